What follows belongs to an exercise in optimizing a design on an open flow for small area, a short achievable clock period and few clock cycles per item; a production flow would make more cautious choices. Where RTL was checked, it was by simulation tests only, not by an equivalence proof against the original. Runs are listed by start time; runs that overlapped did not see each other's results, and the first one shown may already differ from the original design. Some runs may be left out. An edit can pass the tests and still lose a function that they never use. For runs 6 to 9, only the layout was checked, not whether the RTL still works. Power and IR drop assume default switching activity.

[design/flow/run.sh]
#!/bin/bash
# synth_recipe.tcl (not shown) runs the flow's synth.tcl, then flattens the netlist and writes it again
# the make line also repeats each setting of config.mk as NAME=value (left out here)
make -C /OpenROAD-flow-scripts/flow DESIGN_CONFIG=/design/flow/config.mk WORK_HOME=/design/flow/orfs CLKGATE_MAP_FILE= SYNTH_SCRIPT=/design/flow/synth_recipe.tcl finish
[design/flow/config.mk]
export PLATFORM = sky130hd
export DESIGN_NAME = rowq8
export DESIGN_NICKNAME = rowq8
export VERILOG_FILES = /design/flow/design.v
export SDC_FILE = /design/flow/constraint.sdc
export NUM_CORES = 4
export LEC_CHECK = 0
export CAP_MARGIN = 20
export CORE_MARGIN = 2
export CORE_UTILIZATION = 40
export SLEW_MARGIN = 20
export SYNTH_MEMORY_MAX_BITS = 8192
[design/flow/constraint.sdc]
create_clock -name core_clock -period 14.0 [get_ports {clk}]
set_input_delay 2.8000 -clock core_clock [delete_from_list [all_inputs] [get_ports {clk}]]
set_output_delay 2.8000 -clock core_clock [all_outputs]
set_load 0.01 [all_outputs]
[design/flow/design.v]
module rowq8 (
  input  wire        clk,
  input  wire        rst,             
  input  wire        in_valid,
  output wire        in_ready,
  input  wire [31:0] in_data,         
  output wire        out_valid,
  input  wire        out_ready,
  output wire [7:0]  out_q,           
  output wire        out_last,        
  output wire [31:0] out_scale,       
  output wire [7:0]  out_nonfinite,   
  output wire [7:0]  out_zero
);
  localparam N = 128;
  localparam [1:0] S_IN    = 2'd0,    
                   S_SCALE = 2'd1,    
                   S_OUT   = 2'd2;    
  reg  [1:0]  state;
  reg  [6:0]  idx;
  reg  [30:0] max_mag;       
  reg  [7:0]  scale_bexp;    
  reg  [7:0]  nonfinite_cnt;
  reg  [7:0]  zero_cnt;
  reg  [31:0] row_buf [0:N-1];
  wire [7:0]  max_exp  = max_mag[30:23];
  wire [22:0] max_frac = max_mag[22:0];
  reg  [8:0]  new_bexp;
  always @(*) begin
    if (max_mag == 31'd0)
      new_bexp = 9'd127;
    else if (max_exp == 8'd0)
      new_bexp = 9'd1;
    else begin
      if (max_frac <= 23'h7E0000)
        new_bexp = {1'b0, max_exp} - 9'd6;
      else
        new_bexp = {1'b0, max_exp} - 9'd5;
      if (new_bexp[8] || new_bexp == 9'd0)
        new_bexp = 9'd1;
    end
  end
  wire [31:0] elem      = row_buf[idx];
  wire        e_sign    = elem[31];
  wire [7:0]  e_exp     = elem[30:23];
  wire [22:0] e_frac    = elem[22:0];
  wire        e_special = (e_exp == 8'hFF);
  wire        e_is_zero = (elem[30:0] == 31'd0);
  wire        e_is_nan  = e_special && (e_frac != 23'd0);
  wire [23:0] e_mant    = {e_exp != 8'd0, e_frac};
  wire [7:0]  e_exp_eff = (e_exp == 8'd0) ? 8'd1 : e_exp;
  wire signed [10:0] shift_raw = $signed({3'b0, scale_bexp}) + 11'sd23
                                 - $signed({3'b0, e_exp_eff});
  wire [4:0]  shift = (shift_raw > 11'sd26) ? 5'd26 : shift_raw[4:0];
  wire [49:0] shifted   = {e_mant, 26'd0} >> shift;
  wire [23:0] int_part  = shifted[49:26];
  wire        guard     = shifted[25];
  wire        sticky    = |shifted[24:0];
  wire        round_up  = guard && (sticky || int_part[0]);
  wire [7:0]  mag       = int_part[7:0] + {7'd0, round_up};
  reg  [7:0]  q;
  always @(*) begin
    if (e_special)
      q = e_is_nan ? 8'd0 : (e_sign ? -8'sd127 : 8'sd127);
    else
      q = e_sign ? -mag : mag;
  end
  wire elem_nonfinite = e_special;
  wire elem_zero      = !e_special && !e_is_zero && (mag == 8'd0);
  wire in_fire  = in_valid && in_ready;
  wire out_fire = out_valid && out_ready;
  assign in_ready  = (state == S_IN);
  assign out_valid = (state == S_OUT);
  assign out_q     = q;
  assign out_last  = (idx == N - 1);
  assign out_scale = {1'b0, scale_bexp, 23'd0};
  assign out_nonfinite = nonfinite_cnt + {7'd0, elem_nonfinite};
  assign out_zero      = zero_cnt + {7'd0, elem_zero};
  always @(posedge clk) begin
    if (in_fire)
      row_buf[idx] <= in_data;
  end
  always @(posedge clk) begin
    if (rst) begin
      state         <= S_IN;
      idx           <= 7'd0;
      max_mag       <= 31'd0;
      scale_bexp    <= 8'd127;
      nonfinite_cnt <= 8'd0;
      zero_cnt      <= 8'd0;
    end else begin
      case (state)
        S_IN: begin
          if (in_fire) begin
            if (in_data[30:23] != 8'hFF && in_data[30:0] > max_mag)
              max_mag <= in_data[30:0];
            idx <= idx + 7'd1;
            if (idx == N - 1)
              state <= S_SCALE;
          end
        end
        S_SCALE: begin
          scale_bexp    <= new_bexp[7:0];
          nonfinite_cnt <= 8'd0;
          zero_cnt      <= 8'd0;
          idx           <= 7'd0;
          state         <= S_OUT;
        end
        S_OUT: begin
          if (out_fire) begin
            nonfinite_cnt <= out_nonfinite;
            zero_cnt      <= out_zero;
            idx           <= idx + 7'd1;
            if (idx == N - 1) begin
              max_mag <= 31'd0;
              state   <= S_IN;
            end
          end
        end
        default: state <= S_IN;
      endcase
    end
  end
endmodule
==> summary.txt, run 1 <==
- The run finished with no timing, DRC or antenna violations.
- The synthesized area is around 170000 µm².
- The portion of the post-synthesis area used by sequential elements is 75.3%.
- The detailed-placement wirelength estimate is roughly 300000 µm.
- The average detailed-routed wire length per instance is roughly 35 µm.
- The number of endpoints failing setup at the final stage is 0.
- Leaving out fill and tap cells, the most frequent cell in the layout is edfxtp_1.
- The count of buffers inserted at the top-level ports is 70.
- The number of buffers and inverters on the critical path is 6.
- The total power per unit cell area is between 100 and 150 nW/µm².
- The via count normalized by instance count is 6.08.
- The maximum fanout along the worst path is 24.
- The total number of vias is 90500.
- Max-cap violations in this run came to 0.
- During I/O placement, the number of pins put on the boundary was 95.
- In the final design database the tool counted 9160 nets.
- The sort of element at the start of the critical path is a register.
- The most frequent cell on the critical path is ha_1.
- With fillers left out, the area of the finished cells amounts to 189000 µm².
- The leftover overflow at the end of global routing is 0.
- The class of the most critical setup path is reg -> out.
- Among all flip-flop cells after synthesis, the most frequent one is edfxtp_1.
- The number of antenna-violating nets in the routed design is 0.
- The post-cts hold buffer count is 0.
- The critical path's slowest cell is nor2b_2.
- The wire length of the first global-routing pass is approximately 710000 µm.
- The worst voltage drop across the vdd grid is 0.138 mV.
- Data arrives at the worst endpoint at 10620 ps.
- The count of mapped cells out of synthesis is about 8600.
- The number of unique standard cell types used by synthesis is 87.
- The worst-case setup slack after placement is 751 ps.
- The upper clock frequency limit is between 70 and 80 MHz.
- The actual transition at the worst max-transition pin is 1220 ps.
- From left edge to right edge, the die measures 647 µm.
- The total clock buffers created by CTS is 421.
- For this run, the detailed router's first-pass iteration total came to 6.
- The core region is between 400000 and 500000 µm².
- No sink is reached through more buffers than the 4 on the longest clock path.
- The top cell types in the final layout, fill and taps aside, are 4096 x edfxtp_1, 1105 x mux2i_1, 561 x mux4_2, 530 x a22oi_1, 465 x buf_4.
- The count of unresolved DRC violations after routing is 0.
- The largest stage delay on the critical path is 840 ps.
- The top cell family by delay on the critical path is simple AND/OR/NAND/NOR gates.
- The total number of yosys warnings is 1.
- The final wirelength is 526000 µm.
- In this run, synthesis produced a sequential element count of around 4200.
- The number of pins exceeding their max-slew limit in the final report is 0.
- The number of global-route vias before repair is 87700.
- The share of synthesized flip-flops with an asynchronous set or reset is 0%.
- The worst path meets setup with approximately 600 ps of slack.
- The startpoint identified for the worst hold timing path is nonfinite_cnt[0].
- The TritonCTS clock tree is built.
- The cell row count is roughly 240.
- After clock tree synthesis, the clock-pin slew on the worst setup and hold paths is roughly 60 ps.
- The layout overhead on the synthesized area is 14.2%.
- The placer's final routability congestion estimate is 0.948.
- The clock net sink count is roughly 4200.
- The endpoint class of the critical path is an output pin.
- Entering global routing, the biggest net connects 123 pins.
- The overall die height is 647 µm.
- The clock arrives with roughly 60 ps of skew.
- The later pin in the worst-skew pair is clocked with a latency of 980 ps.
- The worst slew margin relative to its limit is 18.1%.
- The die outline area is roughly 420000 µm².
- The final total negative setup slack is 0 ps.
- The average cell area after synthesis is 19.2 µm².
- The number of hold violations in the final report is 0.
- The number of DRC violations after detailed-routing iteration 0 is 13300.
- The number of antenna violations at the first check in global routing is slightly below 50.
- The path class of the tightest hold or removal check is reg -> reg.
- The share of post-route cells with drive strength above 1 is 20.3%.
- For this configuration, the core starts out at a cell density of 40.2%.
- Global routing used about a quarter of the available tracks across all layers.
- The clock tree root buffer cell is clkbuf_16.
- At the worst endpoint, the required time is roughly 11000 ps.
- The count of flip-flops with a built-in enable after synthesis is 4096.
- The final period utilization is 95.8%.
- In this run the static leakage power is around 58 nW.
- Subtracting the final worst setup slack from the clock period gives 13420 ps.
- The H-tree was split into 5 levels.
- The cell area after placement is 175000 µm².
==> stage by stage <==
| stage | hold slack [ps] | instances | util, % | total power [mW] |
|---|---|---|---|---|
| 2_1_floorplan | 495 | 8618 | - | 15.7 |
| 6_report | 559 | 14900 | 45.9 | 27.7 |
| 3_3_place_gp | 523 | 14100 | 42.5 | 16.9 |
| 3_5_place_dp | 539 | 14100 | 42.5 | 16.9 |
| 4_1_cts | 554 | 14800 | 45.8 | 27.7 |
| 5_1_grt | 600 | 14900 | 45.9 | 28.4 |
==> cell type report <==
type | instances | area (µm²)
Inverter | 64 | 243
Clock inverter | 271 | 2320
Timing Repair Buffer | 547 | 4800
Multi-Input combinational cell | 3863 | 39000
Sequential cell | 4167 | 124000
Fill cell | 34400 | 222000
Clock buffer | 506 | 11000
Antenna cell | 6 | 15.0
Tap cell | 5451 | 6820
==> cells by family after synthesis <==
group / count (synthesis) / share of synthesized area [%]
xor+xnor: 33 / 0.175
simple gates: 891 / 2.63
flops: 4167 / 75.3
other cells: 1 / 0.00227
buf+inv: 589 / 2.04
fa+ha+maj: 60 / 0.464
compound gates: 1176 / 4.90
mux: 1678 / 14.4
==> worst reg2reg max path: cells and delay by family, from the launching register on <==
| family | cells | cell delay, ps |
|---|---|---|
| buffers and inverters | 6 | 900 |
| DFF | 1 | 520 |
| adders and majority gates | 5 | 1030 |
| and+or+nand+nor | 18 | 4680 |
| AOI/OAI and AO/OA | 13 | 2300 |
| xor gates and xnor gates | 1 | 210 |
==> per-layer routing <==
| metal | vias up | wire [µm] | track usage, % |
|---|---|---|---|
| met5 | - | 69 | 0 |
| met4 | 8 | 25800 | 10.4 |
| met3 | 867 | 56700 | 5.40 |
| met2 | 5059 | 238000 | 37.8 |
| met1 | 48200 | 205000 | 33.6 |
| li1 | 36400 | - | - |
==> power by group <==
group          switching, mW  leakage (nW)  total (mW)  internal [mW]
clock                   4.77          6.49        10.9           6.17
combinational           1.88          14.2        2.99           1.11
sequential            0.0163          37.4        13.7           13.7
total                   6.66          58.1        27.7           21.0
==> registers in the layout, summed over array words and instances, names as in the netlist, named ones only <==
name / count
max_mag: 31
zero_cnt: 8
state: 2
scale_bexp: 8
nonfinite_cnt: 8
row_buf: 4096
idx: 7
==> Yosys cell counts, types with 10 or more instances <==
library cell / n / area share [%]
edfxtp_1: 4096 / 74
mux2i_1: 1105 / 6.7
mux4_2: 561 / 7.7
a22oi_1: 530 / 2.4
nor2_1: 300 / 0.68
a21oi_1: 254 / 0.77
clkbuf_1: 219 / 0.50
nand2_1: 158 / 0.36
o22ai_1: 118 / 0.45
buf_2: 107 / 0.32
nand3_1: 97 / 0.29
buf_4: 87 / 0.40
nand4_1: 81 / 0.31
buf_6: 76 / 0.52
dfxtp_1: 71 / 0.86
inv_1: 62 / 0.14
nor3_1: 62 / 0.19
o21ai_0: 61 / 0.18
ha_1: 58 / 0.44
o41ai_1: 54 / 0.29
nor2b_1: 42 / 0.16
nor4_1: 35 / 0.13
buf_1: 25 / 0.057
nand2b_1: 25 / 0.095
a31oi_1: 20 / 0.076
a32oi_1: 19 / 0.10
and2_1: 18 / 0.068
xnor2_1: 18 / 0.095
xor2_1: 15 / 0.080
a211oi_1: 14 / 0.064
o21a_1: 12 / 0.055
nand3b_1: 11 / 0.050
o211ai_1: 11 / 0.050
mux2_2: 10 / 0.068
==> worst paths after layout <==
check        slack, ps  cells after the start          endpoint
min reg2reg        560                      2  nonfinite_cnt[0]
max                580                     39       out_zero[7]
min                560                      2  nonfinite_cnt[0]
max reg2reg       4290                     43       zero_cnt[7]
==> timing repair <==
item	in CTS	in global routing
resized for setup	7	37
pin swaps	0	7
gates cloned	1	4
endpoints found under the setup margin	6	8
setup buffers	3	22
Testbench counts, summed over its fixed seeds: cycles 32,896, rows 128.
==> inputs of run 2 (changes only) <==
==> design/flow/design.v (replaced) <==
module rowq8 (
  input  wire        clk,
  input  wire        rst,             
  input  wire        in_valid,
  output wire        in_ready,
  input  wire [31:0] in_data,         
  output wire        out_valid,
  input  wire        out_ready,
  output wire [7:0]  out_q,           
  output wire        out_last,        
  output wire [31:0] out_scale,       
  output wire [7:0]  out_nonfinite,   
  output wire [7:0]  out_zero
);
  reg        in_rdy;
  reg        ir_v;
  reg        ir_s;
  reg [7:0]  ir_e;
  reg [6:0]  ir_f;           
  reg        ir_st;          
  wire in_fire = in_valid && in_rdy;
  reg  [1279:0] ring;        
  reg  [6:0]    ph;          
  wire [9:0]    head = ring[9:0];
  reg [6:0]  in_idx;
  reg [7:0]  rmax;           
  reg        rbig;           
  reg [6:0]  tin [0:8];      
  reg [7:0]  nf_in;
  reg        full_row;
  reg [6:0]  out_idx;
  reg [6:0]  tout [0:8];
  reg [4:0]  k0;             
  reg [7:0]  s_conv;
  reg [7:0]  nf_conv;
  reg        p1_v;
  reg [9:0]  p1_code;
  reg [3:0]  p1_k;
  reg        p1_last;
  reg        o_v,  k1_v,  k2_v;
  reg [8:0]  o_d,  k1_d,  k2_d;    
  reg [7:0]  acc_z;
  reg [7:0]  fin_z;
  reg [7:0]  nf_out;
  reg [7:0]  s_out;
  function [1:0] cnt3;
    input a, b, c;
    cnt3 = {1'b0, a} + {1'b0, b} + {1'b0, c};
  endfunction
  wire [2:0] occ  = {1'b0, cnt3(o_v, k1_v, k2_v)} + {2'b0, p1_v};
  wire       take = full_row && (out_idx == ph) && (occ < 3'd3);
  wire       wr   = ir_v && (in_idx == ph) &&
                    (!full_row || (in_idx != out_idx) || take);
  wire       row_done = wr && (in_idx == 7'd127);
  wire       pop  = o_v && out_ready;
  wire       w_special = (ir_e == 8'hFF);
  wire       w_zero    = (ir_e == 8'd0) && (ir_f == 7'd0) && !ir_st;
  wire       w_nan     = w_special && ((ir_f != 7'd0) || ir_st);
  wire       w_fnz     = !w_special && !w_zero;
  wire [7:0] w_eeff    = (ir_e == 8'd0) ? 8'd1 : ir_e;
  wire [7:0] w_m8      = {ir_e != 8'd0, ir_f};
  wire       w_big     = (ir_f[6:1] == 6'h3F) && (ir_f[0] || ir_st);
  wire [8:0] w_diff    = {1'b0, rmax} - {1'b0, w_eeff};    
  wire       w_newmax  = w_fnz && w_diff[8];
  wire       w_eqmax   = w_fnz && (w_diff == 9'd0);
  wire [8:0] w_rise    = {1'b0, w_eeff} - {1'b0, rmax};    
  wire [3:0] w_rise4   = (w_rise[8:4] != 5'd0) ? 4'd15 : w_rise[3:0];
  wire [3:0] w_dl      = w_diff[8] ? 4'd0 :
                         (w_diff[7:3] != 5'd0) ? 4'd8 : {1'b0, w_diff[2:0]};
  reg  [7:0] w_y;
  reg        w_lost;
  always @(*) begin
    case (w_dl)
      4'd0: begin w_y = w_m8;               w_lost = 1'b0;              end
      4'd1: begin w_y = {1'd0, w_m8[7:1]};  w_lost = w_m8[0];           end
      4'd2: begin w_y = {2'd0, w_m8[7:2]};  w_lost = |w_m8[1:0];        end
      4'd3: begin w_y = {3'd0, w_m8[7:3]};  w_lost = |w_m8[2:0];        end
      4'd4: begin w_y = {4'd0, w_m8[7:4]};  w_lost = |w_m8[3:0];        end
      4'd5: begin w_y = {5'd0, w_m8[7:5]};  w_lost = |w_m8[4:0];        end
      4'd6: begin w_y = {6'd0, w_m8[7:6]};  w_lost = |w_m8[5:0];        end
      4'd7: begin w_y = {7'd0, w_m8[7]};    w_lost = |w_m8[6:0];        end
      default: begin w_y = 8'd0;            w_lost = 1'b1;              end
    endcase
  end
  reg [9:0] w_code;
  always @(*) begin
    if (w_special)
      w_code = w_nan ? 10'd0 : {1'b1, 8'd0, ir_s};
    else if (w_zero || w_y == 8'd0)
      w_code = {1'b0, 8'd0, !w_zero};
    else
      w_code = {ir_s, w_y, ir_st || w_lost};
  end
  wire [7:0] rmax_n = w_newmax ? w_eeff : rmax;
  wire       rbig_n = w_newmax ? w_big : (rbig || (w_eqmax && w_big));
  wire [7:0] nf_n   = nf_in + {7'd0, w_special};
  reg [6:0] ts0 [0:8];
  reg [6:0] ts1 [0:8];
  reg [6:0] ts2 [0:8];
  reg [6:0] ts3 [0:8];
  integer d;
  always @(*) begin
    for (d = 0; d < 9; d = d + 1)
      ts0[d] = (w_newmax && w_rise4[0]) ? ((d >= 1) ? tin[d-1] : in_idx) : tin[d];
    for (d = 0; d < 9; d = d + 1)
      ts1[d] = (w_newmax && w_rise4[1]) ? ((d >= 2) ? ts0[d-2] : in_idx) : ts0[d];
    for (d = 0; d < 9; d = d + 1)
      ts2[d] = (w_newmax && w_rise4[2]) ? ((d >= 4) ? ts1[d-4] : in_idx) : ts1[d];
    for (d = 0; d < 9; d = d + 1)
      ts3[d] = (w_newmax && w_rise4[3]) ? ((d >= 8) ? ts2[d-8] : in_idx) : ts2[d];
  end
  wire [8:0] sc_t   = {1'b0, rmax_n} - 9'd6 + {8'd0, rbig_n};
  wire [7:0] sc_new = (rmax_n == 8'd0) ? 8'd127 :
                      (sc_t[8] || sc_t == 9'd0) ? 8'd1 : sc_t[7:0];
  wire [8:0] k0_t   = {1'b0, sc_new} + 9'd7 - {1'b0, rmax_n};
  wire [4:0] k0_new = (rmax_n == 8'd0 || k0_t > 9'd10) ? 5'd10 : k0_t[4:0];
  reg [3:0] dcnt;
  integer j;
  always @(*) begin
    dcnt = 4'd0;
    for (j = 0; j < 9; j = j + 1)
      if (tout[j] > out_idx) dcnt = dcnt + 4'd1;
  end
  wire [5:0] k_sum = {1'b0, k0} + {2'b0, dcnt};
  wire [3:0] k_cur = (k_sum > 6'd10) ? 4'd10 : k_sum[3:0];
  wire       c_s   = p1_code[9];
  wire [7:0] c_y   = p1_code[8:1];
  wire       c_st  = p1_code[0];
  wire       c_inf = c_s && (c_y == 8'd0);
  reg [6:0] c_int;
  reg       c_g;
  reg       c_stk;
  always @(*) begin
    case (p1_k)
      4'd1: begin c_int = c_y[7:1];          c_g = c_y[0]; c_stk = 1'b0;       end
      4'd2: begin c_int = {1'd0, c_y[7:2]};  c_g = c_y[1]; c_stk = c_y[0];     end
      4'd3: begin c_int = {2'd0, c_y[7:3]};  c_g = c_y[2]; c_stk = |c_y[1:0];  end
      4'd4: begin c_int = {3'd0, c_y[7:4]};  c_g = c_y[3]; c_stk = |c_y[2:0];  end
      4'd5: begin c_int = {4'd0, c_y[7:5]};  c_g = c_y[4]; c_stk = |c_y[3:0];  end
      4'd6: begin c_int = {5'd0, c_y[7:6]};  c_g = c_y[5]; c_stk = |c_y[4:0];  end
      4'd7: begin c_int = {6'd0, c_y[7]};    c_g = c_y[6]; c_stk = |c_y[5:0];  end
      4'd8: begin c_int = 7'd0;              c_g = c_y[7]; c_stk = |c_y[6:0];  end
      default: begin c_int = 7'd0;           c_g = 1'b0;   c_stk = 1'b1;       end
    endcase
  end
  wire       c_r    = c_g && (c_stk || c_st || c_int[0]);
  wire [7:0] c_q    = c_inf ? (c_st ? 8'h81 : 8'h7F)
                    : (({1'b0, c_int} ^ {8{c_s}}) + {7'd0, c_s ^ c_r});
  wire       c_zero = !c_inf && ((c_y != 8'd0) || c_st) && (c_int == 7'd0) && !c_r;
  wire [8:0] c_d    = {c_q, p1_last};
  wire       ir_v_n     = in_fire || (ir_v && !wr);
  wire [6:0] in_idx_n   = row_done ? 7'd0 : (wr ? in_idx + 7'd1 : in_idx);
  wire [6:0] ph_n       = ph + 7'd1;
  wire       full_row_n = row_done ? 1'b1 :
                          (take && out_idx == 7'd127) ? 1'b0 : full_row;
  wire [6:0] out_idx_n  = take ? out_idx + 7'd1 : out_idx;
  wire       p1_v_n     = take;
  wire       o_v_n      = pop ? (k1_v || p1_v) : (o_v || p1_v);
  wire       k1_v_n     = pop ? (k2_v || (k1_v && p1_v)) : (k1_v || (o_v && p1_v));
  wire       k2_v_n     = pop ? (k2_v && p1_v) : (k2_v || (k1_v && p1_v));
  wire [2:0] occ_n      = {1'b0, cnt3(o_v_n, k1_v_n, k2_v_n)} + {2'b0, p1_v_n};
  wire       take_n     = full_row_n && (out_idx_n == ph_n) && (occ_n < 3'd3);
  wire       wr_n       = ir_v_n && (in_idx_n == ph_n) &&
                          (!full_row_n || (in_idx_n != out_idx_n) || take_n);
  assign in_ready      = in_rdy;
  assign out_valid     = o_v;
  assign out_q         = o_d[8:1];
  assign out_last      = o_d[0];
  assign out_scale     = {1'b0, s_out, 23'd0};
  assign out_nonfinite = nf_out;
  assign out_zero      = fin_z;
  always @(posedge clk)
    ring <= {(wr ? w_code : head), ring[1279:10]};
  always @(posedge clk) begin
    if (in_fire) begin
      ir_s  <= in_data[31];
      ir_e  <= in_data[30:23];
      ir_f  <= in_data[22:16];
      ir_st <= |in_data[15:0];
    end
    p1_code <= head;
    p1_k    <= k_cur;
    p1_last <= (out_idx == 7'd127);
    if (row_done) begin
      for (d = 0; d < 9; d = d + 1) tout[d] <= ts3[d];
      k0      <= k0_new;
      s_conv  <= sc_new;
      nf_conv <= nf_n;
    end
    if (take && out_idx == 7'd127)
      nf_out <= nf_conv;
    if (!(o_v || k1_v || k2_v || p1_v) || (pop && o_d[0]))
      s_out <= s_conv;
    if (pop) begin
      o_d  <= k1_v ? k1_d : c_d;
      k1_d <= k2_v ? k2_d : c_d;
      k2_d <= c_d;
    end else begin
      if (!o_v)  o_d  <= c_d;
      if (!k1_v) k1_d <= c_d;
      if (!k2_v) k2_d <= c_d;
    end
    if (p1_v && p1_last)
      fin_z <= acc_z + {7'd0, c_zero};
  end
  always @(posedge clk) begin
    if (rst) begin
      in_rdy   <= 1'b1;
      ir_v     <= 1'b0;
      ph       <= 7'd127;
      in_idx   <= 7'd0;
      rmax     <= 8'd0;
      rbig     <= 1'b0;
      nf_in    <= 8'd0;
      for (d = 0; d < 9; d = d + 1) tin[d] <= 7'd0;
      full_row <= 1'b0;
      out_idx  <= 7'd0;
      p1_v     <= 1'b0;
      o_v      <= 1'b0;
      k1_v     <= 1'b0;
      k2_v     <= 1'b0;
      acc_z    <= 8'd0;
    end else begin
      in_rdy   <= !ir_v_n || wr_n;
      ir_v     <= ir_v_n;
      ph       <= ph_n;
      in_idx   <= in_idx_n;
      if (row_done) begin
        rmax  <= 8'd0;
        rbig  <= 1'b0;
        nf_in <= 8'd0;
        for (d = 0; d < 9; d = d + 1) tin[d] <= 7'd0;
      end else if (wr) begin
        rmax  <= rmax_n;
        rbig  <= rbig_n;
        nf_in <= nf_n;
        for (d = 0; d < 9; d = d + 1) tin[d] <= ts3[d];
      end
      full_row <= full_row_n;
      out_idx  <= out_idx_n;
      p1_v     <= p1_v_n;
      o_v      <= o_v_n;
      k1_v     <= k1_v_n;
      k2_v     <= k2_v_n;
      if (p1_v)
        acc_z <= p1_last ? 8'd0 : acc_z + {7'd0, c_zero};
    end
  end
endmodule
==> run 2 against run 1 <==
Against the previous run: fmax increased by 78%; critical endpoint is now k0[1]; flip-flop and latch count decreased by 2604; register-to-register slack improved by 2200 ps; count of clock-buffer cells in the layout decreased by 297.
==> summary.txt, run 2 <==
- The actual transition at the worst max-transition pin is 1180 ps (was 1220 ps).
- The top-area cell type share of the netlist area is 63.2% (was 74.5%).
- The share of post-route cells with drive strength above 1 is 9.12% (was 20.3%).
- The number of endpoints failing setup at the final stage is 0 (unchanged).
- The number of antenna violations at the first check in global routing came to 6 (was 49).
- The number of maximum-capacitance constraint violations is 0 (unchanged).
- The count of buffers inserted at the top-level ports is 70 (unchanged).
- The maximum fanout along the worst path is 10 (was 24).
- The largest net degree at the start of global routing is 79 (was 123).
- The synthesized area came to 45300 µm² (was 165000 µm²).
- The clock tree root buffer cell is clkbuf_16 (unchanged).
- The worst voltage drop across the vdd grid was 0.120 mV (was 0.138 mV).
- The wire length on met3 is 7760 µm (was 56700 µm).
- The via count normalized by instance count is 4.91 (was 6.08).
- The critical path's slowest cell is or4_4 (was nor2b_2).
- The class of the most critical setup path is reg -> reg (was reg -> out).
- The number of global-route vias before repair is 24400 (was 87700).
- The total number of yosys warnings is 7 (was 1).
- The final critical path time including I/O delays and setup is 7530 ps (was 13420 ps).
- The upper clock frequency limit is 133 MHz (was 74.5 MHz).
- The average cell area after synthesis is 12.9 µm² (was 19.2 µm²).
- The worst hold margin is 288 ps (was 559 ps).
- The largest area contributor in the synthesized netlist is dfxtp_1 (was edfxtp_1).
- The register bit count reported by yosys is 1563 (was 4167).
- The count of unresolved DRC violations after routing is 0 (unchanged).
- The sort of element at the start of the critical path is a register (unchanged).
- The initial core utilization was 40.3% (was 40.2%).
- The count of instances resized after the clock tree is built came to 0 (was 7).
- Registers with the most flip-flops: ring (1280), tin (63), tout (63) (was row_buf (4096), max_mag (31)).
- The die outline area was 116000 µm² (was 418000 µm²).
- The portion of the post-synthesis area used by sequential elements is 72.1% (was 75.3%).
- The final standard cell area without fillers is 52400 µm² (was 189000 µm²).
- The total clock buffers created by CTS is 148 (was 421).
- The worst-case clock buffer depth is 3 (was 4).
- The I/O pin count is 95 (unchanged).
- The cell area after placement is 47300 µm² (was 175000 µm²).
- The worst slew margin relative to its limit is 21.0% (was 18.1%).
- The number of unique standard cell types used by synthesis was 102 (was 87).
- The clock-pin transition on the worst setup and hold timing paths came to 60 ps (about the same).
- The clock tree skew after final layout is 46.2 ps (was 58.9 ps).
- The placer's final routability congestion estimate is 0.915 (was 0.948).
- The die boundary width is 340 µm (was 647 µm).
- The global-route total usage across every layer came to 14.7% (was 24.5%).
- Run status: finished clean (unchanged).
- The arrival time reported for the critical path endpoint is 8010 ps (was 10620 ps).
- The final total negative setup slack is 0 ps (unchanged).
- The clock latency on the worst-skew pair came to 740 ps (was 980 ps).
- The average detailed-routed wire length per instance came to 16.5 µm (was 35.3 µm).
- The final wirelength is 86200 µm (was 526000 µm).
- The total number of vias came to 25600 (was 90500).
- The count of flip-flops with a built-in enable after synthesis came to 134 (was 4096).
- The leftover overflow at the end of global routing came to 0 (unchanged).
- The flip-flop count of the largest register after layout is 1280 (was 4096).
- The routed length on met2 came to 34800 µm (was 238000 µm).
- The number of antenna-violating nets in the routed design came to 0 (unchanged).
- The area of the placeable core is 112000 µm² (was 410000 µm²).
- Most area-consuming cells after synthesis: dfxtp_1 63%, edfxtp_1 8.9%, ha_1 3.4% (was edfxtp_1 74%, mux4_2 7.7%, mux2i_1 6.7%).
- The classification of the worst-slack hold path was reg -> reg (unchanged).
- The uppermost layer routed is met5 (unchanged).
- The cell row count is 123 (was 235).
- The count of mapped cells out of synthesis is 3512 (was 8595).
- The number of iterations in the first detailed-routing pass was 7 (was 6).
- The number of pins exceeding their max-slew limit in the final report came to 0 (unchanged).
- The total leakage power is 20.2 nW (was 58.1 nW).
- The sum of routed wire segments on met1 came to 40700 µm (was 205000 µm).
- The overall die height is 340 µm (was 647 µm).
- The number of post-CTS setup repair buffers came to 0 (was 3).
- The cell with the most instances after synthesis is dfxtp_1 (was edfxtp_1).
- The number of buffers and inverters on the critical path is 3 (was 6).
- The most common library cell in the layout ignoring fill and taps is dfxtp_1 (was edfxtp_1).
- The endpoint class of the critical path is a register (was output pin).
- The largest stage delay on the critical path is 610 ps (was 840 ps).
- The share of synthesized flip-flops with an asynchronous set or reset is 0% (unchanged).
- The main flop type after synthesis is dfxtp_1 (was edfxtp_1).
- The number of nets at the end of the flow was 3765 (was 9160).
- Most frequent cells after synthesis: 1429 x dfxtp_1, 196 x a21oi_1, 186 x nand2_1 (was 4096 x edfxtp_1, 1105 x mux2i_1, 561 x mux4_2).
- The total power per unit cell area is 167 nW/µm² (was 147 nW/µm²).
- Commonest cells after routing, fill and taps aside: 1429 x dfxtp_1, 196 x a21oi_1, 186 x nand2_1, 162 x nor2_1, 156 x o21ai_0 (was 4096 x edfxtp_1, 1105 x mux2i_1, 561 x mux4_2, 530 x a22oi_1, 465 x buf_4).
- The number of DRC violations after detailed-routing iteration 0 is 1967 (was 13300).
- The required time of the critical path is 14470 ps (was 11200 ps).
- The layout overhead on the synthesized area is 15.9% (was 14.2%).
- The post-cts hold buffer count is 0 (unchanged).
- The TritonCTS clock tree is built (unchanged).
- The clock net sink count is 1563 (was 4167).
- The total number of H-tree levels is 4 (was 5).
- Setup repair after global routing left no endpoint under its margin.
- The wire length of the first global-routing pass is 136000 µm (was 712000 µm).
- The final period utilization is 53.8% (was 95.8%).
- The top cell family by delay on the critical path is compound AO/OA/AOI/OAI gates (was simple AND/OR/NAND/NOR gates).
- The largest register by flop count was ring (was row_buf).
- The number of hold violations in the final report is 0 (unchanged).
- The detailed-placement wirelength estimate came to 53200 µm (was 304000 µm).
==> run 2: changes by cell type in the layout (fill, tap and decap cells not counted), moves of 56 or more <==
cell       previous run  this run
nor2_4              132         3
o21ai_0              60       156
edfxtp_1           4096       134
mux4_2              561         1
clkbuf_16           430       151
clkinv_1            122         3
buf_4               465        28
a22oi_1             530        11
ha_1                 58       122
o22ai_1             118        25
mux2i_1            1105        23
a21oi_1             252       196
clkinv_2             78        22
dfxtp_1              64      1429
==> run 2: per-layer routing <==
layer | track usage, % | vias to the layer above
met5 | 0 | -
met3 | 5.12 | 213
met1 | 20.9 | 12100
li1 | - | 12400
met2 | 20.2 | 831
met4 | 6.48 | 6
==> run 2: worst paths after layout <==
path / slack (ps) / startpoint / end / cells past startpoint
worst max register to register: 6470 / ir_e[4] / k0[1] / 32
worst max-delay path: 6470 / ir_e[4] / k0[1] / 32
worst min-delay path: 290 / ring[1079] / ring[1069] / 0
worst min register to register: 290 / ring[1079] / ring[1069] / 0
==> run 2: cell type report <==
type	count	area [µm²]
Fill cell	9977	59900
Sequential cell	1563	32600
Multi-Input combinational cell	1715	11600
Clock buffer	209	4240
Tap cell	1500	1880
Timing Repair Buffer	98	911
Clock inverter	59	893
Inverter	74	278
Antenna cell	3	7.51
==> run 2: where the power goes <==
group | internal (mW) | total [mW] | switching (mW)
registers | 4.51 | 4.53 | 0.0158
logic | 0.0692 | 0.192 | 0.123
clock network | 2.40 | 4.06 | 1.66
==> run 2: cells by family (layout without fill, tap and decap cells) <==
family | after synthesis | in the layout | share of synthesized area [%]
flops | 1563 | 1563 | 72.1
compound gates | 704 | 704 | 10.7
simple gates | 701 | 701 | 7.69
buf+inv | 258 | 440 | 2.56
fa+ha+maj | 129 | 129 | 3.67
xor+xnor | 112 | 112 | 2.23
mux | 44 | 44 | 1.08
other cells | 1 | 28 | 0.00828
==> run 2: per-stage QoR <==
stage	total power [mW]	util [%]	std cells	setup WS, ps
after floorplan	4.76	-	3536	7230
after global routing	9.12	46.7	5218	5800
after detailed placement	4.81	42.1	4950	6470
final	8.78	46.7	5221	6470
after global placement	4.81	42.1	4950	6630
after CTS	8.91	46.7	5218	6470
Testbench counts for the RTL of run 2, summed over its fixed seeds: cycles 17,432, rows 128.
==> inputs of run 3 (changes only) <==
==> design/flow/design.v (replaced) <==
module rowq8 (
  input  wire        clk,
  input  wire        rst,             
  input  wire        in_valid,
  output wire        in_ready,
  input  wire [31:0] in_data,         
  output wire        out_valid,
  input  wire        out_ready,
  output wire [7:0]  out_q,           
  output wire        out_last,        
  output wire [31:0] out_scale,       
  output wire [7:0]  out_nonfinite,   
  output wire [7:0]  out_zero
);
  reg        in_rdy;
  reg        ir_v;
  reg        ir_s;
  reg [7:0]  ir_e;           
  reg [7:0]  ir_m;           
  reg        ir_st;          
  reg        ir_spec;        
  reg        ir_nan;
  reg        ir_fnz;         
  reg        ir_big;         
  wire in_fire = in_valid && in_rdy;
  wire [7:0] d_e   = in_data[30:23];
  wire       d_enz = (d_e != 8'd0);
  wire       d_st  = |in_data[15:0];
  wire       d_fnz = (in_data[22:16] != 7'd0) || d_st;
  reg  [1279:0] ring;        
  wire [9:0]    head = ring[9:0];
  reg [6:0]  in_idx;
  reg [6:0]  out_idx;
  reg [6:0]  dist_in;        
  reg [6:0]  dist_out;       
  reg [6:0]  gap;            
  reg        in_at;          
  reg        out_at;         
  reg        gap_nz;         
  reg        full_row;       
  reg        occ_ok;         
  reg        last_at;        
  reg        in_last;        
  reg        in_first;       
  reg [7:0]  rmax;           
  reg        rbig;           
  reg [6:0]  tin [0:7];      
  reg [7:0]  tin_nz;         
  reg [7:0]  nf_in;
  reg [6:0]  tout [0:7];
  reg [7:0]  tflag;          
  reg [3:0]  k0;             
  reg [7:0]  m_out;          
  reg        big_out;
  reg [7:0]  nf_conv;
  reg        p1_v;
  reg        p1_s;
  reg [6:0]  p1_int;
  reg        p1_g;
  reg        p1_stk;
  reg        p1_inf;
  reg        p1_nz;
  reg        p1_last;
  reg        o_v,  k1_v,  k2_v;
  reg [8:0]  o_d,  k1_d,  k2_d;    
  reg [7:0]  acc_z;
  reg [7:0]  fin_z;
  reg [7:0]  nf_out;
  reg [7:0]  s_out;
  wire take     = full_row && out_at && occ_ok;
  wire wr       = ir_v && in_at && (!full_row || gap_nz || take);
  wire row_done = wr && in_last;
  wire pop      = o_v && out_ready;
  wire [8:0] w_diff    = {1'b0, rmax} - {1'b0, ir_e};    
  wire       w_newmax  = ir_fnz && w_diff[8];
  wire       w_eqmax   = ir_fnz && (rmax == ir_e);
  wire [8:0] w_rise    = {1'b0, ir_e} - {1'b0, rmax};    
  wire       w_rise8   = (w_rise[8:3] != 6'd0);
  wire [3:0] w_dl      = w_diff[8] ? 4'd0 :
                         (w_diff[7:3] != 5'd0) ? 4'd8 : {1'b0, w_diff[2:0]};
  reg  [7:0] w_y;
  reg        w_lost;
  always @(*) begin
    case (w_dl)
      4'd0: begin w_y = ir_m;               w_lost = 1'b0;              end
      4'd1: begin w_y = {1'd0, ir_m[7:1]};  w_lost = ir_m[0];           end
      4'd2: begin w_y = {2'd0, ir_m[7:2]};  w_lost = |ir_m[1:0];        end
      4'd3: begin w_y = {3'd0, ir_m[7:3]};  w_lost = |ir_m[2:0];        end
      4'd4: begin w_y = {4'd0, ir_m[7:4]};  w_lost = |ir_m[3:0];        end
      4'd5: begin w_y = {5'd0, ir_m[7:5]};  w_lost = |ir_m[4:0];        end
      4'd6: begin w_y = {6'd0, ir_m[7:6]};  w_lost = |ir_m[5:0];        end
      4'd7: begin w_y = {7'd0, ir_m[7]};    w_lost = |ir_m[6:0];        end
      default: begin w_y = 8'd0;            w_lost = 1'b1;              end
    endcase
  end
  reg [9:0] w_code;
  always @(*) begin
    if (ir_spec)
      w_code = ir_nan ? 10'd0 : {1'b1, 8'd0, ir_s};
    else if (!ir_fnz || w_y == 8'd0)
      w_code = {1'b0, 8'd0, ir_fnz};
    else
      w_code = {ir_s, w_y, ir_st || w_lost};
  end
  wire [7:0] rmax_n = w_newmax ? ir_e : rmax;
  wire       rbig_n = w_newmax ? ir_big : (rbig || (w_eqmax && ir_big));
  wire [7:0] nf_n   = nf_in + {7'd0, ir_spec};
  reg [6:0] ts0 [0:7];
  reg [6:0] ts1 [0:7];
  reg [6:0] ts2 [0:7];
  reg [6:0] ts3 [0:7];
  reg [7:0] tz0, tz1, tz2, tz3;
  integer d;
  always @(*) begin
    for (d = 0; d < 8; d = d + 1) begin
      ts0[d] = (w_newmax && w_rise[0]) ? ((d >= 1) ? tin[d-1] : in_idx) : tin[d];
      tz0[d] = (w_newmax && w_rise[0]) ? ((d >= 1) ? tin_nz[d-1] : !in_first) : tin_nz[d];
    end
    for (d = 0; d < 8; d = d + 1) begin
      ts1[d] = (w_newmax && w_rise[1]) ? ((d >= 2) ? ts0[d-2] : in_idx) : ts0[d];
      tz1[d] = (w_newmax && w_rise[1]) ? ((d >= 2) ? tz0[d-2] : !in_first) : tz0[d];
    end
    for (d = 0; d < 8; d = d + 1) begin
      ts2[d] = (w_newmax && w_rise[2]) ? ((d >= 4) ? ts1[d-4] : in_idx) : ts1[d];
      tz2[d] = (w_newmax && w_rise[2]) ? ((d >= 4) ? tz1[d-4] : !in_first) : tz1[d];
    end
    for (d = 0; d < 8; d = d + 1) begin
      ts3[d] = (w_newmax && w_rise8) ? in_idx : ts2[d];
      tz3[d] = (w_newmax && w_rise8) ? !in_first : tz2[d];
    end
  end
  wire       m_small = (rmax_n[7:3] == 5'd0) && (rmax_n[2:0] != 3'd7);    
  wire [3:0] k0_new  = (rmax_n == 8'd0) ? 4'd9 :
                       m_small ? (4'd8 - {1'b0, rmax_n[2:0]}) : {3'd0, rbig_n} + 4'd1;
  wire       mo_small = (m_out[7:3] == 5'd0) && (m_out[2:0] != 3'd7);
  wire [7:0] s_conv   = (m_out == 8'd0) ? 8'd127 :
                        mo_small ? 8'd1 : (m_out - 8'd6 + {7'd0, big_out});
  reg [3:0] dcnt;
  always @(*) begin
    casez (tflag)
      8'b1???????: dcnt = 4'd8;
      8'b01??????: dcnt = 4'd7;
      8'b001?????: dcnt = 4'd6;
      8'b0001????: dcnt = 4'd5;
      8'b00001???: dcnt = 4'd4;
      8'b000001??: dcnt = 4'd3;
      8'b0000001?: dcnt = 4'd2;
      8'b00000001: dcnt = 4'd1;
      default:     dcnt = 4'd0;
    endcase
  end
  wire [4:0] k_sum = {1'b0, k0} + {1'b0, dcnt};
  wire [3:0] k_cur = (k_sum > 5'd9) ? 4'd9 : k_sum[3:0];
  wire       h_s   = head[9];
  wire [7:0] h_y   = head[8:1];
  wire       h_st  = head[0];
  reg [6:0] h_int;
  reg       h_g;
  reg       h_stk;
  always @(*) begin
    case (k_cur)
      4'd1: begin h_int = h_y[7:1];          h_g = h_y[0]; h_stk = 1'b0;       end
      4'd2: begin h_int = {1'd0, h_y[7:2]};  h_g = h_y[1]; h_stk = h_y[0];     end
      4'd3: begin h_int = {2'd0, h_y[7:3]};  h_g = h_y[2]; h_stk = |h_y[1:0];  end
      4'd4: begin h_int = {3'd0, h_y[7:4]};  h_g = h_y[3]; h_stk = |h_y[2:0];  end
      4'd5: begin h_int = {4'd0, h_y[7:5]};  h_g = h_y[4]; h_stk = |h_y[3:0];  end
      4'd6: begin h_int = {5'd0, h_y[7:6]};  h_g = h_y[5]; h_stk = |h_y[4:0];  end
      4'd7: begin h_int = {6'd0, h_y[7]};    h_g = h_y[6]; h_stk = |h_y[5:0];  end
      4'd8: begin h_int = 7'd0;              h_g = h_y[7]; h_stk = |h_y[6:0];  end
      default: begin h_int = 7'd0;           h_g = 1'b0;   h_stk = 1'b0;       end
    endcase
  end
  wire h_yz = (h_y == 8'd0);
  wire       c_r    = p1_g && (p1_stk || p1_int[0]);
  wire [7:0] c_q    = p1_inf ? (p1_stk ? 8'h81 : 8'h7F)
                    : (({1'b0, p1_int} ^ {8{p1_s}}) + {7'd0, p1_s ^ c_r});
  wire       c_zero = p1_nz && (p1_int == 7'd0) && !c_r;
  wire [8:0] c_d    = {c_q, p1_last};
  wire       ir_v_n     = in_fire || (ir_v && !wr);
  wire       in_at_n    = wr ? in_at : (dist_in == 7'd127);
  wire       out_at_n   = take ? out_at : (dist_out == 7'd127);
  wire [6:0] gap_n      = gap + {6'd0, take} - {6'd0, wr};
  wire       full_row_n = row_done ? 1'b1 :
                          (take && last_at) ? 1'b0 : full_row;
  wire       p1_v_n     = take;
  wire       o_v_n      = pop ? (k1_v || p1_v) : (o_v || p1_v);
  wire       k1_v_n     = pop ? (k2_v || (k1_v && p1_v)) : (k1_v || (o_v && p1_v));
  wire       k2_v_n     = pop ? (k2_v && p1_v) : (k2_v || (k1_v && p1_v));
  wire       occ_ok_n   = p1_v_n ? !k1_v_n : !k2_v_n;
  wire       take_n     = full_row_n && out_at_n && occ_ok_n;
  wire       gap_nz_n   = (gap_n != 7'd0);
  wire       wr_n       = ir_v_n && in_at_n && (!full_row_n || gap_nz_n || take_n);
  wire [6:0] out_idx_p1 = out_idx + 7'd1;
  assign in_ready      = in_rdy;
  assign out_valid     = o_v;
  assign out_q         = o_d[8:1];
  assign out_last      = o_d[0];
  assign out_scale     = {1'b0, s_out, 23'd0};
  assign out_nonfinite = nf_out;
  assign out_zero      = fin_z;
  always @(posedge clk)
    ring <= {(wr ? w_code : head), ring[1279:10]};
  always @(posedge clk) begin
    if (in_fire) begin
      ir_s    <= in_data[31];
      ir_e    <= {d_e[7:1], d_e[0] || !d_enz};
      ir_m    <= {d_enz, in_data[22:16]};
      ir_st   <= d_st;
      ir_spec <= (d_e == 8'hFF);
      ir_nan  <= (d_e == 8'hFF) && d_fnz;
      ir_fnz  <= (d_e != 8'hFF) && (d_enz || d_fnz);
      ir_big  <= (in_data[22:17] == 6'h3F) && (in_data[16] || d_st);
    end
    p1_s    <= h_s;
    p1_int  <= h_int;
    p1_g    <= h_g;
    p1_stk  <= h_stk || h_st;
    p1_inf  <= h_s && h_yz;
    p1_nz   <= !h_yz || (!h_s && h_st);
    p1_last <= last_at;
    if (row_done) begin
      for (d = 0; d < 8; d = d + 1) tout[d] <= ts3[d];
      k0      <= k0_new;
      m_out   <= rmax_n;
      big_out <= rbig_n;
      nf_conv <= nf_n;
    end
    if (take && last_at)
      nf_out <= nf_conv;
    if (!(o_v || k1_v || k2_v || p1_v) || (pop && o_d[0]))
      s_out <= s_conv;
    if (pop) begin
      o_d  <= k1_v ? k1_d : c_d;
      k1_d <= k2_v ? k2_d : c_d;
      k2_d <= c_d;
    end else begin
      if (!o_v)  o_d  <= c_d;
      if (!k1_v) k1_d <= c_d;
      if (!k2_v) k2_d <= c_d;
    end
    if (p1_v && p1_last)
      fin_z <= acc_z + {7'd0, c_zero};
    if (row_done)
      tflag <= tz3;
    else if (take)
      for (d = 0; d < 8; d = d + 1)
        tflag[d] <= tflag[d] && (tout[d] != out_idx_p1);
  end
  always @(posedge clk) begin
    if (rst) begin
      in_rdy   <= 1'b1;
      ir_v     <= 1'b0;
      in_idx   <= 7'd0;
      out_idx  <= 7'd0;
      dist_in  <= 7'd127;      
      dist_out <= 7'd127;
      gap      <= 7'd0;
      in_at    <= 1'b0;
      out_at   <= 1'b0;
      gap_nz   <= 1'b0;
      full_row <= 1'b0;
      occ_ok   <= 1'b1;
      last_at  <= 1'b0;
      in_last  <= 1'b0;
      in_first <= 1'b1;
      rmax     <= 8'd0;
      rbig     <= 1'b0;
      nf_in    <= 8'd0;
      for (d = 0; d < 8; d = d + 1) tin[d] <= 7'd0;
      tin_nz   <= 8'd0;
      p1_v     <= 1'b0;
      o_v      <= 1'b0;
      k1_v     <= 1'b0;
      k2_v     <= 1'b0;
      acc_z    <= 8'd0;
    end else begin
      in_rdy   <= !ir_v_n || wr_n;
      ir_v     <= ir_v_n;
      in_idx   <= in_idx + {6'd0, wr};
      out_idx  <= out_idx + {6'd0, take};
      dist_in  <= dist_in + {6'd0, !wr};
      dist_out <= dist_out + {6'd0, !take};
      gap      <= gap_n;
      in_at    <= in_at_n;
      out_at   <= out_at_n;
      gap_nz   <= gap_nz_n;
      full_row <= full_row_n;
      occ_ok   <= occ_ok_n;
      if (take)
        last_at <= (out_idx == 7'd126);
      if (wr) begin
        in_last  <= (in_idx == 7'd126);
        in_first <= in_last;
      end
      if (row_done) begin
        rmax   <= 8'd0;
        rbig   <= 1'b0;
        nf_in  <= 8'd0;
        for (d = 0; d < 8; d = d + 1) tin[d] <= 7'd0;
        tin_nz <= 8'd0;
      end else if (wr) begin
        rmax   <= rmax_n;
        rbig   <= rbig_n;
        nf_in  <= nf_n;
        for (d = 0; d < 8; d = d + 1) tin[d] <= ts3[d];
        tin_nz <= tz3;
      end
      p1_v     <= p1_v_n;
      o_v      <= o_v_n;
      k1_v     <= k1_v_n;
      k2_v     <= k2_v_n;
      if (p1_v)
        acc_z <= p1_last ? 8'd0 : acc_z + {7'd0, c_zero};
    end
  end
endmodule
==> run 3 against run 2 <==
Against the previous run: worst setup slack better by 2800 ps; critical path type unchanged; total power increased by 6.7%; sequential power increased by 4%; clock power down 1%; still clean on timing, DRC and antenna.
==> summary.txt, run 3 <==
- Run status: finished clean (unchanged).
- Most area-consuming cells after synthesis: dfxtp_1 67%, edfxtp_1 9.7%, nand2_1 1.8% (was dfxtp_1 63%, edfxtp_1 8.9%, ha_1 3.4%).
- The largest area contributor in the synthesized netlist is dfxtp_1 (unchanged).
- The placer's final routability congestion estimate is 0.863 (was 0.915).
- The cell row count was 120 (was 123).
- The upper clock frequency limit came to 213 MHz (was 133 MHz).
- The clock tree root buffer cell is clkbuf_16 (unchanged).
- The number of antenna-violating nets in the routed design is 0 (unchanged).
- The top-area cell type share of the netlist area came to 67.3% (was 63.2%).
- The TritonCTS clock tree is built (unchanged).
- The average detailed-routed wire length per instance is 14.8 µm (was 16.5 µm).
- The count of flip-flops with a built-in enable after synthesis is 140 (was 134).
- The largest net degree at the start of global routing is 84 (was 79).
- The cell with the most instances after synthesis is dfxtp_1 (unchanged).
- The number of unique standard cell types used by synthesis was 93 (was 102).
- The global-route total usage across every layer is 12.9% (was 14.7%).
- The relative contribution of combinational cells to total power is 6.9% (was 2.2%).
- The share of total power in sequential cells is 50.5% (was 51.5%).
- The clock net sink count came to 1589 (was 1563).
- Registers with the most flip-flops: ring (1280), tin (56), tout (56) (was ring (1280), tin (63), tout (63)).
- The critical path goes through ha_1 -> inv_1 -> fa_1 -> a211oi_4 -> nor3_2 -> nor2_2 -> nand2_1 -> a21oi_2 -> nor2_1 -> a21oi_1 -> inv_1.
- The largest register by flop count is ring (unchanged).
- The number of iterations in the first detailed-routing pass is 6 (was 7).
- The worst-case setup slack after placement is 8870 ps (was 6470 ps).
- The sort of element at the start of the critical path is a register (unchanged).
- The largest family of logic cells by synthesized area is compound AO/OA/AOI/OAI gates (unchanged).
- The total leakage power is 19.5 nW (was 20.2 nW).
- The most frequent cell on the critical path is inv_1.
- The compound-cell area share of the yosys netlist came to 7.58% (was 10.7%).
- The number of nets at the end of the flow is 3403 (was 3765).
- The number of pins exceeding their max-slew limit in the final report is 0 (unchanged).
- The met2 routing resource usage after global routing is 17.9% (was 20.2%).
- The share of total power in the clock network is 42.6% (was 46.3%).
- The die boundary width was 332 µm (was 340 µm).
- The number of post-CTS setup repair buffers was 0 (unchanged).
- The average cell area after synthesis came to 13.5 µm² (was 12.9 µm²).
- The reg-to-reg endpoint is tout[5][6] (was k0[1]).
- The adder and majority gate portion of the synthesized area is 1.57% (was 3.67%).
- The required time of the critical path is 14460 ps (was 14470 ps).
- The share of the core filled with cells is 46.9% (was 46.7%).
- The launching element of the worst setup path is ir_e[0] (was ir_e[4]).
- The number of endpoints failing setup at the final stage is 0 (unchanged).
- Commonest cells after routing, fill and taps aside: 1449 x dfxtp_1, 209 x nand2_1, 160 x nor2_1, 151 x clkbuf_16, 140 x edfxtp_1 (was 1429 x dfxtp_1, 196 x a21oi_1, 186 x nand2_1, 162 x nor2_1, 156 x o21ai_0).
- The count of unresolved DRC violations after routing was 0 (unchanged).
- The overall die height is 332 µm (was 340 µm).
- The number of cells on the worst reg-to-reg path came to 11 (was 32).
- The final critical path time including I/O delays and setup is 4710 ps (was 7530 ps).
- The number of inserted filler cells in the final layout was 9416 (was 9977).
- The arrival time reported for the critical path endpoint is 5170 ps (was 8010 ps).
- The cell-internal power was 7.26 mW (was 6.98 mW).
- The largest stage delay on the critical path is 1100 ps (was 610 ps).
- Unrepaired setup endpoints after global routing: no (unchanged).
- The slack of the worst reg-to-reg path was 9290 ps (was 6470 ps).
- The number of antenna violations at the first check in global routing was 3 (was 6).
- The layout overhead on the synthesized area is 16.4% (was 15.9%).
- The clock latency on the worst-skew pair is 740 ps (about the same).
- The total number of vias is 22400 (was 25600).
- The classification of the worst-slack hold path is reg -> reg (unchanged).
- The total number of yosys warnings is 7 (unchanged).
- The actual transition at the worst max-transition pin was 1160 ps (was 1180 ps).
- The total clock buffers created by CTS is 147 (was 148).
- The total power per unit cell area is 187 nW/µm² (was 167 nW/µm²).
- The met1 layer usage reported by global route is 17.8% (was 20.9%).
- The count of buffers inserted at the top-level ports is 70 (unchanged).
- Most frequent cells after synthesis: 1449 x dfxtp_1, 210 x nand2_1, 161 x nor2_1 (was 1429 x dfxtp_1, 196 x a21oi_1, 186 x nand2_1).
- The clock tree skew after final layout is 30.7 ps (was 46.2 ps).
- The area of the placeable core was 107000 µm² (was 112000 µm²).
- The final non-filler cell total was 4836 (was 5221).
- The fraction of synthesized cell area in xor and xnor cells came to 2.58% (was 2.23%).
- The detailed-placement wirelength estimate is 42700 µm (was 53200 µm).
- The maximum fanout along the worst path is 22 (was 10).
- The clock-pin transition on the worst setup and hold timing paths was 60 ps (about the same).
- The class of the most critical setup path was reg -> reg (unchanged).
- The critical path's slowest cell is a21oi_2 (was or4_4).
- The share of synthesized flip-flops with an asynchronous set or reset is 0% (unchanged).
- The number of hold violations in the final report came to 0 (unchanged).
- The register bit count reported by yosys was 1589 (was 1563).
- The most utilized layer in the global route result is met2 (was met1).
- The diode insertion count for antenna repair is 0 (was 3).
- The count of mapped cells out of synthesis is 3195 (was 3512).
- The endpoint class of the critical path is a register (unchanged).
- The worst slew margin relative to its limit is 22.5% (was 21.0%).
- The portion of the post-synthesis area used by sequential elements is 77.0% (was 72.1%).
- The number of global-route vias before repair was 21400 (was 24400).
- The multiplexer share of the synthesized area is 1.76% (was 1.08%).
- The final total negative setup slack is 0 ps (unchanged).
- The post-synthesis share of cell area spent on and, or, nand and nor gates is 7.15% (was 7.69%).
- The final period utilization is 33.6% (was 53.8%).
- The net switching component of the power came to 2.12 mW (was 1.80 mW).
- The via count normalized by instance count is 4.64 (was 4.91).
- The number of maximum-capacitance constraint violations is 0 (unchanged).
- The final wirelength is 71500 µm (was 86200 µm).
- The total number of H-tree levels is 4 (unchanged).
- The post-layout total power was 9.38 mW (was 8.78 mW).
- The share of post-route cells with drive strength above 1 came to 9.82% (was 9.12%).
- The switching share of total power came to 22.6% (was 20.5%).
- The synthesized area is 43100 µm² (was 45300 µm²).
- The most common library cell in the layout ignoring fill and taps is dfxtp_1 (unchanged).
- The reg-to-reg critical path startpoint is ir_e[0] (was ir_e[4]).
- The wire length of the first global-routing pass came to 113000 µm (was 136000 µm).
- The cell count after placement came to 4569 (was 4950).
- The worst-case clock buffer depth is 3 (unchanged).
- The end of the critical path is tout[5][6] (was k0[1]).
- The main flop type after synthesis was dfxtp_1 (unchanged).
- The post-cts hold buffer count was 0 (unchanged).
- The smallest setup slack after layout is 9290 ps (was 6470 ps).
- The leftover overflow at the end of global routing is 0 (unchanged).
- The I/O pin count is 95 (unchanged).
- The count of instances resized after the clock tree is built is 0 (unchanged).
- The flip-flop count of the largest register after layout is 1280 (unchanged).
- The met3 demand-to-capacity share in global routing is 5.05% (was 5.12%).
- The number of DRC violations after detailed-routing iteration 0 is 1554 (was 1967).
- The initial core utilization is 40.3% (about the same).
- The die outline area is 110000 µm² (was 116000 µm²).
- The worst voltage drop across the vdd grid is 0.103 mV (was 0.120 mV).
[run 3: power groups by stage]
stage	Sequential [mW]	Clock [mW]	Combinational (mW)
2_1_floorplan	4.82	0	0.478
3_3_place_gp	4.83	0	0.625
3_5_place_dp	4.83	0	0.630
4_1_cts	4.73	4.13	0.634
5_1_grt	4.74	4.31	0.705
6_report	4.73	4.00	0.648
[run 3: logic make-up (layout without fill, tap and decap cells)]
family,after synthesis,in the layout
DFF,1589,1589
and+or+nand+nor,649,649
AOI/OAI and AO/OA,486,486
buffers and inverters,221,436
xor gates and xnor gates,126,126
muxes,71,71
adders and majority gates,52,52
other,1,24
[run 3: through the flow]
| stage | hold WS (ps) | cell area, µm² |
|---|---|---|
| CTS | 300 | 50200 |
| global route | 315 | 50200 |
| global placement | 310 | 45100 |
| finish | 314 | 50200 |
| floorplan | 310 | 43200 |
| detailed placement | 312 | 45200 |
[run 3: worst min-delay path by stage]
stage | to | cells past startpoint | startpoint
2_1_floorplan | ring[0] | 0 | ring[10]
3_3_place_gp | ring[901] | 0 | ring[911]
3_5_place_dp | ring[233] | 0 | ring[243]
4_1_cts | ring[1264] | 0 | ring[1274]
5_1_grt | ring[540] | 0 | ring[550]
6_report | ring[1264] | 0 | ring[1274]
[run 3: final cells by class]
cell class / count / area [µm²] / share of cell area, %
Inverter: 77 / 289 / 0.576
Sequential cell: 1589 / 33200 / 66.2
Tap cell: 1403 / 1760 / 3.50
Multi-Input combinational cell: 1408 / 9030 / 18.0
Clock buffer: 202 / 4190 / 8.35
Timing Repair Buffer: 93 / 892 / 1.78
Clock inverter: 64 / 825 / 1.64
[run 3: routing by layer]
layer / vias up / part of all wire, %
met3: 161 / 9.1
met1: 10600 / 48
met5: - / 0.014
met4: 2 / 2.6
li1: 11100 / -
met2: 636 / 40
[run 3: worst max-delay path, delay by kind of cell (launching register included)]
kind | cells | cell delay (ps)
compound gates | 3 | 1850
fa+ha+maj | 2 | 660
buf+inv | 2 | 210
flops | 1 | 390
simple gates | 4 | 1330
Testbench counts for the RTL of run 3, summed over its fixed seeds: cycles 17,432, rows 128.
==> inputs of run 4 (changes only) <==
--- a/design/flow/design.v
+++ b/design/flow/design.v
@@ -48,5 +48,9 @@
   reg [7:0]  tin_nz;         
+  reg [3:0]  dz;             
+  reg [7:0]  tin_gt1;        
+  reg        in_ge2;         
   reg [7:0]  nf_in;
   reg [6:0]  tout [0:7];
-  reg [7:0]  tflag;          
+  reg [7:0]  tfx;            
+  reg [3:0]  dcur;           
   reg [3:0]  k0;             
@@ -107,7 +111,4 @@
   wire [7:0] nf_n   = nf_in + {7'd0, ir_spec};
-  reg [6:0] ts0 [0:7];
-  reg [6:0] ts1 [0:7];
-  reg [6:0] ts2 [0:7];
-  reg [6:0] ts3 [0:7];
-  reg [7:0] tz0, tz1, tz2, tz3;
+  reg [7:0] w_en;
+  reg [2:0] w_off;
   integer d;
@@ -115,18 +116,8 @@
     for (d = 0; d < 8; d = d + 1) begin
-      ts0[d] = (w_newmax && w_rise[0]) ? ((d >= 1) ? tin[d-1] : in_idx) : tin[d];
-      tz0[d] = (w_newmax && w_rise[0]) ? ((d >= 1) ? tin_nz[d-1] : !in_first) : tin_nz[d];
-    end
-    for (d = 0; d < 8; d = d + 1) begin
-      ts1[d] = (w_newmax && w_rise[1]) ? ((d >= 2) ? ts0[d-2] : in_idx) : ts0[d];
-      tz1[d] = (w_newmax && w_rise[1]) ? ((d >= 2) ? tz0[d-2] : !in_first) : tz0[d];
-    end
-    for (d = 0; d < 8; d = d + 1) begin
-      ts2[d] = (w_newmax && w_rise[2]) ? ((d >= 4) ? ts1[d-4] : in_idx) : ts1[d];
-      tz2[d] = (w_newmax && w_rise[2]) ? ((d >= 4) ? tz1[d-4] : !in_first) : tz1[d];
-    end
-    for (d = 0; d < 8; d = d + 1) begin
-      ts3[d] = (w_newmax && w_rise8) ? in_idx : ts2[d];
-      tz3[d] = (w_newmax && w_rise8) ? !in_first : tz2[d];
+      w_off   = d - {29'd0, rmax[2:0]} - 1;
+      w_en[d] = w_newmax && (w_rise8 || ({1'b0, w_off} < {1'b0, w_rise[2:0]}));
     end
   end
+  wire [4:0] dz_s = {1'b0, dz} + {1'b0, w_rise[3:0]};
+  wire [3:0] dz_n = !w_newmax ? dz : (w_rise8 || dz_s[4:3] != 2'd0) ? 4'd8 : dz_s[3:0];
   wire       m_small = (rmax_n[7:3] == 5'd0) && (rmax_n[2:0] != 3'd7);    
@@ -137,17 +128,23 @@
                         mo_small ? 8'd1 : (m_out - 8'd6 + {7'd0, big_out});
-  reg [3:0] dcnt;
+  function [3:0] pop8;
+    input [7:0] v;
+    reg [1:0] a, b, c, e;
+    reg [2:0] f, g;
+    begin
+      a = {1'b0, v[0]} + {1'b0, v[1]};
+      b = {1'b0, v[2]} + {1'b0, v[3]};
+      c = {1'b0, v[4]} + {1'b0, v[5]};
+      e = {1'b0, v[6]} + {1'b0, v[7]};
+      f = {1'b0, a} + {1'b0, b};
+      g = {1'b0, c} + {1'b0, e};
+      pop8 = {1'b0, f} + {1'b0, g};
+    end
+  endfunction
+  wire [6:0] out_idx_p2 = out_idx + 7'd2;
+  reg [7:0] tfx_n;
   always @(*) begin
-    casez (tflag)
-      8'b1???????: dcnt = 4'd8;
-      8'b01??????: dcnt = 4'd7;
-      8'b001?????: dcnt = 4'd6;
-      8'b0001????: dcnt = 4'd5;
-      8'b00001???: dcnt = 4'd4;
-      8'b000001??: dcnt = 4'd3;
-      8'b0000001?: dcnt = 4'd2;
-      8'b00000001: dcnt = 4'd1;
-      default:     dcnt = 4'd0;
-    endcase
+    for (d = 0; d < 8; d = d + 1)
+      tfx_n[d] = tfx[d] && (tout[d] != out_idx_p2);
   end
-  wire [4:0] k_sum = {1'b0, k0} + {1'b0, dcnt};
+  wire [4:0] k_sum = {1'b0, k0} + {1'b0, dcur};
   wire [3:0] k_cur = (k_sum > 5'd9) ? 4'd9 : k_sum[3:0];
@@ -192,3 +189,2 @@
   wire       wr_n       = ir_v_n && in_at_n && (!full_row_n || gap_nz_n || take_n);
-  wire [6:0] out_idx_p1 = out_idx + 7'd1;
   assign in_ready      = in_rdy;
@@ -221,3 +217,3 @@
     if (row_done) begin
-      for (d = 0; d < 8; d = d + 1) tout[d] <= ts3[d];
+      for (d = 0; d < 8; d = d + 1) tout[d] <= w_en[d] ? in_idx : tin[d];
       k0      <= k0_new;
@@ -242,7 +238,11 @@
       fin_z <= acc_z + {7'd0, c_zero};
-    if (row_done)
-      tflag <= tz3;
-    else if (take)
-      for (d = 0; d < 8; d = d + 1)
-        tflag[d] <= tflag[d] && (tout[d] != out_idx_p1);
+    if (row_done) begin
+      tfx   <= w_en | tin_gt1;
+      dcur  <= dz_n;
+    end else if (take) begin
+      tfx   <= tfx_n;
+      dcur  <= pop8(tfx);
+    end
+    for (d = 0; d < 8; d = d + 1)
+      if (wr && (in_first || w_en[d])) tin[d] <= in_idx;
   end
@@ -268,4 +268,6 @@
       nf_in    <= 8'd0;
-      for (d = 0; d < 8; d = d + 1) tin[d] <= 7'd0;
       tin_nz   <= 8'd0;
+      dz       <= 4'd0;
+      tin_gt1  <= 8'd0;
+      in_ge2   <= 1'b0;
       p1_v     <= 1'b0;
@@ -298,4 +300,4 @@
         nf_in  <= 8'd0;
-        for (d = 0; d < 8; d = d + 1) tin[d] <= 7'd0;
         tin_nz <= 8'd0;
+        dz     <= 4'd0;
       end else if (wr) begin
@@ -304,4 +306,6 @@
         nf_in  <= nf_n;
-        for (d = 0; d < 8; d = d + 1) tin[d] <= ts3[d];
-        tin_nz <= tz3;
+        tin_nz <= in_first ? 8'd0 : (tin_nz | w_en);
+        dz     <= in_first ? 4'd0 : dz_n;
+        tin_gt1 <= in_first ? 8'd0 : (tin_gt1 | (w_en & {8{in_ge2}}));
+        in_ge2 <= !in_first && !in_last;
       end
==> run 4 against run 3 <==
Against the previous run: still clean; via count down 14%; clock power grew 2%; combinational power shrank about 30%; die area is 2.4% lower; register-to-register slack better by 210 ps; critical path depth decreased by 10; synthesized cell count down 13%; flip-flop and latch count is 9 higher; clock skew up 14 ps; fmax increased by 0.80%.
==> summary.txt, run 4 <==
- The number of buffers and inverters on the critical path came to 1 (was 2).
- The main flop type after synthesis is dfxtp_1 (unchanged).
- The via count normalized by instance count is 4.34 (was 4.64).
- The class of the most critical setup path is reg -> out (was reg -> reg).
- The upper clock frequency limit was 214 MHz (was 213 MHz).
- The final non-filler cell total is 4437 (was 4836).
- The TritonCTS clock tree is built (unchanged).
- The maximum fanout along the worst path is 11 (was 22).
- The number of post-CTS setup repair buffers is 0 (unchanged).
- The register bit count reported by yosys came to 1598 (was 1589).
- The total leakage power is 19.4 nW (was 19.5 nW).
- The clock tree skew after final layout is 44.2 ps (was 30.7 ps).
- The cell row count is 118 (was 120).
- The number of nets at the end of the flow is 3051 (was 3403).
- The classification of the worst-slack hold path is reg -> reg (unchanged).
- The placer's final routability congestion estimate is 0.829 (was 0.863).
- The post-layout total power is 9.37 mW (was 9.38 mW).
- The cell-internal power is 7.40 mW (was 7.26 mW).
- The number of antenna-violating nets in the routed design was 0 (unchanged).
- The cell with the most instances after synthesis is dfxtp_1 (unchanged).
- The synthesized area came to 42100 µm² (was 43100 µm²).
- The die outline area came to 108000 µm² (was 110000 µm²).
- The number of unique standard cell types used by synthesis is 82 (was 93).
- The share of synthesized flip-flops with an asynchronous set or reset is 0% (unchanged).
- Most frequent cells after synthesis: 1398 x dfxtp_1, 200 x edfxtp_1, 134 x nor2_1 (was 1449 x dfxtp_1, 210 x nand2_1, 161 x nor2_1).
- The top cell family by delay on the critical path is buffers and inverters (was compound AO/OA/AOI/OAI gates).
- The worst hold margin is 293 ps (was 314 ps).
- The number of DRC violations after detailed-routing iteration 0 is 1223 (was 1554).
- The number of inserted filler cells in the final layout is 8941 (was 9416).
- The clock net sink count is 1598 (was 1589).
- The post-cts hold buffer count is 0 (unchanged).
- The total clock buffers created by CTS came to 146 (was 147).
- The sort of element at the start of the critical path is a register (unchanged).
- The top-area cell type share of the netlist area came to 66.5% (was 67.3%).
- The die boundary width is 328 µm (was 332 µm).
- The total number of vias is 19300 (was 22400).
- The clock latency on the worst-skew pair was 720 ps (was 740 ps).
- The number of iterations in the first detailed-routing pass is 5 (was 6).
- The smallest setup slack after layout came to 9330 ps (was 9290 ps).
- The share of total power in sequential cells is 51.5% (was 50.5%).
- The arrival time reported for the critical path endpoint is 1870 ps (was 5170 ps).
- The I/O pin count is 95 (unchanged).
- The share of total power in the clock network is 43.7% (was 42.6%).
- The net switching component of the power came to 1.97 mW (was 2.12 mW).
- The largest net degree at the start of global routing was 82 (was 84).
- The area of the placeable core is 104000 µm² (was 107000 µm²).
- The final total negative setup slack was 0 ps (unchanged).
- The count of mapped cells out of synthesis is 2778 (was 3195).
- The cell count after placement is 4169 (was 4569).
- The count of instances resized after the clock tree is built is 0 (unchanged).
- The portion of the post-synthesis area used by sequential elements is 80.8% (was 77.0%).
- Registers with the most flip-flops: ring (1280), tin (56), tout (56) (unchanged).
- The total power per unit cell area is 190 nW/µm² (was 187 nW/µm²).
- The number of endpoints failing setup at the final stage is 0 (unchanged).
- The count of unresolved DRC violations after routing is 0 (unchanged).
- The cell area after placement came to 44200 µm² (was 45200 µm²).
- The combined area of the multi-input logic cells is 7380 µm² (was 9030 µm²).
- The total number of yosys warnings is 3 (was 7).
- The most common library cell in the layout ignoring fill and taps is dfxtp_1 (unchanged).
- The share of post-route cells with drive strength above 1 is 11.1% (was 9.82%).
- The endpoint class of the critical path is an output pin (was register).
- The clock tree root buffer cell is clkbuf_16 (unchanged).
- The worst voltage drop across the vdd grid was 0.143 mV (was 0.103 mV).
- The worst-case setup slack after placement is 8850 ps (was 8870 ps).
- The average cell area after synthesis is 15.2 µm² (was 13.5 µm²).
- The wire length of the first global-routing pass is 102000 µm (was 113000 µm).
- The final standard cell area without fillers was 49300 µm² (was 50200 µm²).
- The average detailed-routed wire length per instance is 14.2 µm (was 14.8 µm).
- The sequential cell area was 34000 µm² (was 33200 µm²).
- The actual transition at the worst max-transition pin is 1070 ps (was 1160 ps).
- The number of antenna violations at the first check in global routing is 1 (was 3).
- The leftover overflow at the end of global routing came to 0 (unchanged).
- The switching share of total power is 21.0% (was 22.6%).
- The clock-pin transition on the worst setup and hold timing paths was 60 ps (about the same).
- Commonest cells after routing, fill and taps aside: 1398 x dfxtp_1, 200 x edfxtp_1, 148 x clkbuf_16, 134 x nor2_1, 107 x a21oi_1 (was 1449 x dfxtp_1, 209 x nand2_1, 160 x nor2_1, 151 x clkbuf_16, 140 x edfxtp_1).
- The global-route total usage across every layer came to 11.9% (was 12.9%).
- The final critical path time including I/O delays and setup is 4670 ps (was 4710 ps).
- The worst-case clock buffer depth is 3 (unchanged).
- Cell-by-cell listing of the critical path: clkdlybuf4s50_1 (was ha_1 -> inv_1 -> fa_1 -> a211oi_4 -> nor3_2 -> nor2_2 -> nand2_1 -> a21oi_2 -> nor2_1 -> a21oi_1 -> inv_1).
- The share of the core filled with cells is 47.5% (was 46.9%).
- Run status: finished clean (unchanged).
- The largest stage delay on the critical path was 620 ps (was 1100 ps).
- The number of maximum-capacitance constraint violations is 0 (unchanged).
- The initial core utilization is 40.5% (was 40.3%).
- The count of buffers inserted at the top-level ports is 70 (unchanged).
- The diode insertion count for antenna repair came to 0 (unchanged).
- Unrepaired setup endpoints after global routing: no (unchanged).
- The number of pins exceeding their max-slew limit in the final report came to 0 (unchanged).
- The flip-flop count of the largest register after layout is 1280 (unchanged).
- The worst slew margin relative to its limit is 28.6% (was 22.5%).
- The count of flip-flops with a built-in enable after synthesis is 200 (was 140).
- The relative contribution of combinational cells to total power is 4.8% (was 6.9%).
- The largest area contributor in the synthesized netlist is dfxtp_1 (unchanged).
- Most area-consuming cells after synthesis: dfxtp_1 66%, edfxtp_1 14%, mux2_4 2.0% (was dfxtp_1 67%, edfxtp_1 9.7%, nand2_1 1.8%).
- The overall die height is 328 µm (was 332 µm).
- The required time of the critical path came to 11200 ps (was 14460 ps).
- The detailed-placement wirelength estimate is 38400 µm (was 42700 µm).
- The number of global-route vias before repair is 18700 (was 21400).
- The total number of H-tree levels is 4 (unchanged).
- The largest register by flop count is ring (unchanged).
- The final period utilization was 33.3% (was 33.6%).
- The final wirelength was 63000 µm (was 71500 µm).
- The number of hold violations in the final report is 0 (unchanged).
- The layout overhead on the synthesized area is 17.2% (was 16.4%).
- The critical path's slowest cell is clkdlybuf4s50_1 (was a21oi_2).
[run 4: final cells by class]
| type | instances | share of cell area (%) |
|---|---|---|
| clock buffer | 208 | 8.57 |
| clock inverter | 59 | 1.86 |
| inverter | 73 | 0.555 |
| multi-input combinational | 1037 | 15.0 |
| sequential | 1598 | 68.9 |
| tap | 1380 | 3.50 |
| timing repair buffer | 82 | 1.63 |
[run 4: routing by layer]
layer	up-vias	track usage, %	share of wire [%]
met5	-	0	0
li1	9627	-	-
met2	419	16.8	41
met3	129	3.11	6.2
met4	0	4.60	2.3
met1	9082	17.5	50
[run 4: cells by family (layout without fill, tap and decap cells)]
| kind of cell | after synthesis | in the layout | share of synthesized area (%) |
|---|---|---|---|
| flops | 1598 | 1598 | 80.8 |
| simple gates | 429 | 429 | 5.14 |
| compound gates | 301 | 301 | 4.47 |
| buf+inv | 166 | 422 | 1.92 |
| xor+xnor | 130 | 130 | 2.75 |
| fa+ha+maj | 78 | 78 | 2.47 |
| mux | 75 | 75 | 2.48 |
| other cells | 1 | 24 | 0.00891 |
[run 4: final timing paths]
path,endpoint,slack [ps],depth (start not counted),startpoint
max,out_valid,9330,1,o_v
min,ring[557],290,0,ring[567]
max reg2reg,tin[7][4],9500,10,rmax[0]
min reg2reg,ring[557],290,0,ring[567]
[run 4: power groups by stage]
stage / sequential, mW / combinational [mW] / clock (mW)
finish: 4.82 / 0.453 / 4.09
global route: 4.83 / 0.507 / 4.40
CTS: 4.82 / 0.453 / 4.22
detailed placement: 4.92 / 0.448 / 0
global placement: 4.92 / 0.444 / 0
floorplan: 4.90 / 0.364 / 0
Testbench counts for the RTL of run 4, summed over its fixed seeds: cycles 17,432, rows 128.
==> inputs of run 5 (changes only) <==
--- a/design/flow/config.mk
+++ b/design/flow/config.mk
@@ -9,3 +9,6 @@
 export CORE_MARGIN = 2
-export CORE_UTILIZATION = 40
+export CORE_UTILIZATION = 65
+export CTS_BUF_LIST = sky130_fd_sc_hd__clkbuf_4 sky130_fd_sc_hd__clkbuf_8
+export CTS_CLUSTER_SIZE = 30
+export PLACE_DENSITY = 0.75
 export SLEW_MARGIN = 20
==> run 5 against run 4 <==
Against the previous run: register-to-register slack improved by 70 ps; critical endpoint unchanged; routed wire length increased by 7.7%; design area decreased by 1.9%; non-clock buffer count decreased by 2; sequential share of layout area increased by 1.3 points; sequential power about the same; cell count decreased by 9.1%; worst setup slack got worse by 190 ps; largest power group unchanged; fmax decreased by 4.0%; via count increased by 4.0%; die area decreased by 38%; flip-flop and latch count unchanged.
==> summary.txt, run 5 <==
- The cell count after placement is 3642 (was 4169).
- The worst slew margin relative to its limit is 30.0% (was 28.6%).
- The top-area cell type share of the netlist area is 66.5% (unchanged).
- The count of buffers inserted at the top-level ports is 70 (unchanged).
- The final critical path time including I/O delays and setup is 4860 ps (was 4670 ps).
- The wire length of the first global-routing pass came to 109000 µm (was 102000 µm).
- The total clock buffers created by CTS is 213 (was 146).
- The worst voltage drop across the vdd grid is 0.130 mV (was 0.143 mV).
- The number of hold violations in the final report is 0 (unchanged).
- The via count normalized by instance count came to 4.97 (was 4.34).
- The capture endpoint of the worst hold path is ring[906] (was ring[557]).
- The sort of element at the start of the critical path is a register (unchanged).
- The total number of yosys warnings was 3 (unchanged).
- The required time of the critical path is 11200 ps (about the same).
- The clock net sink count was 1598 (unchanged).
- The detailed-placement wirelength estimate was 40000 µm (was 38400 µm).
- The total power per unit cell area is 187 nW/µm² (was 190 nW/µm²).
- The top cell family by delay on the critical path is buffers and inverters (unchanged).
- The final wirelength is 67800 µm (was 63000 µm).
- The I/O pin count came to 95 (unchanged).
- The largest net degree at the start of global routing is 87 (was 82).
- The share of synthesized flip-flops with an asynchronous set or reset was 0% (unchanged).
- The count of instances resized after the clock tree is built is 0 (unchanged).
- The count of mapped cells out of synthesis is 2778 (unchanged).
- The reg-to-reg endpoint is in_rdy (was tin[7][4]).
- The number of DRC violations after detailed-routing iteration 0 is 1267 (was 1223).
- The portion of the post-synthesis area used by sequential elements was 80.8% (unchanged).
- The upper clock frequency limit was 206 MHz (was 214 MHz).
- The startpoint of the tightest hold check path is ring[916] (was ring[567]).
- The total number of H-tree levels came to 4 (unchanged).
- The global-route total usage across every layer is 20.9% (was 11.9%).
- The placer's final routability congestion estimate was 0.821 (was 0.829).
- The main flop type after synthesis is dfxtp_1 (unchanged).
- Cell-by-cell listing of the critical path: clkdlybuf4s50_1 (unchanged).
- The number of post-CTS setup repair buffers is 0 (unchanged).
- The arrival time reported for the critical path endpoint came to 2060 ps (was 1870 ps).
- The number of inserted filler cells in the final layout is 3642 (was 8941).
- The number of antenna-violating nets in the routed design came to 0 (unchanged).
- The largest stage delay on the critical path is 710 ps (was 620 ps).
- The average cell area after synthesis came to 15.2 µm² (unchanged).
- The die outline area came to 66800 µm² (was 108000 µm²).
- Registers with the most flip-flops: ring (1280), tin (56), tout (56) (unchanged).
- The critical path's slowest cell is clkdlybuf4s50_1 (unchanged).
- The clock tree root buffer cell was clkbuf_8 (was clkbuf_16).
- The register bit count reported by yosys is 1598 (unchanged).
- The worst hold margin is 297 ps (was 293 ps).
- The clock-pin transition on the worst setup and hold timing paths is 70 ps (was 60 ps).
- The number of antenna violations at the first check in global routing came to 4 (was 1).
- The number of iterations in the first detailed-routing pass is 8 (was 5).
- The worst-case setup slack after placement was 8850 ps (about the same).
- Run status: finished clean (unchanged).
- The largest register by flop count was ring (unchanged).
- The cell depth of the worst min-delay path is 0 (unchanged).
- The initial core utilization is 65.5% (was 40.5%).
- The final period utilization was 34.7% (was 33.3%).
- The smallest setup slack after layout came to 9140 ps (was 9330 ps).
- The clock tree skew after final layout was 49.8 ps (was 44.2 ps).
- The area of the placeable core was 64200 µm² (was 104000 µm²).
- The largest area contributor in the synthesized netlist was dfxtp_1 (unchanged).
- The die boundary width was 258 µm (was 328 µm).
- Most frequent cells after synthesis: 1398 x dfxtp_1, 200 x edfxtp_1, 134 x nor2_1 (unchanged).
- The share of post-route cells with drive strength above 1 is 15.4% (was 11.1%).
- The total leakage power is 19.5 nW (was 19.4 nW).
- Commonest cells after routing, fill and taps aside: 1398 x dfxtp_1, 276 x clkbuf_8, 200 x edfxtp_1, 134 x nor2_1, 107 x a21oi_1 (was 1398 x dfxtp_1, 200 x edfxtp_1, 148 x clkbuf_16, 134 x nor2_1, 107 x a21oi_1).
- Unrepaired setup endpoints after global routing: no (unchanged).
- The endpoint class of the critical path is an output pin (unchanged).
- The number of maximum-capacitance constraint violations is 0 (unchanged).
- The leftover overflow at the end of global routing is 0 (unchanged).
- The count of flip-flops with a built-in enable after synthesis is 200 (unchanged).
- The cell with the most instances after synthesis was dfxtp_1 (unchanged).
- The number of pins exceeding their max-slew limit in the final report is 0 (unchanged).
- The layout overhead on the synthesized area came to 15.0% (was 17.2%).
- The number of global-route vias before repair was 20700 (was 18700).
- The clock latency on the worst-skew pair is 840 ps (was 720 ps).
- The final total negative setup slack was 0 ps (unchanged).
- The total number of vias is 20000 (was 19300).
- The count of unresolved DRC violations after routing came to 0 (unchanged).
- The class of the most critical setup path was reg -> out (unchanged).
- The most common library cell in the layout ignoring fill and taps is dfxtp_1 (unchanged).
- The synthesized area is 42100 µm² (unchanged).
- The number of nets at the end of the flow came to 3116 (was 3051).
- The final non-filler cell total is 4032 (was 4437).
- The number of cells on the worst reg-to-reg path is 12 (was 10).
- The number of unique standard cell types used by synthesis was 82 (unchanged).
- The worst-case clock buffer depth came to 3 (unchanged).
- The average detailed-routed wire length per instance came to 16.8 µm (was 14.2 µm).
- The number of endpoints failing setup at the final stage is 0 (unchanged).
- The maximum fanout along the worst path was 11 (unchanged).
- The actual transition at the worst max-transition pin came to 1040 ps (was 1070 ps).
- The TritonCTS clock tree is built (unchanged).
- The number of buffers and inverters on the critical path was 1 (unchanged).
- The flip-flop count of the largest register after layout is 1280 (unchanged).
- Most area-consuming cells after synthesis: dfxtp_1 66%, edfxtp_1 14%, mux2_4 2.0% (unchanged).
- The classification of the worst-slack hold path is reg -> reg (unchanged).
- The cell row count was 93 (was 118).
- The post-cts hold buffer count is 0 (unchanged).
- The reg-to-reg critical path startpoint is full_row (was rmax[0]).
- The overall die height came to 258 µm (was 328 µm).
- The slack of the worst reg-to-reg path is 9570 ps (was 9500 ps).
## run 5: cell counts after synthesis
Identical to the previous run, type by type.
## run 5: worst max path at each step
stage	start	end	slack, ps	cells after the start
after floorplan	full_row	dcur[2]	9900	9
after global placement	out_ready	in_rdy	8880	8
after detailed placement	out_ready	in_rdy	8850	8
after CTS	o_v	out_valid	9090	1
after global routing	o_v	out_valid	9060	1
final	o_v	out_valid	9140	1
## run 5: power breakdown
group,internal [mW],switching (mW),total (mW),leakage [nW]
combinational,0.185,0.268,0.452,3.69
sequential,4.77,0.0537,4.82,13.2
clock,2.13,1.67,3.80,2.61
## run 5: stage by stage
stage                     power (mW)  util, %  cell area, µm²
after floorplan                 5.26        -           42200
after global placement          5.34     67.7           43500
after detailed placement        5.37     67.7           43500
after CTS                       9.17     75.3           48400
after global routing            9.41     75.4           48400
final                           9.08     75.4           48400
## run 5: layout make-up
type / count / area [µm²] / area share, %
sequential: 1598 / 34000 / 70.2
multi-input combinational: 1037 / 7390 / 15.3
clock buffer: 341 / 4290 / 8.86
tap: 855 / 1070 / 2.21
timing repair buffer: 80 / 768 / 1.59
clock inverter: 46 / 621 / 1.28
inverter: 73 / 274 / 0.566
antenna: 2 / 5.00 / 0.0103
## run 5: layer usage
layer | vias to the layer above | share of wire [%] | track usage, % | wire, µm
met4 | 0 | 2.1 | 8.41 | 1450
met5 | - | 0 | 0 | 0
li1 | 9796 | - | - | -
met3 | 118 | 4.8 | 4.74 | 3280
met2 | 529 | 48 | 34.0 | 32600
met1 | 9593 | 45 | 27.4 | 30500
## run 5: logic make-up (layout without fill, tap and decap cells)
| kind of cell | Yosys count | count (layout) | synth area share (%) |
|---|---|---|---|
| DFF | 1598 | 1598 | 80.8 |
| and+or+nand+nor | 429 | 429 | 5.14 |
| AOI/OAI and AO/OA | 301 | 301 | 4.47 |
| buffers and inverters | 166 | 540 | 1.92 |
| xor gates and xnor gates | 130 | 130 | 2.75 |
| adders and majority gates | 78 | 78 | 2.47 |
| muxes | 75 | 75 | 2.48 |
| other | 1 | 26 | 0.00891 |
==> inputs of run 6 (changes only) <==
--- a/design/flow/design.v
+++ b/design/flow/design.v
@@ -24,2 +24,3 @@
   reg        ir_big;         
+  reg [3:0]  ir_k0;          
   wire in_fire = in_valid && in_rdy;
@@ -54,3 +55,2 @@
   reg [7:0]  tfx;            
-  reg [3:0]  dcur;           
   reg [3:0]  k0;             
@@ -59,12 +59,5 @@
   reg [7:0]  nf_conv;
-  reg        p1_v;
-  reg        p1_s;
-  reg [6:0]  p1_int;
-  reg        p1_g;
-  reg        p1_stk;
-  reg        p1_inf;
-  reg        p1_nz;
-  reg        p1_last;
-  reg        o_v,  k1_v,  k2_v;
-  reg [8:0]  o_d,  k1_d,  k2_d;    
+  reg [3:0]  kk;             
+  reg        o_v,  k1_v;
+  reg [8:0]  o_d,  k1_d;     
   reg [7:0]  acc_z;
@@ -122,5 +115,19 @@
   wire [3:0] dz_n = !w_newmax ? dz : (w_rise8 || dz_s[4:3] != 2'd0) ? 4'd8 : dz_s[3:0];
-  wire       m_small = (rmax_n[7:3] == 5'd0) && (rmax_n[2:0] != 3'd7);    
-  wire [3:0] k0_new  = (rmax_n == 8'd0) ? 4'd9 :
-                       m_small ? (4'd8 - {1'b0, rmax_n[2:0]}) : {3'd0, rbig_n} + 4'd1;
+  function [3:0] ksat;
+    input [3:0] a, b;
+    reg [4:0] t;
+    begin
+      t = {1'b0, a} + {1'b0, b};
+      ksat = (t > 5'd9) ? 4'd9 : t[3:0];
+    end
+  endfunction
+  wire       r_small = (rmax[7:3] == 5'd0) && (rmax[2:0] != 3'd7);        
+  wire [3:0] k0_r    = (rmax == 8'd0) ? 4'd9 :
+                       r_small ? (4'd8 - {1'b0, rmax[2:0]}) : {3'd0, rbig} + 4'd1;
+  wire [3:0] k0_rb   = r_small ? (4'd8 - {1'b0, rmax[2:0]}) : {3'd0, rbig || ir_big} + 4'd1;
+  wire [3:0] k0_new  = w_newmax ? ir_k0 : w_eqmax ? k0_rb : k0_r;
+  wire [4:0] kz_t    = {1'b0, ir_k0} + {1'b0, dz};
+  wire [4:0] kz_s    = kz_t + {2'd0, w_rise[2:0]};
+  wire [3:0] kk_row  = w_newmax ? ((w_rise8 || kz_s > 5'd9) ? 4'd9 : kz_s[3:0]) :
+                       w_eqmax  ? ksat(k0_rb, dz) : ksat(k0_r, dz);
   wire       mo_small = (m_out[7:3] == 5'd0) && (m_out[2:0] != 3'd7);
@@ -148,4 +155,2 @@
   end
-  wire [4:0] k_sum = {1'b0, k0} + {1'b0, dcur};
-  wire [3:0] k_cur = (k_sum > 5'd9) ? 4'd9 : k_sum[3:0];
   wire       h_s   = head[9];
@@ -157,3 +162,3 @@
   always @(*) begin
-    case (k_cur)
+    case (kk)
       4'd1: begin h_int = h_y[7:1];          h_g = h_y[0]; h_stk = 1'b0;       end
@@ -170,7 +175,10 @@
   wire h_yz = (h_y == 8'd0);
-  wire       c_r    = p1_g && (p1_stk || p1_int[0]);
-  wire [7:0] c_q    = p1_inf ? (p1_stk ? 8'h81 : 8'h7F)
-                    : (({1'b0, p1_int} ^ {8{p1_s}}) + {7'd0, p1_s ^ c_r});
-  wire       c_zero = p1_nz && (p1_int == 7'd0) && !c_r;
-  wire [8:0] c_d    = {c_q, p1_last};
+  wire       c_stk  = h_stk || h_st;
+  wire       c_inf  = h_s && h_yz;
+  wire       c_nz   = !h_yz || (!h_s && h_st);
+  wire       c_r    = h_g && (c_stk || h_int[0]);
+  wire [7:0] c_q    = c_inf ? (h_st ? 8'h81 : 8'h7F)
+                    : (({1'b0, h_int} ^ {8{h_s}}) + {7'd0, h_s ^ c_r});
+  wire       c_zero = c_nz && (h_int == 7'd0) && !c_r;
+  wire [8:0] c_d    = {c_q, last_at};
   wire       ir_v_n     = in_fire || (ir_v && !wr);
@@ -181,7 +189,5 @@
                           (take && last_at) ? 1'b0 : full_row;
-  wire       p1_v_n     = take;
-  wire       o_v_n      = pop ? (k1_v || p1_v) : (o_v || p1_v);
-  wire       k1_v_n     = pop ? (k2_v || (k1_v && p1_v)) : (k1_v || (o_v && p1_v));
-  wire       k2_v_n     = pop ? (k2_v && p1_v) : (k2_v || (k1_v && p1_v));
-  wire       occ_ok_n   = p1_v_n ? !k1_v_n : !k2_v_n;
+  wire       o_v_n      = pop ? (k1_v || take) : (o_v || take);
+  wire       k1_v_n     = pop ? (k1_v && take) : (k1_v || (o_v && take));
+  wire       occ_ok_n   = !k1_v_n;
   wire       take_n     = full_row_n && out_at_n && occ_ok_n;
@@ -208,10 +214,7 @@
       ir_big  <= (in_data[22:17] == 6'h3F) && (in_data[16] || d_st);
+      ir_k0   <= !d_enz ? 4'd7 :
+                 (d_e[7:3] != 5'd0 || d_e[2:0] == 3'd7) ?
+                   {3'd0, (in_data[22:17] == 6'h3F) && (in_data[16] || d_st)} + 4'd1 :
+                   4'd8 - {1'b0, d_e[2:0]};
     end
-    p1_s    <= h_s;
-    p1_int  <= h_int;
-    p1_g    <= h_g;
-    p1_stk  <= h_stk || h_st;
-    p1_inf  <= h_s && h_yz;
-    p1_nz   <= !h_yz || (!h_s && h_st);
-    p1_last <= last_at;
     if (row_done) begin
@@ -225,3 +228,3 @@
       nf_out <= nf_conv;
-    if (!(o_v || k1_v || k2_v || p1_v) || (pop && o_d[0]))
+    if (!(o_v || k1_v) || (pop && o_d[0]))
       s_out <= s_conv;
@@ -229,4 +232,3 @@
       o_d  <= k1_v ? k1_d : c_d;
-      k1_d <= k2_v ? k2_d : c_d;
-      k2_d <= c_d;
+      k1_d <= c_d;
     end else begin
@@ -234,5 +236,4 @@
       if (!k1_v) k1_d <= c_d;
-      if (!k2_v) k2_d <= c_d;
     end
-    if (p1_v && p1_last)
+    if (take && last_at)
       fin_z <= acc_z + {7'd0, c_zero};
@@ -240,6 +241,6 @@
       tfx   <= w_en | tin_gt1;
-      dcur  <= dz_n;
+      kk    <= kk_row;
     end else if (take) begin
       tfx   <= tfx_n;
-      dcur  <= pop8(tfx);
+      kk    <= ksat(k0, pop8(tfx));
     end
@@ -272,6 +273,4 @@
       in_ge2   <= 1'b0;
-      p1_v     <= 1'b0;
       o_v      <= 1'b0;
       k1_v     <= 1'b0;
-      k2_v     <= 1'b0;
       acc_z    <= 8'd0;
@@ -311,8 +310,6 @@
       end
-      p1_v     <= p1_v_n;
       o_v      <= o_v_n;
       k1_v     <= k1_v_n;
-      k2_v     <= k2_v_n;
-      if (p1_v)
-        acc_z <= p1_last ? 8'd0 : acc_z + {7'd0, c_zero};
+      if (take)
+        acc_z <= last_at ? 8'd0 : acc_z + {7'd0, c_zero};
     end
--- a/design/flow/config.mk
+++ b/design/flow/config.mk
@@ -10,4 +10,2 @@
 export CORE_UTILIZATION = 65
-export CTS_BUF_LIST = sky130_fd_sc_hd__clkbuf_4 sky130_fd_sc_hd__clkbuf_8
-export CTS_CLUSTER_SIZE = 30
 export PLACE_DENSITY = 0.75
==> run 6 against run 5 <==
Against the previous run: still clean; combinational power down 6.2%; hold slack better by 14 ps; die area about the same; design area decreased by 0.35%; cell count is 2.6% lower; critical path type unchanged; largest cell class unchanged; highest routed layer is now met5.
==> summary.txt, run 6 <==
- The total number of H-tree levels is 4 (unchanged).
- The count of unresolved DRC violations after routing came to 0 (unchanged).
- The number of iterations in the first detailed-routing pass is 6 (was 8).
- The clock net sink count came to 1578 (was 1598).
- The share of synthesized flip-flops with an asynchronous set or reset is 0% (unchanged).
- The multiplexer share of the synthesized area was 2.29% (was 2.48%).
- The end of the critical path is out_valid (unchanged).
- The number of unique standard cell types used by synthesis is 82 (unchanged).
- The compound-cell area share of the yosys netlist came to 4.90% (was 4.47%).
- The arrival time reported for the critical path endpoint was 1790 ps (was 2060 ps).
- The average detailed-routed wire length per instance is 19.5 µm (was 16.8 µm).
- The initial core utilization is 65.5% (about the same).
- The largest stage delay on the critical path is 650 ps (was 710 ps).
- The cell-internal power is 7.04 mW (was 7.09 mW).
- The number of antenna-violating nets in the routed design is 0 (unchanged).
- The largest family of logic cells by synthesized area is simple AND/OR/NAND/NOR gates (unchanged).
- The share of total power in the clock network is 42.6% (was 41.9%).
- The number of endpoints failing setup at the final stage came to 0 (unchanged).
- The slack of the worst reg-to-reg path is 9520 ps (was 9570 ps).
- The share of post-route cells with drive strength above 1 is 10.3% (was 15.4%).
- The total number of yosys warnings is 3 (unchanged).
- The required time of the critical path was 11200 ps (about the same).
- The global-route total usage across every layer was 23.6% (was 20.9%).
- The maximum fanout along the worst path is 7 (was 11).
- The final critical path time including I/O delays and setup is 4590 ps (was 4860 ps).
- The worst-case clock buffer depth is 3 (unchanged).
- Most area-consuming cells after synthesis: dfxtp_1 65%, edfxtp_1 15%, ha_1 2.4% (was dfxtp_1 66%, edfxtp_1 14%, mux2_4 2.0%).
- Commonest cells after routing, fill and taps aside: 1374 x dfxtp_1, 204 x edfxtp_1, 144 x clkbuf_16, 125 x nor2_1, 115 x nand2_1 (was 1398 x dfxtp_1, 276 x clkbuf_8, 200 x edfxtp_1, 134 x nor2_1, 107 x a21oi_1).
- The number of antenna violations at the first check in global routing came to 1 (was 4).
- The top cell family by delay on the critical path is buffers and inverters (unchanged).
- The sort of element at the start of the critical path was a register (unchanged).
- The area of the placeable core came to 64200 µm² (unchanged).
- The most common library cell in the layout ignoring fill and taps is dfxtp_1 (unchanged).
- Most frequent cells after synthesis: 1374 x dfxtp_1, 204 x edfxtp_1, 125 x nor2_1 (was 1398 x dfxtp_1, 200 x edfxtp_1, 134 x nor2_1).
- Registers with the most flip-flops: ring (1280), tin (56), tout (56) (unchanged).
- The worst slew margin relative to its limit is 27.8% (was 30.0%).
- The synthesized area is 42100 µm² (about the same).
- Run status: finished clean (unchanged).
- The number of hold violations in the final report came to 0 (unchanged).
- The via count normalized by instance count is 5.18 (was 4.97).
- The layout overhead on the synthesized area is 14.7% (was 15.0%).
- The largest register by flop count is ring (unchanged).
- The final wirelength is 76500 µm (was 67800 µm).
- The largest net degree at the start of global routing is 89 (was 87).
- The number of buffers and inverters on the critical path is 1 (unchanged).
- The total power per unit cell area is 187 nW/µm² (about the same).
- The number of DRC violations after detailed-routing iteration 0 is 1823 (was 1267).
- The detailed-placement wirelength estimate is 40400 µm (was 40000 µm).
- The classification of the worst-slack hold path is reg -> reg (unchanged).
- The I/O pin count was 95 (unchanged).
- The main flop type after synthesis is dfxtp_1 (unchanged).
- The number of maximum-capacitance constraint violations is 0 (unchanged).
- The actual transition at the worst max-transition pin is 1080 ps (was 1040 ps).
- The clock latency on the worst-skew pair is 720 ps (was 840 ps).
- The cell count after placement came to 3678 (was 3642).
- The critical path's slowest cell is clkdlybuf4s50_1 (unchanged).
- The net switching component of the power is 1.98 mW (was 1.99 mW).
- The class of the most critical setup path is reg -> out (unchanged).
- The reg-to-reg endpoint is tin[2][6] (was in_rdy).
- The number of pins exceeding their max-slew limit in the final report is 0 (unchanged).
- The wire length of the first global-routing pass was 121000 µm (was 109000 µm).
- The adder and majority gate portion of the synthesized area was 3.12% (was 2.47%).
- The largest area contributor in the synthesized netlist is dfxtp_1 (unchanged).
- The count of cell instances traversed by the critical path is 1 (unchanged).
- The average cell area after synthesis is 15.0 µm² (was 15.2 µm²).
- The smallest setup slack after layout is 9410 ps (was 9140 ps).
- The startpoint of the tightest hold check path is ring[832] (was ring[916]).
- The post-cts hold buffer count came to 0 (unchanged).
- The die outline area is 66800 µm² (about the same).
- The switching share of total power is 21.9% (about the same).
- The relative contribution of combinational cells to total power was 4.7% (was 5.0%).
- The top-area cell type share of the netlist area is 65.4% (was 66.5%).
- The final period utilization was 32.8% (was 34.7%).
- The diode insertion count for antenna repair is 0 (was 2).
- The number of global-route vias before repair is 21500 (was 20700).
- The flip-flop count of the largest register after layout was 1280 (unchanged).
- The portion of the post-synthesis area used by sequential elements is 80.0% (was 80.8%).
- The upper clock frequency limit is 218 MHz (was 206 MHz).
- The final non-filler cell total is 3927 (was 4032).
- The leftover overflow at the end of global routing is 0 (unchanged).
- The number of post-CTS setup repair buffers was 0 (unchanged).
- The overall die height is 258 µm (about the same).
- Cell-by-cell listing of the critical path: clkdlybuf4s50_1 (unchanged).
- The count of mapped cells out of synthesis is 2807 (was 2778).
- The endpoint class of the critical path is an output pin (unchanged).
- The register bit count reported by yosys is 1578 (was 1598).
- The total leakage power is 19.2 nW (was 19.5 nW).
- The clock tree skew after final layout is 25.6 ps (was 49.8 ps).
- The worst voltage drop across the vdd grid is 0.102 mV (was 0.130 mV).
- The final total negative setup slack was 0 ps (unchanged).
- The total clock buffers created by CTS was 139 (was 213).
- The cell with the most instances after synthesis is dfxtp_1 (unchanged).
- The die boundary width was 258 µm (about the same).
- The cell row count is 93 (unchanged).
- The share of the core filled with cells came to 75.1% (was 75.4%).
- The count of flip-flops with a built-in enable after synthesis is 204 (was 200).
- The TritonCTS clock tree is built (unchanged).
- The fraction of synthesized cell area in xor and xnor cells is 2.69% (was 2.75%).
- The placer's final routability congestion estimate is 0.876 (was 0.821).
- The post-synthesis share of cell area spent on and, or, nand and nor gates is 5.18% (was 5.14%).
- The count of buffers inserted at the top-level ports came to 70 (unchanged).
- The count of instances resized after the clock tree is built came to 0 (unchanged).
- The clock-pin transition on the worst setup and hold timing paths is 60 ps (was 70 ps).
- The clock tree root buffer cell is clkbuf_16 (was clkbuf_8).
- The reg-to-reg critical path startpoint is rmax[0] (was full_row).
- The total number of vias is 20400 (was 20000).
- The launching element of the worst setup path is o_v (unchanged).
- The worst-case setup slack after placement is 9240 ps (was 8850 ps).
- The number of nets at the end of the flow came to 3097 (was 3116).
- The share of total power in sequential cells is 52.6% (was 53.1%).
- Unrepaired setup endpoints after global routing: no (unchanged).
- The number of cells on the worst reg-to-reg path is 11 (was 12).
[run 6: changes by cell type after synthesis, sizes merged, moves of 8 or more]
| cell | previous run | this run |
|---|---|---|
| a21o | 18 | 26 |
| nor2 | 135 | 125 |
| ha | 68 | 81 |
| nor4 | 35 | 24 |
| nand3b | 2 | 11 |
| inv | 73 | 82 |
| a31oi | 8 | 21 |
| dfxtp | 1398 | 1374 |
| nand2b | 30 | 17 |
| a211oi | 15 | 6 |
| nand2 | 90 | 115 |
[run 6: worst min-delay path by stage]
stage	end	slack, ps	cells after the start
after floorplan	ring[0]	310	0
final	ring[822]	310	0
after global placement	ring[860]	310	0
after detailed placement	ring[1160]	310	0
after CTS	ring[822]	310	0
after global routing	ring[903]	320	0
[run 6: metal layers]
layer	share of wire (%)	up-vias	global-route usage (%)
li1	-	9704	-
met1	42	9875	28.9
met2	52	587	41.8
met3	4.3	189	4.39
met4	2.6	2	8.19
met5	0.014	-	0
[run 6: cell families after synthesis]
logic type	count (synthesis)
DFF	1578
adders and majority gates	96
AOI/OAI and AO/OA	316
and+or+nand+nor	441
other	1
xor gates and xnor gates	129
buffers and inverters	173
muxes	73
[run 6: cell type report]
| type | count | area [µm²] |
|---|---|---|
| sequential | 1578 | 33600 |
| inverter | 84 | 317 |
| clock inverter | 53 | 618 |
| timing repair buffer | 83 | 813 |
| clock buffer | 195 | 4050 |
| fill | 3658 | 16000 |
| multi-input combinational | 1079 | 7740 |
| tap | 855 | 1070 |
[run 6: power groups by stage]
stage                     combinational [mW]  clock [mW]  sequential (mW)
after CTS                              0.423        3.92             4.75
after floorplan                        0.330           0             4.82
final                                  0.424        3.85             4.75
after global placement                 0.408           0             4.84
after global routing                   0.475        4.07             4.75
after detailed placement               0.419           0             4.85
[run 6: per-stage QoR]
step	hold WS, ps	total power [mW]	cell area, µm²
2_1_floorplan	310	5.15	42100
3_3_place_gp	310	5.25	43500
3_5_place_dp	312	5.26	43500
4_1_cts	308	9.09	48200
5_1_grt	316	9.30	48200
6_report	310	9.02	48200
==> inputs of run 7 (changes only) <==
==> design/flow/flow/run.sh (new file) <==
#!/bin/bash
# Own layout flow: the standard flow (standard.sh) with two extra ORFS settings
# appended to config.mk:
#  - the port buffers that global placement inserts are buf_2 cells instead of the
#    resizer's default pick (a slow delay buffer);
#  - timing repair aims for a setup slack margin, so the resizer also works on
#    paths that already meet the 14 ns clock.
# The clock, constraints, synthesis and every other step are the standard ones.
set -euo pipefail
cat >> config.mk <<'EOC'
export BUFFER_PORTS_ARGS = -buffer_cell sky130_fd_sc_hd__buf_2
export SETUP_SLACK_MARGIN = 9.5
EOC
bash standard.sh > standard_flow.log 2>&1
==> design/flow/standard.sh (new file) <==
#!/bin/bash
# synth_recipe.tcl (not shown) runs the flow's synth.tcl, then flattens the netlist and writes it again
# the make line also repeats each setting of config.mk as NAME=value (left out here)
make -C /OpenROAD-flow-scripts/flow DESIGN_CONFIG=/design/flow/config.mk WORK_HOME=/design/flow/orfs CLKGATE_MAP_FILE= SYNTH_SCRIPT=/design/flow/synth_recipe.tcl "${@:-finish}"
--- a/design/flow/config.mk
+++ b/design/flow/config.mk
@@ -13 +13,3 @@
 export SYNTH_MEMORY_MAX_BITS = 8192
+export BUFFER_PORTS_ARGS = -buffer_cell sky130_fd_sc_hd__buf_2
+export SETUP_SLACK_MARGIN = 9.5
removed: design/flow/run.sh
==> run 7 against run 6 <==
Against the previous run: still clean on timing, DRC and antenna; critical path depth grew 17; fmax grew 8.5%; clock skew shrank 2.9 ps; routed wire length shrank 2.7%; non-clock buffer count shrank 2; clock power grew 1%; largest cell class unchanged.
==> summary.txt, run 7 <==
- The initial core utilization was 65.5% (unchanged).
- The largest register by flop count is ring (unchanged).
- The cell with the most instances after synthesis is dfxtp_1 (unchanged).
- The share of total power in sequential cells is 52.3% (was 52.6%).
- The count of buffers inserted at the top-level ports is 70 (unchanged).
- The I/O pin count came to 95 (unchanged).
- The worst-case clock buffer depth is 3 (unchanged).
- The number of global-route vias before repair is 21400 (was 21500).
- The share of the core filled with cells is 74.7% (was 75.1%).
- The actual transition at the worst max-transition pin is 1080 ps (about the same).
- The detailed-placement wirelength estimate is 40200 µm (was 40400 µm).
- The top-area cell type share of the netlist area came to 65.4% (unchanged).
- The final standard cell area without fillers is 48000 µm² (was 48200 µm²).
- The switching share of total power is 21.7% (was 21.9%).
- The required time of the critical path is 14590 ps (was 11200 ps).
- The clock net sink count is 1578 (unchanged).
- The total number of vias is 20300 (was 20400).
- The total number of H-tree levels is 4 (unchanged).
- The total leakage power was 19.2 nW (about the same).
- The TritonCTS clock tree is built (unchanged).
- The register bit count reported by yosys is 1578 (unchanged).
- The sort of element at the start of the critical path is a register (unchanged).
- The number of iterations in the first detailed-routing pass is 5 (was 6).
- The post-cts hold buffer count was 0 (unchanged).
- The via count normalized by instance count was 5.16 (was 5.18).
- The worst voltage drop across the vdd grid is 0.148 mV (was 0.102 mV).
- The number of unique standard cell types used by synthesis is 82 (unchanged).
- The wire length of the first global-routing pass is 118000 µm (was 121000 µm).
- Registers with the most flip-flops: ring (1280), tin (56), tout (56) (unchanged).
- Most area-consuming cells after synthesis: dfxtp_1 65%, edfxtp_1 15%, ha_1 2.4% (unchanged).
- The final wirelength is 74400 µm (was 76500 µm).
- The number of nets at the end of the flow came to 3096 (was 3097).
- The die outline area is 66800 µm² (unchanged).
- The number of inserted filler cells in the final layout was 3674 (was 3658).
- The upper clock frequency limit came to 237 MHz (was 218 MHz).
- The number of pins exceeding their max-slew limit in the final report came to 0 (unchanged).
- The count of mapped cells out of synthesis came to 2807 (unchanged).
- The class of the most critical setup path is reg -> reg (was reg -> out).
- The die boundary width came to 258 µm (unchanged).
- The number of antenna-violating nets in the routed design came to 0 (unchanged).
- The clock tree root buffer cell is clkbuf_16 (unchanged).
- The number of maximum-capacitance constraint violations is 0 (unchanged).
- The arrival time reported for the critical path endpoint is 4810 ps (was 1790 ps).
- The maximum fanout along the worst path was 44 (was 7).
- The cell row count was 93 (unchanged).
- The share of total power in the clock network was 43.0% (was 42.6%).
- The clock tree skew after final layout came to 22.7 ps (was 25.6 ps).
- The global-route total usage across every layer was 22.9% (was 23.6%).
- The placer's final routability congestion estimate is 0.874 (was 0.876).
- The average detailed-routed wire length per instance is 18.9 µm (was 19.5 µm).
- The total clock buffers created by CTS is 139 (unchanged).
- The final critical path time including I/O delays and setup is 4230 ps (was 4590 ps).
- The count of unresolved DRC violations after routing is 0 (unchanged).
- Most frequent cells after synthesis: 1374 x dfxtp_1, 204 x edfxtp_1, 125 x nor2_1 (unchanged).
- The overall die height is 258 µm (unchanged).
- Run status: finished clean (unchanged).
- The largest net degree at the start of global routing was 89 (unchanged).
- The most common library cell in the layout ignoring fill and taps is dfxtp_1 (unchanged).
- The relative contribution of combinational cells to total power came to 4.6% (was 4.7%).
- The net switching component of the power is 1.96 mW (was 1.98 mW).
- The largest area contributor in the synthesized netlist was dfxtp_1 (unchanged).
- The cell area after placement is 43200 µm² (was 43500 µm²).
- The diode insertion count for antenna repair is 0 (unchanged).
- The final total negative setup slack was 0 ps (unchanged).
- The clock latency on the worst-skew pair is 700 ps (was 720 ps).
- The main flop type after synthesis is dfxtp_1 (unchanged).
- The average cell area after synthesis came to 15.0 µm² (unchanged).
- The number of DRC violations after detailed-routing iteration 0 is 1442 (was 1823).
- The flip-flop count of the largest register after layout is 1280 (unchanged).
- The number of hold violations in the final report was 0 (unchanged).
- The classification of the worst-slack hold path was reg -> reg (unchanged).
- The final period utilization came to 30.2% (was 32.8%).
- Commonest cells after routing, fill and taps aside: 1374 x dfxtp_1, 204 x edfxtp_1, 145 x clkbuf_16, 125 x nor2_1, 115 x nand2_1 (was 1374 x dfxtp_1, 204 x edfxtp_1, 144 x clkbuf_16, 125 x nor2_1, 115 x nand2_1).
- The share of synthesized flip-flops with an asynchronous set or reset is 0% (unchanged).
- The share of post-route cells with drive strength above 1 is 12.6% (was 10.3%).
- The number of antenna violations at the first check in global routing is 0 (was 1).
- The endpoint class of the critical path is a register (was output pin).
- The layout overhead on the synthesized area is 14.1% (was 14.7%).
- The area of the placeable core is 64200 µm² (unchanged).
- The leftover overflow at the end of global routing came to 0 (unchanged).
- The synthesized area came to 42100 µm² (unchanged).
- The final non-filler cell total is 3929 (was 3927).
- The total power per unit cell area is 189 nW/µm² (was 187 nW/µm²).
- The cell count after placement is 3676 (was 3678).
- The count of flip-flops with a built-in enable after synthesis is 204 (unchanged).
- The worst slew margin relative to its limit is 27.2% (was 27.8%).
- The portion of the post-synthesis area used by sequential elements is 80.0% (unchanged).
- Unrepaired setup endpoints after global routing: yes (was no).
- The number of endpoints failing setup at the final stage is 0 (unchanged).
- The cell-internal power came to 7.10 mW (was 7.04 mW).
- The clock-pin transition on the worst setup and hold timing paths is 60 ps (about the same).
- The total number of yosys warnings came to 3 (unchanged).
-- run 7: cell count changes in the layout (fill, tap and decap cells not counted), moves of 3 or more --
cell,previous run,this run
buf_2,1,70
clkdlybuf4s50_1,69,0
clkbuf_8,25,33
clkbuf_1,26,30
clkinv_2,21,18
clkinv_8,5,2
inv_4,3,0
-- run 7: critical path: stages, from the launching register on --
cell,delay (ps)
dfxtp_1,290
and2_1,150
or3b_2,450
nand3_1,100
buf_4,480
clkinvlp_4,460
ha_1,390
inv_1,60
ha_1,160
inv_1,60
fa_1,400
inv_1,70
a21oi_1,60
o21bai_1,220
a21o_1,160
a21oi_1,70
xnor2_1,220
a41oi_1,140
nand2b_1,160
-- run 7: per-layer routing --
| layer | vias up | wire length [µm] | global-route usage, % |
|---|---|---|---|
| met2 | 547 | 38300 | 40.5 |
| met5 | - | 0 | 0 |
| li1 | 9708 | - | - |
| met4 | 0 | 1690 | 7.53 |
| met1 | 9870 | 31200 | 28.6 |
| met3 | 145 | 3280 | 4.10 |
-- run 7: path summary, 6_finish.rpt --
kind              cells past startpoint          to  slack, ps       start
setup / recovery                     18      in_rdy       9770      out_at
hold / removal                        0  ring[1262]        310  ring[1272]
setup reg to reg                     18      in_rdy       9770      out_at
hold reg to reg                       0  ring[1262]        310  ring[1272]
-- run 7: cells by family after synthesis --
kind of cell / count (synthesis) / synth area share (%)
compound gates: 316 / 4.90
buf+inv: 173 / 1.84
simple gates: 441 / 5.18
xor+xnor: 129 / 2.69
other cells: 1 / 0.00892
flops: 1578 / 80.0
mux: 73 / 2.29
fa+ha+maj: 96 / 3.12
-- run 7: cell type report --
class                      instances  area, µm²  area share, %
clock buffer                     208       4200           8.74
clock inverter                    43        569           1.19
inverter                          84        320          0.667
multi-input combinational       1079       7750           16.1
sequential                      1578      33600           70.1
tap                              855       1070           2.23
timing repair buffer              81        453          0.944
timing repair inverter             1       5.00         0.0104
-- run 7: power by group through the flow --
| stage | logic [mW] | clock network, mW | registers (mW) |
|---|---|---|---|
| CTS | 0.417 | 3.98 | 4.75 |
| detailed placement | 0.414 | 0 | 4.84 |
| floorplan | 0.330 | 0 | 4.82 |
| global placement | 0.398 | 0 | 4.84 |
| global route | 0.466 | 4.14 | 4.75 |
| finish | 0.418 | 3.90 | 4.75 |
-- run 7: repair_timing --
item	CTS	global route
setup buffers	0	0
endpoints found under the setup margin	0	5
resized for setup	0	2
-- run 7: through the flow --
step / worst slack, ps / hold slack, ps / total power, mW
finish: 9770 / 309 / 9.07
global route: 9490 / 310 / 9.36
CTS: 9620 / 305 / 9.14
detailed placement: 9210 / 312 / 5.26
global placement: 9170 / 310 / 5.24
floorplan: 9820 / 310 / 5.15
==> inputs of run 8 (changes only) <==
--- a/design/flow/design.v
+++ b/design/flow/design.v
@@ -36,5 +36,5 @@
   reg [6:0]  dist_out;       
-  reg [6:0]  gap;            
   reg        in_at;          
   reg        out_at;         
+  reg [6:0]  gap;            
   reg        gap_nz;         
@@ -67,3 +67,3 @@
   wire take     = full_row && out_at && occ_ok;
-  wire wr       = ir_v && in_at && (!full_row || gap_nz || take);
+  wire wr       = ir_v;
   wire row_done = wr && in_last;
@@ -183,6 +183,4 @@
   wire [8:0] c_d    = {c_q, last_at};
-  wire       ir_v_n     = in_fire || (ir_v && !wr);
   wire       in_at_n    = wr ? in_at : (dist_in == 7'd127);
   wire       out_at_n   = take ? out_at : (dist_out == 7'd127);
-  wire [6:0] gap_n      = gap + {6'd0, take} - {6'd0, wr};
   wire       full_row_n = row_done ? 1'b1 :
@@ -193,4 +191,7 @@
   wire       take_n     = full_row_n && out_at_n && occ_ok_n;
-  wire       gap_nz_n   = (gap_n != 7'd0);
-  wire       wr_n       = ir_v_n && in_at_n && (!full_row_n || gap_nz_n || take_n);
+  wire [6:0] dist_in_n  = dist_in + {6'd0, !wr};
+  wire [6:0] dist_out_n = dist_out + {6'd0, !take};
+  wire       gap_nz_n   = (take == wr) ? gap_nz :
+                          take ? (gap != 7'd127) : (gap != 7'd1);
+  wire       slot_ok_n  = in_at_n && (!full_row_n || gap_nz_n || take_n);
   assign in_ready      = in_rdy;
@@ -205,3 +206,3 @@
   always @(posedge clk) begin
-    if (in_fire) begin
+    begin
       ir_s    <= in_data[31];
@@ -257,3 +258,2 @@
       dist_out <= 7'd127;
-      gap      <= 7'd0;
       in_at    <= 1'b0;
@@ -261,2 +261,3 @@
       gap_nz   <= 1'b0;
+      gap      <= 7'd0;
       full_row <= 1'b0;
@@ -277,9 +278,8 @@
     end else begin
-      in_rdy   <= !ir_v_n || wr_n;
-      ir_v     <= ir_v_n;
+      in_rdy   <= slot_ok_n;
+      ir_v     <= in_fire;
       in_idx   <= in_idx + {6'd0, wr};
       out_idx  <= out_idx + {6'd0, take};
-      dist_in  <= dist_in + {6'd0, !wr};
-      dist_out <= dist_out + {6'd0, !take};
-      gap      <= gap_n;
+      dist_in  <= dist_in_n;
+      dist_out <= dist_out_n;
       in_at    <= in_at_n;
@@ -287,2 +287,3 @@
       gap_nz   <= gap_nz_n;
+      gap      <= gap + {6'd0, take} - {6'd0, wr};
       full_row <= full_row_n;
--- a/design/flow/flow/run.sh
+++ b/design/flow/flow/run.sh
@@ -11,3 +11,3 @@
 export BUFFER_PORTS_ARGS = -buffer_cell sky130_fd_sc_hd__buf_2
-export SETUP_SLACK_MARGIN = 9.5
+export SETUP_SLACK_MARGIN = 10
 EOC
--- a/design/flow/config.mk
+++ b/design/flow/config.mk
@@ -14,2 +14,2 @@
 export BUFFER_PORTS_ARGS = -buffer_cell sky130_fd_sc_hd__buf_2
-export SETUP_SLACK_MARGIN = 9.5
+export SETUP_SLACK_MARGIN = 10
==> run 8 against run 7 <==
Against the previous run: sequential share of layout area is 0.34 points lower; sequential power is 1% higher; count of clock-buffer cells in the layout is 16 lower; area after synthesis is 0.86% lower.
==> summary.txt, run 8 <==
- The via count normalized by instance count is 5.20 (was 5.16).
- The total number of H-tree levels is 4 (unchanged).
- The final period utilization is 30.5% (was 30.2%).
- The number of nets at the end of the flow is 3095 (was 3096).
- The synthesized area is 41700 µm² (was 42100 µm²).
- The count of flip-flops with a built-in enable after synthesis is 178 (was 204).
- The sum of routed wire segments on met1 is 32100 µm (was 31200 µm).
- The worst slew margin relative to its limit is 37.2% (was 27.2%).
- The number of antenna-violating nets in the routed design was 0 (unchanged).
- The classification of the worst-slack hold path is reg -> reg (unchanged).
- The average detailed-routed wire length per instance was 18.9 µm (about the same).
- The register bit count reported by yosys was 1578 (unchanged).
- The number of global-route vias before repair is 21300 (was 21400).
- The final wirelength is 73900 µm (was 74400 µm).
- The share of post-route cells with drive strength above 1 came to 12.8% (was 12.6%).
- The share of total power in the clock network is 43.0% (about the same).
- The overall die height is 257 µm (was 258 µm).
- The top-area cell type share of the netlist area came to 67.2% (was 65.4%).
- The required time of the critical path is 11200 ps (was 14590 ps).
- The total clock buffers created by CTS was 138 (was 139).
- The total number of yosys warnings is 3 (unchanged).
- The cell depth of the worst min-delay path is 0 (unchanged).
- The reg-to-reg critical path startpoint is ring[2] (was out_at).
- The I/O pin count is 95 (unchanged).
- The portion of the post-synthesis area used by sequential elements came to 80.0% (about the same).
- The global-route total usage across every layer is 22.7% (was 22.9%).
- The capture endpoint of the worst hold path is ring[1172] (was ring[1262]).
- The clock-pin transition on the worst setup and hold timing paths is 70 ps (was 60 ps).
- The largest area contributor in the synthesized netlist was dfxtp_1 (unchanged).
- The number of endpoints failing setup at the final stage is 0 (unchanged).
- The number of DRC violations after detailed-routing iteration 0 came to 1388 (was 1442).
- Commonest cells after routing, fill and taps aside: 1394 x dfxtp_1, 178 x edfxtp_1, 143 x clkbuf_16, 120 x nor2_1, 101 x nand2_1 (was 1374 x dfxtp_1, 204 x edfxtp_1, 145 x clkbuf_16, 125 x nor2_1, 115 x nand2_1).
- The uppermost layer routed was met4 (unchanged).
- The most common library cell in the layout ignoring fill and taps was dfxtp_1 (unchanged).
- The clock net sink count came to 1578 (unchanged).
- The average cell area after synthesis came to 14.9 µm² (was 15.0 µm²).
- The sort of element at the start of the critical path was a register (unchanged).
- The share of the core filled with cells is 75.8% (was 74.7%).
- Registers with the most flip-flops: ring (1280), tin (56), tout (56) (unchanged).
- The placer's final routability congestion estimate is 0.834 (was 0.874).
- The endpoint class of the critical path is an output pin (was register).
- Most frequent cells after synthesis: 1400 x dfxtp_1, 178 x edfxtp_1, 120 x nor2_1 (was 1374 x dfxtp_1, 204 x edfxtp_1, 125 x nor2_1).
- The arrival time reported for the critical path endpoint is 1470 ps (was 4810 ps).
- The initial core utilization is 66.0% (was 65.5%).
- The critical path's slowest cell was edfxtp_1 (was buf_4).
- The number of hold violations in the final report came to 0 (unchanged).
- The final total negative setup slack is 0 ps (unchanged).
- The clock tree skew after final layout is 32.2 ps (was 22.7 ps).
- The die outline area came to 66200 µm² (was 66800 µm²).
- The detailed-placement wirelength estimate came to 39500 µm (was 40200 µm).
- The TritonCTS clock tree is built (unchanged).
- The number of unique standard cell types used by synthesis is 89 (was 82).
- The worst-case clock buffer depth is 3 (unchanged).
- The total leakage power is 19.3 nW (was 19.2 nW).
- The main flop type after synthesis is dfxtp_1 (unchanged).
- The cell with the most instances after synthesis is dfxtp_1 (unchanged).
- Most area-consuming cells after synthesis: dfxtp_1 67%, edfxtp_1 13%, ha_1 2.4% (was dfxtp_1 65%, edfxtp_1 15%, ha_1 2.4%).
- The cell row count was 92 (was 93).
- The cell-internal power is 7.11 mW (was 7.10 mW).
- The count of buffers inserted at the top-level ports is 70 (unchanged).
- Unrepaired setup endpoints after global routing: yes (unchanged).
- The slack of the worst reg-to-reg path is 9910 ps (was 9770 ps).
- The worst voltage drop across the vdd grid was 0.136 mV (was 0.148 mV).
- The total number of vias is 20300 (about the same).
- The maximum fanout along the worst path was 1 (was 44).
- The number of iterations in the first detailed-routing pass is 5 (unchanged).
- The leftover overflow at the end of global routing was 0 (unchanged).
- The total power per unit cell area is 188 nW/µm² (was 189 nW/µm²).
- The wire length of the first global-routing pass came to 117000 µm (was 118000 µm).
- The startpoint of the tightest hold check path is ring[1182] (was ring[1272]).
- The reg-to-reg endpoint is o_d[7] (was in_rdy).
- The area of the placeable core came to 63200 µm² (was 64200 µm²).
- The final critical path time including I/O delays and setup was 4270 ps (was 4230 ps).
- Run status: finished clean (unchanged).
- The die boundary width came to 257 µm (was 258 µm).
- The number of maximum-capacitance constraint violations was 0 (unchanged).
- The wire length on met3 was 3720 µm (was 3280 µm).
- The sequential cell area is 33400 µm² (was 33600 µm²).
- The flip-flop count of the largest register after layout is 1280 (unchanged).
- The number of cells on the worst reg-to-reg path is 14 (was 18).
- The count of unresolved DRC violations after routing came to 0 (unchanged).
- Cell-by-cell listing of the critical path: buf_2 (was and2_1 -> or3b_2 -> nand3_1 -> buf_4 -> clkinvlp_4 -> ha_1 -> inv_1 -> ha_1 -> inv_1 -> fa_1 -> inv_1 -> a21oi_1 -> o21bai_1 -> a21o_1 -> a21oi_1 -> xnor2_1 -> a41oi_1 -> nand2b_1).
- The number of antenna violations at the first check in global routing was 1 (was 0).
- The largest net degree at the start of global routing is 63 (was 89).
- The count of mapped cells out of synthesis is 2796 (was 2807).
- The routed length on met2 is 36100 µm (was 38300 µm).
- The actual transition at the worst max-transition pin is 939 ps (was 1080 ps).
- The largest stage delay on the critical path is 550 ps (was 480 ps).
- The number of inserted filler cells in the final layout is 3543 (was 3674).
- The clock latency on the worst-skew pair came to 720 ps (was 700 ps).
- The class of the most critical setup path was reg -> out (was reg -> reg).
- The clock tree root buffer cell is clkbuf_16 (unchanged).
- The layout overhead on the synthesized area is 14.8% (was 14.1%).
- The launching element of the worst setup path is s_out[4] (was out_at).
- The largest register by flop count is ring (unchanged).
- The number of buffers and inverters on the critical path is 1 (was 5).
- The net switching component of the power is 1.90 mW (was 1.96 mW).
- The relative contribution of combinational cells to total power came to 3.8% (was 4.6%).
- The share of synthesized flip-flops with an asynchronous set or reset is 0% (unchanged).
- The share of total power in sequential cells is 53.2% (was 52.3%).
- The upper clock frequency limit was 234 MHz (was 237 MHz).
- The cell area after placement is 42800 µm² (was 43200 µm²).
- The final standard cell area without fillers is 47900 µm² (was 48000 µm²).
- The number of pins exceeding their max-slew limit in the final report is 0 (unchanged).
- The combined area of the multi-input logic cells is 7760 µm² (was 7750 µm²).
- The top cell family by delay on the critical path is flip-flops (was buffers and inverters).
- The switching share of total power is 21.1% (was 21.7%).
-- run 8: cell count changes after synthesis, sizes merged, moves of 7 or more --
cell | before | now
mux2i | 12 | 19
a31oi | 21 | 7
nand2 | 115 | 102
or3 | 4 | 13
xnor2 | 41 | 74
nand2b | 17 | 7
o21ai | 76 | 69
a21oi | 109 | 85
o21a | 4 | 24
nand4 | 19 | 27
o31a | 1 | 10
xor2 | 88 | 53
edfxtp | 204 | 178
dfxtp | 1374 | 1400
-- run 8: cell families (layout without fill, tap and decap cells) --
group | count (synthesis) | in the layout | synth area share (%)
other cells | 1 | 25 | 0.00899
xor+xnor | 127 | 127 | 2.69
mux | 84 | 84 | 2.24
fa+ha+maj | 96 | 96 | 3.15
simple gates | 408 | 408 | 4.85
compound gates | 318 | 318 | 5.07
flops | 1578 | 1578 | 80.0
buf+inv | 184 | 431 | 1.96
-- run 8: routing by layer --
layer  up-vias  track usage (%)
li1       9688                -
met1      9856             29.9
met2       634             37.3
met3       168             4.40
met4         0             8.83
met5         -                0
-- run 8: power groups by stage --
stage / sequential, mW / combinational (mW) / clock (mW)
finish: 4.80 / 0.340 / 3.88
global route: 4.81 / 0.382 / 4.12
CTS: 4.80 / 0.334 / 3.95
detailed placement: 4.89 / 0.329 / 0
global placement: 4.88 / 0.317 / 0
floorplan: 4.86 / 0.266 / 0
-- run 8: per-stage QoR --
step | setup WS, ps | hold slack (ps) | total power, mW | instances
final | 9730 | 303 | 9.01 | 3913
after global routing | 9700 | 302 | 9.31 | 3913
after CTS | 9680 | 290 | 9.09 | 3896
after detailed placement | 9060 | 312 | 5.22 | 3650
after global placement | 9180 | 310 | 5.20 | 3650
after floorplan | 10060 | 310 | 5.13 | 2819
-- run 8: what timing repair did --
item | CTS | global route
setup buffers | 3 | 16
pin swaps | 1 | 9
gates resized for setup | 17 | 38
hold buffers | 0 | 0
endpoints found under the setup margin | 42 | 170
cloned | 0 | 0
-- run 8: worst max path at each step --
| stage | cells after the start | endpoint | slack (ps) |
|---|---|---|---|
| finish | 1 | out_scale[27] | 9730 |
| floorplan | 6 | nf_in[3] | 10060 |
| global placement | 6 | dz[0] | 9180 |
| global route | 1 | out_scale[27] | 9700 |
| detailed placement | 6 | dz[2] | 9060 |
| CTS | 1 | out_scale[27] | 9680 |
-- run 8: layout make-up --
cell class                 instances  share of cell area (%)
antenna                            1                 0.00523
timing repair buffer             100                    1.31
clock inverter                    51                    1.47
multi-input combinational       1057                    16.2
clock buffer                     192                    8.38
sequential                      1578                    69.7
inverter                          88                   0.690
tap                              846                    2.21
==> inputs of run 9 (changes only) <==
--- a/design/flow/design.v
+++ b/design/flow/design.v
@@ -32,4 +32,6 @@
   wire [9:0]    head = ring[9:0];
-  reg [6:0]  in_idx;
-  reg [6:0]  out_idx;
+  reg [6:0]  ph;             
+  reg        ph127;          
+  reg        ph0;            
+  reg        phge2;          
   reg [6:0]  dist_in;        
@@ -42,5 +44,2 @@
   reg        occ_ok;         
-  reg        last_at;        
-  reg        in_last;        
-  reg        in_first;       
   reg [7:0]  rmax;           
@@ -51,3 +50,2 @@
   reg [7:0]  tin_gt1;        
-  reg        in_ge2;         
   reg [7:0]  nf_in;
@@ -68,3 +66,3 @@
   wire wr       = ir_v;
-  wire row_done = wr && in_last;
+  wire row_done = wr && ph127;
   wire pop      = o_v && out_ready;
@@ -149,3 +147,3 @@
   endfunction
-  wire [6:0] out_idx_p2 = out_idx + 7'd2;
+  wire [6:0] out_idx_p2 = ph + 7'd2;     
   reg [7:0] tfx_n;
@@ -182,3 +180,3 @@
   wire       c_zero = c_nz && (h_int == 7'd0) && !c_r;
-  wire [8:0] c_d    = {c_q, last_at};
+  wire [8:0] c_d    = {c_q, ph127};
   wire       in_at_n    = wr ? in_at : (dist_in == 7'd127);
@@ -186,3 +184,3 @@
   wire       full_row_n = row_done ? 1'b1 :
-                          (take && last_at) ? 1'b0 : full_row;
+                          (take && ph127) ? 1'b0 : full_row;
   wire       o_v_n      = pop ? (k1_v || take) : (o_v || take);
@@ -221,3 +219,3 @@
     if (row_done) begin
-      for (d = 0; d < 8; d = d + 1) tout[d] <= w_en[d] ? in_idx : tin[d];
+      for (d = 0; d < 8; d = d + 1) tout[d] <= w_en[d] ? ph : tin[d];
       k0      <= k0_new;
@@ -227,3 +225,3 @@
     end
-    if (take && last_at)
+    if (take && ph127)
       nf_out <= nf_conv;
@@ -238,3 +236,3 @@
     end
-    if (take && last_at)
+    if (take && ph127)
       fin_z <= acc_z + {7'd0, c_zero};
@@ -248,3 +246,3 @@
     for (d = 0; d < 8; d = d + 1)
-      if (wr && (in_first || w_en[d])) tin[d] <= in_idx;
+      if (wr && (ph0 || w_en[d])) tin[d] <= ph;
   end
@@ -254,4 +252,6 @@
       ir_v     <= 1'b0;
-      in_idx   <= 7'd0;
-      out_idx  <= 7'd0;
+      ph       <= 7'd127;
+      ph127    <= 1'b1;
+      ph0      <= 1'b0;
+      phge2    <= 1'b1;
       dist_in  <= 7'd127;      
@@ -264,5 +264,2 @@
       occ_ok   <= 1'b1;
-      last_at  <= 1'b0;
-      in_last  <= 1'b0;
-      in_first <= 1'b1;
       rmax     <= 8'd0;
@@ -273,3 +270,2 @@
       tin_gt1  <= 8'd0;
-      in_ge2   <= 1'b0;
       o_v      <= 1'b0;
@@ -280,4 +276,6 @@
       ir_v     <= in_fire;
-      in_idx   <= in_idx + {6'd0, wr};
-      out_idx  <= out_idx + {6'd0, take};
+      ph       <= ph + 7'd1;
+      ph127    <= (ph == 7'd126);
+      ph0      <= ph127;
+      phge2    <= !ph127 && !ph0;
       dist_in  <= dist_in_n;
@@ -290,8 +288,2 @@
       occ_ok   <= occ_ok_n;
-      if (take)
-        last_at <= (out_idx == 7'd126);
-      if (wr) begin
-        in_last  <= (in_idx == 7'd126);
-        in_first <= in_last;
-      end
       if (row_done) begin
@@ -306,6 +298,5 @@
         nf_in  <= nf_n;
-        tin_nz <= in_first ? 8'd0 : (tin_nz | w_en);
-        dz     <= in_first ? 4'd0 : dz_n;
-        tin_gt1 <= in_first ? 8'd0 : (tin_gt1 | (w_en & {8{in_ge2}}));
-        in_ge2 <= !in_first && !in_last;
+        tin_nz <= ph0 ? 8'd0 : (tin_nz | w_en);
+        dz     <= ph0 ? 4'd0 : dz_n;
+        tin_gt1 <= ph0 ? 8'd0 : (tin_gt1 | (w_en & {8{phge2}}));
       end
@@ -314,3 +305,3 @@
       if (take)
-        acc_z <= last_at ? 8'd0 : acc_z + {7'd0, c_zero};
+        acc_z <= ph127 ? 8'd0 : acc_z + {7'd0, c_zero};
     end
--- a/design/flow/config.mk
+++ b/design/flow/config.mk
@@ -10,2 +10,4 @@
 export CORE_UTILIZATION = 65
+export CTS_CLUSTER_DIAMETER = 120
+export CTS_CLUSTER_SIZE = 30
 export PLACE_DENSITY = 0.75
==> run 9 against run 8 <==
Against the previous run: sequential share of layout area up 5.3 points; combinational power up 68%; count of clock-buffer cells in the layout is 119 lower; clock skew up 23 ps; highest routed layer unchanged; die area fell by 0.74%; utilization shrank 5.4 points; area after synthesis fell by 0.75%; first-iteration DRC count is 0.72% higher; routed wire length shrank 8.7%; clock power is 48% lower; largest power group unchanged; flip-flop and latch count is 8 lower; still clean; critical endpoint is now out_scale[23].
==> summary.txt, run 9 <==
- The cell area after placement is 42400 µm² (was 42800 µm²).
- The count of buffers inserted at the top-level ports came to 70 (unchanged).
- The cell row count is 92 (unchanged).
- The cell count after placement is 3648 (was 3650).
- The startpoint of the tightest hold check path is ring[829] (was ring[1182]).
- The endpoint class of the critical path was an output pin (unchanged).
- The required time of the critical path is 11200 ps (about the same).
- The final critical path time including I/O delays and setup was 4180 ps (was 4270 ps).
- The share of post-route cells with drive strength above 1 is 7.48% (was 12.8%).
- The cell with the most instances after synthesis is dfxtp_1 (unchanged).
- The synthesized area was 41400 µm² (was 41700 µm²).
- The total number of H-tree levels is 2 (was 4).
- The number of DRC violations after detailed-routing iteration 0 is 1398 (was 1388).
- The TritonCTS clock tree is built (unchanged).
- The wire length of the first global-routing pass was 108000 µm (was 117000 µm).
- The arrival time reported for the critical path endpoint was 1380 ps (was 1470 ps).
- The leftover overflow at the end of global routing came to 0 (unchanged).
- The I/O pin count came to 95 (unchanged).
- The initial core utilization came to 65.7% (was 66.0%).
- The overall die height is 256 µm (was 257 µm).
- The main flop type after synthesis is dfxtp_1 (unchanged).
- The average cell area after synthesis is 14.8 µm² (was 14.9 µm²).
- The final wirelength was 67500 µm (was 73900 µm).
- The via count normalized by instance count is 5.16 (was 5.20).
- Most area-consuming cells after synthesis: dfxtp_1 67%, edfxtp_1 13%, ha_1 2.4% (unchanged).
- The final standard cell area without fillers is 44300 µm² (was 47900 µm²).
- The top-area cell type share of the netlist area was 67.3% (was 67.2%).
- The largest stage delay on the critical path came to 510 ps (was 550 ps).
- The number of nets at the end of the flow was 3002 (was 3095).
- The total number of vias is 19300 (was 20300).
- The number of pins exceeding their max-slew limit in the final report was 0 (unchanged).
- The clock net sink count is 1570 (was 1578).
- The largest area contributor in the synthesized netlist is dfxtp_1 (unchanged).
- The clock tree root buffer cell is clkbuf_16 (unchanged).
- The number of endpoints failing setup at the final stage is 0 (unchanged).
- The worst hold margin is 313 ps (was 303 ps).
- The clock latency on the worst-skew pair is 690 ps (was 720 ps).
- The reg-to-reg endpoint is tin[5][3] (was o_d[7]).
- The global-route total usage across every layer is 20.8% (was 22.7%).
- The wire length on met3 is 2860 µm (was 3720 µm).
- The portion of the post-synthesis area used by sequential elements is 80.2% (was 80.0%).
- The cell depth of the worst min-delay path was 0 (unchanged).
- The die outline area is 65700 µm² (was 66200 µm²).
- Registers with the most flip-flops: ring (1280), tin (56), tout (56) (unchanged).
- The classification of the worst-slack hold path is reg -> reg (unchanged).
- Commonest cells after routing, fill and taps aside: 1388 x dfxtp_1, 178 x edfxtp_1, 119 x nand2_1, 98 x a21oi_1, 98 x nor2_1 (was 1394 x dfxtp_1, 178 x edfxtp_1, 143 x clkbuf_16, 120 x nor2_1, 101 x nand2_1).
- The number of unique standard cell types used by synthesis is 87 (was 89).
- The post-layout total power is 7.47 mW (was 9.01 mW).
- The share of synthesized flip-flops with an asynchronous set or reset came to 0% (unchanged).
- Unrepaired setup endpoints after global routing: yes (unchanged).
- The count of unresolved DRC violations after routing is 0 (unchanged).
- The number of cells on the worst reg-to-reg path was 10 (was 14).
- The die boundary width is 256 µm (was 257 µm).
- The register bit count reported by yosys is 1570 (was 1578).
- The uppermost layer routed is met4 (unchanged).
- The top cell family by delay on the critical path is flip-flops (unchanged).
- The maximum fanout along the worst path is 1 (unchanged).
- The total power per unit cell area is 169 nW/µm² (was 188 nW/µm²).
- The number of iterations in the first detailed-routing pass is 6 (was 5).
- The routed length on met2 is 31300 µm (was 36100 µm).
- The final total negative setup slack was 0 ps (unchanged).
- The sum of routed wire segments on met1 is 31600 µm (was 32100 µm).
- The total leakage power is 17.4 nW (was 19.3 nW).
- The largest register by flop count is ring (unchanged).
- The total number of yosys warnings is 3 (unchanged).
- Most frequent cells after synthesis: 1392 x dfxtp_1, 178 x edfxtp_1, 121 x nand2_1 (was 1400 x dfxtp_1, 178 x edfxtp_1, 120 x nor2_1).
- The placer's final routability congestion estimate is 0.902 (was 0.834).
- The sort of element at the start of the critical path is a register (unchanged).
- The number of antenna-violating nets in the routed design is 0 (unchanged).
- The number of antenna violations at the first check in global routing was 0 (was 1).
- The number of global-route vias before repair was 19700 (was 21300).
- The area of the placeable core came to 63000 µm² (was 63200 µm²).
- The worst slew margin relative to its limit came to 28.6% (was 37.2%).
- The average detailed-routed wire length per instance is 18.1 µm (was 18.9 µm).
- The final period utilization is 29.8% (was 30.5%).
- The upper clock frequency limit came to 239 MHz (was 234 MHz).
- The flip-flop count of the largest register after layout was 1280 (unchanged).
- The worst voltage drop across the vdd grid is 0.119 mV (was 0.136 mV).
- The largest net degree at the start of global routing is 88 (was 63).
- The count of flip-flops with a built-in enable after synthesis is 178 (unchanged).
- The count of mapped cells out of synthesis is 2794 (was 2796).
- The worst-case clock buffer depth is 3 (unchanged).
- Cell-by-cell listing of the critical path: buf_2 (unchanged).
- The number of hold violations in the final report is 0 (unchanged).
- The critical path's slowest cell is edfxtp_1 (unchanged).
- The most common library cell in the layout ignoring fill and taps is dfxtp_1 (unchanged).
- The capture endpoint of the worst hold path is ring[819] (was ring[1172]).
- The total clock buffers created by CTS is 58 (was 138).
- The slack of the worst reg-to-reg path came to 10190 ps (was 9910 ps).
- The actual transition at the worst max-transition pin came to 1070 ps (was 939 ps).
- The number of maximum-capacitance constraint violations is 0 (unchanged).
- The clock tree skew after final layout was 55.0 ps (was 32.2 ps).
- The final non-filler cell total is 3735 (was 3913).
- The reg-to-reg critical path startpoint is rmax[0] (was ring[2]).
- The number of buffers and inverters on the critical path is 1 (unchanged).
- The layout overhead on the synthesized area is 7.00% (was 14.8%).
- The diode insertion count for antenna repair is 0 (was 1).
- The class of the most critical setup path is reg -> out (unchanged).
- The clock-pin transition on the worst setup and hold timing paths is 110 ps (was 70 ps).
- Run status: finished clean (unchanged).
- The detailed-placement wirelength estimate is 41700 µm (was 39500 µm).
-- run 9: stage by stage --
step | utilization, % | setup slack (ps)
floorplan | - | 10140
global placement | 67.4 | 9350
detailed placement | 67.4 | 9240
CTS | 70.1 | 9790
global route | 70.3 | 9780
finish | 70.3 | 9820
-- run 9: layout make-up --
| cell class | instances | area, µm² |
|---|---|---|
| inverter | 95 | 357 |
| clock inverter | 4 | 70.1 |
| timing repair buffer | 82 | 532 |
| tap | 846 | 1060 |
| clock buffer | 73 | 1530 |
| sequential | 1570 | 33200 |
| multi-input combinational | 1065 | 7520 |
| fill | 4079 | 18700 |
-- run 9: cells by family (layout without fill, tap and decap cells) --
kind of cell	after synthesis	in the layout	share of synthesized area, %
DFF	1570	1570	80.2
and+or+nand+nor	419	420	5.13
AOI/OAI and AO/OA	371	371	5.96
buffers and inverters	183	254	2.03
xor gates and xnor gates	126	126	2.68
adders and majority gates	94	94	3.11
muxes	30	30	0.816
other	1	24	0.00906
-- run 9: timing repair --
| item | in CTS | in global routing |
|---|---|---|
| hold buffers | 0 | 0 |
| pin swaps | 1 | 1 |
| endpoints found under the hold margin | 0 | 0 |
| setup buffers | 3 | 5 |
| cloned | 1 | 0 |
| gates resized for setup | 29 | 16 |
| endpoints found under the setup margin | 100 | 102 |
-- run 9: worst max-delay path by stage --
stage | startpoint | end | cells after the start
global route | s_out[1] | out_scale[24] | 1
CTS | s_out[2] | out_scale[25] | 1
detailed placement | rst | rmax[5] | 4
floorplan | rst | tin_gt1[0] | 4
finish | s_out[0] | out_scale[23] | 1
global placement | rst | rmax[5] | 4
-- run 9: where the power goes --
| group | internal (mW) | switching, mW | total, mW |
|---|---|---|---|
| clock | 0.782 | 1.24 | 2.03 |
| sequential | 4.76 | 0.104 | 4.87 |
| combinational | 0.223 | 0.350 | 0.572 |
-- run 9: per-layer routing --
layer,GRT usage [%],up-vias
met5,0,-
met4,6.25,0
met3,3.04,100
met2,33.4,409
met1,29.6,9323
li1,-,9443

## separate check: timing with driven ports
How much do the figures lean on ideal ports? The routed layouts below were timed once more, with nothing changed but the port constraints.
Step 1: set_driving_cell puts a clkbuf_16 on clk and a buf_2 on each other input, an assumption about the parent block.
Step 2, shift: input delay + t, output delay - t, t = (earliest + latest rising clock arrival at the registers) / 2. This alone moves slack from input paths to output paths.
Three values: ideal, step 1, step 2; two values: the first two.
run	t, ns	slack for setup (ns)	latest minus earliest clock arrival (ns)	slew at the worst register clock pin (ns)
run 1	1.077	0.584 / 0.465 / 1.542	0.073 / 0.073	0.07 / 0.07
run 2	0.787	6.466 / 6.466 / 6.466	0.050 / 0.051	0.07 / 0.07
run 3	0.794	9.295 / 9.264 / 8.837	0.030 / 0.031	0.06 / 0.06
run 4	0.762	9.332 / 9.268 / 8.749	0.048 / 0.048	0.07 / 0.07
run 5	0.879	9.138 / 9.076 / 8.665	0.056 / 0.056	0.08 / 0.08
run 6	0.770	9.413 / 9.347 / 9.134	0.032 / 0.032	0.08 / 0.08
run 7	0.760	9.774 / 9.774 / 9.146	0.034 / 0.033	0.08 / 0.08
run 8	0.771	9.727 / 9.660 / 9.446	0.038 / 0.038	0.07 / 0.07
run 9	0.720	9.824 / 9.761 / 9.419	0.057 / 0.057	0.12 / 0.12
After both steps every run listed still meets setup and hold. For run 7, which loses most, drivers alone change the setup slack by 0.000 ns; drivers and shift together by -0.628 ns.
